This is an optimization exercise on Yosys and OpenROAD, whose aim is small area, a short achievable clock period and few clock cycles per item, not a production implementation. The RTL was checked by simulation tests, not by an equivalence proof against the original design. The runs stand in the order in which they began. Some may have run side by side, so a run need not build on the results above it, and the first need not be the original design. Not every run is shown, and edits may drop behaviour that the tests do not exercise.

==> flow/design.v <==
module fp32_add (
    input  wire [31:0] a,
    input  wire [31:0] b,
    output reg  [31:0] r,
    output reg         nan_new,
    output reg         inf_new
);
    wire a_nan = (a[30:23] == 8'hFF) && (a[22:0] != 23'd0);
    wire b_nan = (b[30:23] == 8'hFF) && (b[22:0] != 23'd0);
    wire a_inf = (a[30:23] == 8'hFF) && (a[22:0] == 23'd0);
    wire b_inf = (b[30:23] == 8'hFF) && (b[22:0] == 23'd0);
    wire        swap = (b[30:0] > a[30:0]);
    wire [31:0] x    = swap ? b : a;
    wire [31:0] y    = swap ? a : b;
    wire [7:0]  ex   = (x[30:23] == 8'd0) ? 8'd1 : x[30:23];
    wire [7:0]  ey   = (y[30:23] == 8'd0) ? 8'd1 : y[30:23];
    wire [23:0] mx   = {x[30:23] != 8'd0, x[22:0]};
    wire [23:0] my   = {y[30:23] != 8'd0, y[22:0]};
    wire [7:0]  d    = ex - ey;
    wire        sub  = x[31] ^ y[31];
    wire [26:0] mx_g = {mx, 3'b000};
    wire [5:0]  dsh  = (d > 8'd27) ? 6'd27 : d[5:0];
    wire [53:0] y_wide = {my, 3'b000, 27'd0} >> dsh;
    wire [26:0] my_g = {y_wide[53:28], y_wide[27] | (y_wide[26:0] != 27'd0)};
    wire [27:0] sum = sub ? ({1'b0, mx_g} - {1'b0, my_g}) : ({1'b0, mx_g} + {1'b0, my_g});
    reg [27:0] m;
    reg [8:0]  e;
    reg [4:0]  lz;
    reg [8:0]  shl;
    integer i;
    always @(*) begin
        lz = 5'd27;
        shl = 9'd0;
        for (i = 0; i <= 26; i = i + 1)
            if (sum[i]) lz = 5'd26 - i[4:0];
        if (sum[27]) begin
            m = {1'b0, sum[27:2], sum[1] | sum[0]};
            e = {1'b0, ex} + 9'd1;
        end else begin
            shl = ({4'd0, lz} < ({1'b0, ex} - 9'd1)) ? {4'd0, lz} : ({1'b0, ex} - 9'd1);
            m = sum << shl;
            e = {1'b0, ex} - shl;
        end
    end
    wire        up    = m[2] && (m[1] || m[0] || m[3]);
    wire [8:0]  efld  = m[26] ? e : 9'd0;
    wire [31:0] code  = {efld[7:0], m[25:3]} + {31'd0, up};
    wire        ovf   = (code[30:23] == 8'hFF);
    always @(*) begin
        nan_new = 1'b0;
        inf_new = 1'b0;
        if (a_nan || b_nan) begin
            r = 32'h7FC0_0000;
        end else if (a_inf && b_inf && (a[31] != b[31])) begin
            r = 32'h7FC0_0000;
            nan_new = 1'b1;
        end else if (a_inf || b_inf) begin
            r = a_inf ? a : b;
        end else if (sum == 28'd0) begin
            r = {a[31] & b[31], 31'd0};
        end else if (ovf) begin
            r = {x[31], 8'hFF, 23'd0};
            inf_new = 1'b1;
        end else begin
            r = {x[31], code[30:0]};
        end
    end
endmodule
module bf16_rne (
    input  wire [31:0] x,
    output reg  [15:0] y,
    output reg         inf_new
);
    wire        is_nan = (x[30:23] == 8'hFF) && (x[22:0] != 23'd0);
    wire        is_inf = (x[30:23] == 8'hFF) && (x[22:0] == 23'd0);
    wire        up     = x[15] && ((x[14:0] != 15'd0) || x[16]);
    wire [15:0] code   = {1'b0, x[30:16]} + {15'd0, up};
    always @(*) begin
        inf_new = 1'b0;
        if (is_nan)
            y = 16'h7FC0;
        else if (is_inf)
            y = {x[31], 15'h7F80};
        else if (code >= 16'h7F80) begin
            y = {x[31], 15'h7F80};
            inf_new = 1'b1;
        end else
            y = {x[31], code[14:0]};
    end
endmodule
module whey_lane (
    input  wire [31:0] delta,
    input  wire [15:0] p,
    input  wire [15:0] w,
    output wire [15:0] p_new,
    output wire [15:0] w_new,
    output wire [3:0]  flags
);
    function automatic [31:0] widen(input [15:0] v);
        if ((v[14:7] == 8'hFF) && (v[6:0] != 7'd0))
            widen = 32'h7FC0_0000;
        else
            widen = {v, 16'd0};
    endfunction
    function automatic is_nan32(input [31:0] v);
        is_nan32 = (v[30:23] == 8'hFF) && (v[22:0] != 23'd0);
    endfunction
    wire [31:0] w32 = widen(w);
    wire [31:0] p32 = widen(p);
    wire [31:0] a;
    wire        a_nan_new, a_inf_new;
    fp32_add u_add_a (.a(delta), .b(w32), .r(a), .nan_new(a_nan_new), .inf_new(a_inf_new));
    wire [31:0] s;
    wire        s_nan_new, s_inf_new;
    fp32_add u_add_s (.a(p32), .b(a), .r(s), .nan_new(s_nan_new), .inf_new(s_inf_new));
    wire [15:0] p1;
    wire        p1_inf_new;
    bf16_rne u_round_p (.x(s), .y(p1), .inf_new(p1_inf_new));
    wire p1_finite = (p1[14:7] != 8'hFF);
    wire [31:0] p1_32 = widen(p1);
    wire [31:0] diff;
    wire        d_nan_new, d_inf_new;
    fp32_add u_sub (.a(s), .b({~p1_32[31], p1_32[30:0]}), .r(diff), .nan_new(d_nan_new), .inf_new(d_inf_new));
    wire [15:0] w1;
    wire        w1_inf_new;
    bf16_rne u_round_w (.x(diff), .y(w1), .inf_new(w1_inf_new));
    assign p_new = p1;
    assign w_new = p1_finite ? w1 : 16'h0000;
    assign flags[0] = a_nan_new | s_nan_new;
    assign flags[1] = a_inf_new | s_inf_new | p1_inf_new;
    assign flags[2] = 1'b0;
    assign flags[3] = is_nan32(delta) | is_nan32(p32) | is_nan32(w32);
endmodule
module whey_update (
    input  wire        clk,
    input  wire        rst,           
    input  wire        in_valid,
    output wire        in_ready,
    input  wire [63:0] in_delta,      
    input  wire [31:0] in_p,          
    input  wire [31:0] in_w,          
    output wire        out_valid,
    input  wire        out_ready,
    output wire [31:0] out_p,
    output wire [31:0] out_w,
    output wire [7:0]  out_flags      
);
    reg        valid_q;
    reg [31:0] p_q;
    reg [31:0] w_q;
    reg [7:0]  flags_q;
    wire [31:0] p_new;
    wire [31:0] w_new;
    wire [7:0]  flags_new;
    genvar i;
    generate
        for (i = 0; i < 2; i = i + 1) begin : g_lane
            whey_lane u_lane (
                .delta (in_delta[32*i +: 32]),
                .p     (in_p[16*i +: 16]),
                .w     (in_w[16*i +: 16]),
                .p_new (p_new[16*i +: 16]),
                .w_new (w_new[16*i +: 16]),
                .flags (flags_new[4*i +: 4])
            );
        end
    endgenerate
    assign in_ready  = !valid_q || out_ready;
    assign out_valid = valid_q;
    assign out_p     = p_q;
    assign out_w     = w_q;
    assign out_flags = flags_q;
    always @(posedge clk) begin
        if (rst) begin
            valid_q <= 1'b0;
        end else if (in_ready) begin
            valid_q <= in_valid;
            if (in_valid) begin
                p_q     <= p_new;
                w_q     <= w_new;
                flags_q <= flags_new;
            end
        end
    end
endmodule
==> flow/run.sh <==
#!/bin/bash
# synth_recipe.tcl (not shown) runs the flow's synth.tcl, then flattens the netlist and writes it again
# the make line also repeats each setting of config.mk as NAME=value (left out here)
make -C /OpenROAD-flow-scripts/flow DESIGN_CONFIG=/design/flow/config.mk WORK_HOME=/design/flow/orfs CLKGATE_MAP_FILE= SYNTH_SCRIPT=/design/flow/synth_recipe.tcl finish
==> flow/config.mk <==
export PLATFORM = sky130hd
export DESIGN_NAME = whey_update
export DESIGN_NICKNAME = whey_update
export VERILOG_FILES = /design/flow/design.v
export SDC_FILE = /design/flow/constraint.sdc
export NUM_CORES = 4
export LEC_CHECK = 0
export CAP_MARGIN = 20
export CORE_MARGIN = 2
export CORE_UTILIZATION = 40
export SLEW_MARGIN = 20
==> flow/constraint.sdc <==
create_clock -name core_clock -period 75.0 [get_ports {clk}]
set_input_delay 15.0000 -clock core_clock [delete_from_list [all_inputs] [get_ports {clk}]]
set_output_delay 15.0000 -clock core_clock [all_outputs]
set_load 0.01 [all_outputs]
==> impl_metrics.csv, run 1 <==
group,metric,value,unit
floorplanning,core_area,181000,um2
floorplanning,dieHeight,431,um
clocking,path_clk_slew,70,ps
drt,drc,0,
drt,dr.pass1.iters,9,
critical_path,reg2reg_from,"valid_q",
clocking,clk_path_buf_depth,2,
logic_synthesis,synth_comb_area_leader,"compound AO/OA/AOI/OAI gates",
sta,relSlewSlack,0.198,
floorplanning,initial_core_util,0.403,
logic_synthesis,synth_ff_type,"edfxtp_1",
critical_path,slowest_stage,"mux2i_1",
global_route,grt_pass1_vias,84921,
sta,maxSlewViolCount,0,
sta,post-route-period-util,0.963,
sta,finalSetupViolations,0,
logic_synthesis,ys_seq_elements,71,
clocking,root_buffer,"clkbuf_16",
global_route,use_met1,0.424,
global_route,globalRoute.totalOverflow,0,
global_route,grt.met3_usage,0.0412,
critical_path,cp_max_fo,18,
finish,instances_no_fill,13496,
logic_synthesis,synth_compound_area_frac,0.349,
global_route,top_usage_layer,"met2",
sta,fin_ws,2770,ps
logic_synthesis,synth_fa_ha_area_frac,0.0861,
critical_path,cpMostUsedCell,"ha_1",
finish,area.growth.synth_to_final,10.9,%
clocking,htree_levels,3,
floorplanning,die_area,185000,um2
drt,avgViaCountPerCell,6.72,
min_path,min_from,"valid_q",
place,place_congestion,1.07,
drt,wl_per_cell,25.4,um
sta,fin_skew,35.7,ps
drt,vias,90642,
logic_synthesis,yosysWarnings,4,
place,place_inst,13392,
clocking,cts_sinks,71,
critical_path,cp-start-kind,"input pin",
logic_synthesis,yosys.area_share.simple,0.302,
critical_path,required,75110,ps
logic_synthesis,ys_seq_area_frac,0.0291,
finish,nNetsFinal,11734,
logic_synthesis,netlist_area,72800,um2
sta,fmax,13.8,MHz
critical_path,critical_path_class,"in2reg",
sta,worst_pin_slew,1190,ps
finish,drive_above_1_share,0.164,
drt,wl,343000,um
place,port_buffers,203,
finish,fillers,18906,
status,status,"timing/DRC/antenna clean",
floorplanning,row_count,156,
drt,ant_nets,0,
logic_synthesis,synth.distinct_cells,189,
sta,timing.hold.ws,653,ps
run,maxCapViolations,0,
critical_path,startpoint,"in_w[29]",
floorplanning,io-pin-count,206,
min_path,worstHoldPathType,"reg2reg",
critical_path,critPathMaxStageDelay,850,ps
clocking,cts_tree,"done",
critical_path,cp_data_arrival_time,72340,ps
logic_synthesis,synth_xor_xnor_area_share,0.0557,
global_route,grt_max_degree,69,
floorplanning,dieWidth,431,um
place,place_ws,-1900,ps
clocking,cts_buffers,9,
clocking,clkLatencyLatePin,450,ps
sta,period_minus_slack,72230,ps
global_route,met2_usage,0.584,
logic_synthesis,muxShareOfSynthArea,0.0819,
logic_synthesis,ys_async_sr_fraction,0,
place,dp_hpwl,279000,um
sta,tns,0,ps
critical_path,endpoint_kind,"flop",
global_route,antenna_found_initial,16,
sta,finalHoldViolations,0,
logic_synthesis,synthCells,10656,
drt,drt_iter0_drc,11116,
global_route,grt_usage,0.346,
global_route,grt_pass1_wl,515000,um
logic_synthesis,synth_edf_count,70,
logic_synthesis,syn_area_per_cell,6.83,um2
[placed cells by master, fill, tap and decap left out, types with 157 or more instances in the layout]
cell type        count
nor2_1            1124
nand2_1           1010
buf_4              816
a21oi_1            794
o21ai_0            567
inv_1              490
ha_1               478
nor3_1             405
nand3_1            387
mux2i_1            358
xnor2_1            305
clkdlybuf4s50_1    202
a211oi_1           185
a21o_1             178
nand4_1            158
a31oi_1            158
o211ai_1           157
[final timing paths]
check	end	cells past startpoint	slack [ps]
setup / recovery	w_q[22]	214	2770
setup reg to reg	p_q[16]	4	72800
hold / removal	valid_q	3	650
hold reg to reg	valid_q	3	650
[cell families (layout without fill, tap and decap cells)]
logic type	Yosys count	in the layout
XOR/XNOR	460	460
flip-flops	71	71
AO/OA/AOI/OAI	3624	3629
adder cells (fa/ha/maj)	495	495
multiplexers	549	549
other	1	13
buffers and inverters	1111	1560
AND/OR/NAND/NOR	4345	4349
[critical path: cells and delay by family]
kind / cells / cell delay (ps)
AOI/OAI and AO/OA: 72 / 20140
xor gates and xnor gates: 5 / 1200
adders and majority gates: 17 / 4610
buffers and inverters: 24 / 4360
muxes: 7 / 3060
and+or+nand+nor: 89 / 23790
[per-stage QoR]
step	instance area [um2]	utilization
3_3_place_gp	78800	0.436
3_5_place_dp	78800	0.436
2_1_floorplan	72800	-
5_1_grt	80700	0.447
4_1_cts	79100	0.438
6_report	80700	0.447
[cell usage after synthesis, drive strengths merged, types with 58 or more instances]
library cell     n  area, um2
nand2b         101        634
a21oi          821       4180
nand4          166       1110
buf            236       2080
a31oi          168       1110
clkbuf         358       2880
o21a            77        578
or2             96        608
and3           174       1140
nor2b           62        390
a221oi          58        539
nor4           162       1120
or3            119        788
o21bai          89        668
o211ai         166       1310
xor2           136       1190
o21ai          653       3340
ha             481       6020
and2           175       1150
a21o           217       1680
mux2           155       1760
mux2i          378       3830
o22ai          128        820
a22oi           85        638
edfxtp          70       2100
o31ai           95        757
a211o           73        676
a211oi         207       1630
inv            503       1900
nor3           438       2310
nor2          1152       4390
nand2         1022       3870
nand3          393       1990
or4             59        483
xnor2          324       2870
[flip-flops by register name (all words and copies together), names as in the netlist]
signal,cells
w_q,32
valid_q,1
p_q,32
flags_q,6
[layout make-up]
class	instances	area, um2	share of cell area
multi-input combinational	9484	65000	0.805
sequential	71	2120	0.0263
timing repair buffer	1034	8430	0.104
clock inverter	6	68.8	0.000852
inverter	510	1930	0.0239
antenna	11	27.5	0.000341
tap	2370	2970	0.0367
clock buffer	10	229	0.00284
[timing repair]
item                       CTS  global route
setup buffers                0            68
pin swaps                    1            29
setup endpoints to repair   15            30
gates cloned                 1             8
resized for setup            9           200
hold buffers                 0             0
[layer usage]
| layer | part of all wire | vias up | wire length [um] |
|---|---|---|---|
| met1 | 0.39 | 42765 | 135000 |
| li1 | - | 41400 | - |
| met4 | 0.070 | 0 | 24100 |
| met2 | 0.46 | 5309 | 157000 |
| met5 | 0 | - | 0 |
| met3 | 0.079 | 1168 | 27000 |
Testbench counts, summed over its fixed seeds: cycles 16,008, items 16,000.
Power of run 1 is not shown: default switching activity piles up to over one toggle a cycle in this logic, so the estimate is an artifact.
==> inputs of run 2 (changes only) <==
==> flow/design.v (replaced) <==
module rca #(parameter W = 8) (
    input  wire [W-1:0] a,
    input  wire [W-1:0] b,
    input  wire         ci,
    output wire [W-1:0] s,
    output wire         co
);
    wire [W:0] c;
    assign c[0] = ci;
    genvar i;
    generate
        for (i = 0; i < W; i = i + 1) begin : g
            assign s[i]   = a[i] ^ b[i] ^ c[i];
            assign c[i+1] = (a[i] & b[i]) | (c[i] & (a[i] ^ b[i]));
        end
    endgenerate
    assign co = c[W];
endmodule
module inc #(parameter W = 8) (
    input  wire [W-1:0] a,
    input  wire         ci,
    output wire [W-1:0] s,
    output wire         co
);
    wire [W:0] c;
    assign c[0] = ci;
    genvar i;
    generate
        for (i = 0; i < W; i = i + 1) begin : g
            assign s[i]   = a[i] ^ c[i];
            assign c[i+1] = a[i] & c[i];
        end
    endgenerate
    assign co = c[W];
endmodule
module bka #(parameter W = 8) (
    input  wire [W-1:0] a,
    input  wire [W-1:0] b,
    input  wire         ci,
    output wire [W-1:0] s,
    output wire         co
);
    reg [W-1:0] p, g;
    integer i, j;
    always @(*) begin
        p = a ^ b;
        g = a & b;
        g[0] = g[0] | (p[0] & ci);
        for (i = 1; i <= 5; i = i + 1)
            for (j = 2**i - 1; j < W; j = j + 2**i) begin
                g[j] = g[j] | (p[j] & g[j - 2**(i-1)]);
                p[j] = p[j] & p[j - 2**(i-1)];
            end
        for (i = 5; i > 0; i = i - 1)
            for (j = 2**i + 2**(i-1) - 1; j < W; j = j + 2**i) begin
                g[j] = g[j] | (p[j] & g[j - 2**(i-1)]);
                p[j] = p[j] & p[j - 2**(i-1)];
            end
    end
    assign s  = a ^ b ^ {g[W-2:0], ci};
    assign co = g[W-1];
endmodule
module fp32_add (
    input  wire [31:0] a,
    input  wire [15:0] b,
    output wire [31:0] r,
    output wire        ovf
);
    wire        na = |a[30:23];
    wire        nb = |b[14:7];
    wire [7:0]  ea = {a[30:24], a[23] | ~na};
    wire [7:0]  eb = {b[14:8], b[7] | ~nb};
    wire [23:0] ma = {na, a[22:0]};
    wire [7:0]  mb = {nb, b[6:0]};
    wire [7:0]  dab, dba;
    wire        ab_ge, ba_ge;
    rca #(8) u_dab (.a(ea), .b(~eb), .ci(1'b1), .s(dab), .co(ab_ge));
    rca #(8) u_dba (.a(eb), .b(~ea), .ci(1'b1), .s(dba), .co(ba_ge));
    wire [7:0]  mdm;
    wire        ma_ge;
    rca #(8) u_mc (.a(ma[23:16]), .b(~mb), .ci(1'b1), .s(mdm), .co(ma_ge));
    wire        bbig = ~ab_ge | (ab_ge & ba_ge & ~ma_ge);
    wire [7:0]  ex = bbig ? eb : ea;
    wire        sx = bbig ? b[15] : a[31];
    wire [23:0] mx = bbig ? {mb, 16'd0} : ma;
    wire [23:0] my = bbig ? ma : {mb, 16'd0};
    wire [7:0]  d  = bbig ? dba : dab;
    wire        sub = a[31] ^ b[15];
    wire [4:0]  dsh = d[4:0] | {5{|d[7:5]}};
    wire [50:0] yw  = {my, 27'd0} >> dsh;
    wire [26:0] myg = {yw[50:25], |yw[24:0]};
    wire [27:0] sum;
    wire        sco;
    bka #(28) u_sum (.a({1'b0, mx, 3'b000}), .b({1'b0, myg} ^ {28{sub}}), .ci(sub), .s(sum), .co(sco));
    wire [26:0] mark;
    genvar k;
    generate
        for (k = 0; k < 27; k = k + 1) begin : g_mark
            assign mark[k] = (ex == (8'd27 - k));
        end
    endgenerate
    wire [26:0] t0 = sum[26:0];
    wire [26:0] z0 = t0 | mark;
    wire        s16 = ~|z0[26:11];
    wire [26:0] t1 = s16 ? {t0[10:0], 16'd0} : t0;
    wire [26:0] z1 = s16 ? {z0[10:0], 16'd0} : z0;
    wire        s8  = ~|z1[26:19];
    wire [26:0] t2 = s8 ? {t1[18:0], 8'd0} : t1;
    wire [26:0] z2 = s8 ? {z1[18:0], 8'd0} : z1;
    wire        s4  = ~|z2[26:23];
    wire [26:0] t3 = s4 ? {t2[22:0], 4'd0} : t2;
    wire [26:0] z3 = s4 ? {z2[22:0], 4'd0} : z2;
    wire        s2  = ~|z3[26:25];
    wire [26:0] t4 = s2 ? {t3[24:0], 2'd0} : t3;
    wire [26:0] z4 = s2 ? {z3[24:0], 2'd0} : z3;
    wire        s1  = ~z4[26];
    wire [26:0] msh = s1 ? {t4[25:0], 1'd0} : t4;
    wire [4:0]  shl = {s16, s8, s4, s2, s1};
    wire [26:0] m = sum[27] ? {sum[27:2], sum[1] | sum[0]} : msh;
    wire [7:0]  exs, exi;
    wire        c1, c2;
    rca #(8) u_exs (.a(ex), .b(~{3'd0, shl}), .ci(1'b1), .s(exs), .co(c1));
    inc #(8) u_exi (.a(ex), .ci(1'b1), .s(exi), .co(c2));
    wire [7:0]  e = sum[27] ? exi : exs;
    wire        up   = m[2] & (m[1] | m[0] | m[3]);
    wire [7:0]  efld = m[26] ? e : 8'd0;
    wire [30:0] code;
    wire        c3;
    bka #(31) u_rnd (.a({efld, m[25:3]}), .b(31'd0), .ci(up), .s(code), .co(c3));
    assign ovf = &code[30:23];
    wire        zero = ~|sum;
    assign r = {zero ? (a[31] & b[15]) : sx, code};
endmodule
module bf16_rne (
    input  wire [31:0] s,
    output wire [15:0] p1,
    output wire [15:0] w1,
    output wire        ovf
);
    wire        up   = s[15] & ((|s[14:0]) | s[16]);
    wire [14:0] code;
    wire        c0;
    bka #(15) u_p1 (.a(s[30:16]), .b(15'd0), .ci(up), .s(code), .co(c0));
    assign ovf = &code[14:7];
    assign p1  = {s[31], code};
    wire [15:0] rm;
    wire        c1;
    bka #(16) u_neg (.a(s[15:0] ^ {16{up}}), .b(16'd0), .ci(up), .s(rm), .co(c1));
    wire        rs = s[31] ^ up;
    wire        ns = |s[30:23];
    wire [7:0]  es = {s[30:24], s[23] | ~ns};
    wire [23:0] mark;
    genvar k;
    generate
        for (k = 0; k < 24; k = k + 1) begin : g_mark
            assign mark[k] = (es == (8'd24 - k));
        end
    endgenerate
    wire [23:0] t0 = {8'd0, rm};
    wire [23:0] z0 = t0 | mark;
    wire        s16 = ~|z0[23:8];
    wire [23:0] t1 = s16 ? {t0[7:0], 16'd0} : t0;
    wire [23:0] z1 = s16 ? {z0[7:0], 16'd0} : z0;
    wire        s8  = ~|z1[23:16];
    wire [23:0] t2 = s8 ? {t1[15:0], 8'd0} : t1;
    wire [23:0] z2 = s8 ? {z1[15:0], 8'd0} : z1;
    wire        s4  = ~|z2[23:20];
    wire [23:0] t3 = s4 ? {t2[19:0], 4'd0} : t2;
    wire [23:0] z3 = s4 ? {z2[19:0], 4'd0} : z2;
    wire        s2  = ~|z3[23:22];
    wire [23:0] t4 = s2 ? {t3[21:0], 2'd0} : t3;
    wire [23:0] z4 = s2 ? {z3[21:0], 2'd0} : z3;
    wire        s1  = ~z4[23];
    wire [23:0] n  = s1 ? {t4[22:0], 1'd0} : t4;
    wire [4:0]  shl = {s16, s8, s4, s2, s1};
    wire [7:0]  ed;
    wire        c2;
    rca #(8) u_er (.a(es), .b(~{3'd0, shl}), .ci(1'b1), .s(ed), .co(c2));
    wire [7:0]  er  = n[23] ? ed : 8'd0;
    wire        rup = n[15] & ((|n[14:0]) | n[16]);
    wire [14:0] wc;
    wire        c3;
    bka #(15) u_w1 (.a({er, n[22:16]}), .b(15'd0), .ci(rup), .s(wc), .co(c3));
    assign w1 = (rm == 16'd0) ? 16'h0000 : {rs, wc};
endmodule
module whey_lane_a (
    input  wire [31:0] delta,
    input  wire [15:0] w,
    output wire [31:0] a,
    output wire [4:0]  st
);
    wire d_max = &delta[30:23];
    wire w_max = &w[14:7];
    wire d_nan = d_max & (|delta[22:0]);
    wire w_nan = w_max & (|w[6:0]);
    wire d_inf = d_max & ~(|delta[22:0]);
    wire w_inf = w_max & ~(|w[6:0]);
    wire [31:0] r;
    wire        ovf;
    fp32_add u_add (.a(delta), .b(w), .r(r), .ovf(ovf));
    wire nan_new = d_inf & w_inf & (delta[31] ^ w[15]);
    wire is_nan  = d_nan | w_nan | nan_new;
    wire inf_new = ~d_max & ~w_max & ovf;
    wire is_inf  = ~is_nan & (d_inf | w_inf | ovf);
    wire sign    = d_inf ? delta[31] : w_inf ? w[15] : r[31];
    assign a  = {sign, r[30:0]};
    assign st = {d_nan | w_nan, nan_new, inf_new, is_nan, is_inf};
endmodule
module whey_lane_s (
    input  wire [31:0] a,
    input  wire [4:0]  ast,
    input  wire [15:0] p,
    output wire [31:0] s,
    output wire [4:0]  st
);
    wire p_max = &p[14:7];
    wire p_nan = p_max & (|p[6:0]);
    wire p_inf = p_max & ~(|p[6:0]);
    wire a_nan = ast[1];
    wire a_inf = ast[0];
    wire [31:0] r;
    wire        ovf;
    fp32_add u_add (.a(a), .b(p), .r(r), .ovf(ovf));
    wire nan_new = ~a_nan & p_inf & a_inf & (p[15] ^ a[31]);
    wire is_nan  = p_nan | a_nan | nan_new;
    wire inf_new = ~p_max & ~a_nan & ~a_inf & ovf;
    wire is_inf  = ~is_nan & (p_inf | a_inf | ovf);
    wire sign    = p_inf ? p[15] : a_inf ? a[31] : r[31];
    assign s  = {sign, r[30:0]};
    assign st = {ast[4] | p_nan, ast[3] | nan_new, ast[2] | inf_new, is_nan, is_inf};
endmodule
module whey_lane_out (
    input  wire [31:0] s,
    input  wire [4:0]  sst,
    output wire [15:0] p_new,
    output wire [15:0] w_new,
    output wire [3:0]  flags
);
    wire [15:0] p1, w1;
    wire        ovf;
    bf16_rne u_split (.s(s), .p1(p1), .w1(w1), .ovf(ovf));
    wire s_nan = sst[1];
    wire s_inf = sst[0];
    assign p_new = s_nan ? 16'h7FC0 :
                   (s_inf | ovf) ? {s[31], 15'h7F80} : p1;
    assign w_new = (s_nan | s_inf | ovf) ? 16'h0000 : w1;
    assign flags = {sst[4], 1'b0, sst[2] | (~s_nan & ~s_inf & ovf), sst[3]};
endmodule
module whey_lane (
    input  wire [31:0] delta,
    input  wire [15:0] p,
    input  wire [15:0] w,
    output wire [15:0] p_new,
    output wire [15:0] w_new,
    output wire [3:0]  flags
);
    wire [31:0] a, s;
    wire [4:0]  ast, sst;
    whey_lane_a   u_a (.delta(delta), .w(w), .a(a), .st(ast));
    whey_lane_s   u_s (.a(a), .ast(ast), .p(p), .s(s), .st(sst));
    whey_lane_out u_o (.s(s), .sst(sst), .p_new(p_new), .w_new(w_new), .flags(flags));
endmodule
module whey_update (
    input  wire        clk,
    input  wire        rst,           
    input  wire        in_valid,
    output wire        in_ready,
    input  wire [63:0] in_delta,      
    input  wire [31:0] in_p,          
    input  wire [31:0] in_w,          
    output wire        out_valid,
    input  wire        out_ready,
    output wire [31:0] out_p,
    output wire [31:0] out_w,
    output wire [7:0]  out_flags      
);
    reg        h_v, t_v;
    reg [69:0] h_d, t_d;
    wire       go = ~t_v;             
    reg        v0;
    reg [63:0] delta0;
    reg [31:0] p0, w0;
    reg        v1;
    reg [63:0] a1;
    reg [9:0]  ast1;
    reg [31:0] p1;
    reg        v2;
    reg [63:0] s2;
    reg [9:0]  sst2;
    wire [63:0] a_n, s_n;
    wire [9:0]  ast_n, sst_n;
    wire [31:0] pn, wn;
    wire [7:0]  fn;
    genvar i;
    generate
        for (i = 0; i < 2; i = i + 1) begin : g_lane
            whey_lane_a u_a (
                .delta (delta0[32*i +: 32]),
                .w     (w0[16*i +: 16]),
                .a     (a_n[32*i +: 32]),
                .st    (ast_n[5*i +: 5])
            );
            whey_lane_s u_s (
                .a     (a1[32*i +: 32]),
                .ast   (ast1[5*i +: 5]),
                .p     (p1[16*i +: 16]),
                .s     (s_n[32*i +: 32]),
                .st    (sst_n[5*i +: 5])
            );
            whey_lane_out u_o (
                .s     (s2[32*i +: 32]),
                .sst   (sst2[5*i +: 5]),
                .p_new (pn[16*i +: 16]),
                .w_new (wn[16*i +: 16]),
                .flags (fn[4*i +: 4])
            );
        end
    endgenerate
    wire [69:0] res = {fn[7], fn[5:4], fn[3], fn[1:0], wn, pn};
    wire        rd  = h_v & out_ready;
    wire        wr  = go & v2;
    assign in_ready  = go;
    assign out_valid = h_v;
    assign out_p     = h_d[31:0];
    assign out_w     = h_d[63:32];
    assign out_flags = {h_d[69], 1'b0, h_d[68:67], h_d[66], 1'b0, h_d[65:64]};
    always @(posedge clk) begin
        if (rst) begin
            v0  <= 1'b0;
            v1  <= 1'b0;
            v2  <= 1'b0;
            h_v <= 1'b0;
            t_v <= 1'b0;
        end else begin
            if (go) begin
                v0 <= in_valid;
                v1 <= v0;
                v2 <= v1;
            end
            if (t_v) begin
                if (rd) t_v <= 1'b0;
            end else if (wr & h_v & ~rd) begin
                t_v <= 1'b1;
            end else if (wr) begin
                h_v <= 1'b1;
            end else if (rd) begin
                h_v <= 1'b0;
            end
        end
    end
    always @(posedge clk) begin
        if (go) begin
            delta0 <= in_delta;
            p0     <= in_p;
            w0     <= in_w;
            a1     <= a_n;
            ast1   <= ast_n;
            p1     <= p0;
            s2     <= s_n;
            sst2   <= sst_n;
        end
        if (t_v ? rd : (wr & (~h_v | rd)))
            h_d <= t_v ? t_d : res;
        if (~t_v & wr & h_v & ~rd)
            t_d <= res;
    end
endmodule
--- a/flow/config.mk
+++ b/flow/config.mk
@@ -5,6 +5,7 @@
 export SDC_FILE = /design/flow/constraint.sdc
 export NUM_CORES = 4
 export LEC_CHECK = 0
+export ABC_AREA = 1
 export CAP_MARGIN = 20
 export CORE_MARGIN = 2
 export CORE_UTILIZATION = 40
==> run 2 against run 1 <==
  * Via count decreased by 48%
  * Clock skew shrank 1.8 ps
  * Area after synthesis decreased by 32%
  * Routed wire length decreased by 51%
  * Non-clock buffer count down 790
  * Cell area down 33%
  * Final cell count down 33%
  * Clock-buffer cell count is 52 higher
  * Sequential share of layout area increased by 22 points
  * Synthesized cell count shrank 32%
  * Still clean on timing, DRC and antenna
  * Hold slack lost 230 ps
==> impl_metrics.csv, run 2 <==
group,metric,value,unit
floorplanning,io-pin-count,206,
global_route,globalRoute.totalOverflow,0,
floorplanning,dieHeight,356,um
drt,avgViaCountPerCell,5.28,
drt,dr.pass1.iters,8,
sta,period_minus_slack,18330,ps
critical_path,cp.depth,74,
finish,area.growth.synth_to_final,9.93,%
sta,worst_pin_slew,1010,ps
run,maxCapViolations,0,
critical_path,startpoint,"w0[11]",
floorplanning,dieWidth,356,um
finish,instances_no_fill,9000,
logic_synthesis,synth_top_area_share,0.272,
global_route,grt_max_degree,158,
sta,tns,0,ps
drt,ant_nets,0,
drt,wl,167000,um
critical_path,critPathTopFamily,"adder cells",
sta,finalSetupViolations,0,
logic_synthesis,netlist_area,49500,um2
critical_path,cp_data_arrival_time,18810,ps
critical_path,slowest_stage,"a21oi_4",
logic_synthesis,yosysWarnings,5,
place,place_inst,8901,
clocking,htree_levels,2,
floorplanning,row_count,129,
critical_path,cp_max_fo,48,
finish,final_cell_mix,"nand2_1, inv_1, nor2_1, o21ai_0, edfxtp_1",
finish,fillers,13026,
clocking,clkLatencyLatePin,670,ps
global_route,grt_usage,0.259,
place,place_congestion,1.00,
critical_path,critical_path_class,"reg2reg",
logic_synthesis,synth_commonest_cells,"nand2_1, inv_1, nor2_1, o21ai_0, edfxtp_1",
floorplanning,die_area,127000,um2
logic_synthesis,synth_area_leaders,"edfxtp_1, nand2_1, ha_1, inv_1, o21ai_0",
clocking,root_buffer,"clkbuf_16",
sta,maxSlewViolCount,0,
clocking,path_clk_slew,60,ps
finish,layout_commonest_cell,"nand2_1",
drt,vias,47495,
logic_synthesis,ys_seq_area_frac,0.274,
critical_path,rrSetupSlack,56670,ps
sta,finalHoldViolations,0,
critical_path,endpoint_kind,"flop",
logic_synthesis,synth_ff_type,"edfxtp_1",
global_route,grt_pass1_wl,258000,um
critical_path,cpMostUsedCell,"fa_1",
min_path,worstHoldPathType,"reg2reg",
sta,fmax,54.6,MHz
finish,reg.largest.list,"h_d x70, t_d x70",
critical_path,critPathMaxStageDelay,640,ps
clocking,cts.repair.resized,0,
critical_path,path_buf_inv,7,
critical_path,required,75490,ps
critical_path,cp-endpoint,"ast1[2]",
drt,wl_per_cell,18.6,um
critical_path,r2r-end,"ast1[2]",
place,port_buffers,203,
logic_synthesis,yosysMostFrequentCell,"nand2_1",
place,dp_hpwl,136000,um
logic_synthesis,ys_async_sr_fraction,0,
logic_synthesis,syn_area_per_cell,6.79,um2
logic_synthesis,ys_seq_elements,453,
clocking,cts_buffers,54,
floorplanning,core_area,123000,um2
global_route,grt_pass1_vias,44726,
critical_path,cp-start-kind,"flop",
logic_synthesis,synth_edf_count,448,
critical_path,r2r_cells,74,
sta,relSlewSlack,0.323,
floorplanning,initial_core_util,0.401,
sta,post-route-period-util,0.244,
logic_synthesis,synth.distinct_cells,72,
logic_synthesis,synthCells,7291,
finish,nNetsFinal,7888,
status,status,"timing/DRC/antenna clean",
drt,drt_iter0_drc,4312,
clocking,post_cts_buffers,0,
clocking,holdBufCountCts,0,
drt,drc,0,
logic_synthesis,synth_top_area_cell,"edfxtp_1",
sta,fin_skew,33.9,ps
clocking,clk_path_buf_depth,3,
sta,rsz0062_at_grt,"no",
critical_path,reg2reg_from,"w0[11]",
clocking,cts_sinks,453,
finish,drive_above_1_share,0.0551,
finish,finish.utilization,0.441,
global_route,antenna_found_initial,5,
clocking,cts_tree,"done",
## run 2: cell types whose count changed in the layout (fill, tap and decap cells not counted), moves of 139 or more
cell,before,now
a21oi_1,794,134
nor2_1,1124,708
inv_1,490,869
ha_1,478,308
nor3_1,405,71
o211ai_1,157,18
a211oi_1,185,5
buf_4,816,40
edfxtp_1,70,448
nand2_1,1010,2356
mux2_2,139,0
a21o_1,178,14
mux2i_1,358,47
xnor2_1,305,89
## run 2: final cells by class
cell class | instances | area (um2) | area share
diodes | 1 | 2.50 | 0.0000460
clock buffers | 62 | 1380 | 0.0254
clock inverters | 36 | 427 | 0.00784
inverters | 941 | 3540 | 0.0651
multi-input cells | 5626 | 31100 | 0.572
flip-flops and latches | 453 | 13600 | 0.249
well taps | 1637 | 2050 | 0.0376
repair buffers | 244 | 2350 | 0.0432
## run 2: routing by layer
metal  vias to the layer above  GRT usage  part of all wire
met3                       261     0.0257             0.051
met4                         2     0.0763             0.031
li1                      23590          -                 -
met5                         -          0          0.000078
met2                      1444      0.445              0.48
met1                     22198      0.343              0.44
## run 2: stage by stage
step	area, um2	worst slack [ps]	hold slack [ps]
3_3_place_gp	52600	56680	405
4_1_cts	54400	56670	420
3_5_place_dp	52600	56750	408
2_1_floorplan	49500	50870	400
5_1_grt	54400	55060	423
6_report	54400	56670	420
## run 2: logic make-up (layout without fill, tap and decap cells)
kind of cell             count (synthesis)  after routing  synth area share
AO/OA/AOI/OAI                          970            970             0.108
flip-flops                             453            453             0.274
adder cells (fa/ha/maj)                436            436             0.130
other                                    1              3         0.0000757
XOR/XNOR                               271            271            0.0479
multiplexers                            47             47           0.00950
buffers and inverters                 1213           1283            0.0981
AND/OR/NAND/NOR                       3900           3900             0.333
## run 2: how the worst min path moves through the flow
stage,end,from,cells past startpoint,slack [ps]
detailed placement,p1[20],p0[20],0,410
CTS,p1[0],p0[0],0,420
floorplan,p1[0],p0[0],0,400
finish,p1[14],p0[14],0,420
global route,p1[14],p0[14],0,420
global placement,p1[0],p0[0],0,410
Testbench counts for the RTL of run 2, summed over its fixed seeds: cycles 16,032, items 16,000.
Power of run 2 is left out for the same reason.
==> inputs of run 3 (changes only) <==
--- a/flow/design.v
+++ b/flow/design.v
@@ -63,8 +63,9 @@
 module fp32_add (
     input  wire [31:0] a,
     input  wire [15:0] b,
-    output wire [31:0] r,
-    output wire        ovf
+    output wire        sign,
+    output wire [30:0] pre,
+    output wire        up
 );
     wire        na = |a[30:23];
     wire        nb = |b[14:7];
@@ -74,11 +75,11 @@
     wire [7:0]  mb = {nb, b[6:0]};
     wire [7:0]  dab, dba;
     wire        ab_ge, ba_ge;
-    rca #(8) u_dab (.a(ea), .b(~eb), .ci(1'b1), .s(dab), .co(ab_ge));
-    rca #(8) u_dba (.a(eb), .b(~ea), .ci(1'b1), .s(dba), .co(ba_ge));
+    bka #(8) u_dab (.a(ea), .b(~eb), .ci(1'b1), .s(dab), .co(ab_ge));
+    bka #(8) u_dba (.a(eb), .b(~ea), .ci(1'b1), .s(dba), .co(ba_ge));
     wire [7:0]  mdm;
     wire        ma_ge;
-    rca #(8) u_mc (.a(ma[23:16]), .b(~mb), .ci(1'b1), .s(mdm), .co(ma_ge));
+    bka #(8) u_mc (.a(ma[23:16]), .b(~mb), .ci(1'b1), .s(mdm), .co(ma_ge));
     wire        bbig = ~ab_ge | (ab_ge & ba_ge & ~ma_ge);
     wire [7:0]  ex = bbig ? eb : ea;
     wire        sx = bbig ? b[15] : a[31];
@@ -87,13 +88,19 @@
     wire [7:0]  d  = bbig ? dba : dab;
     wire        sub = a[31] ^ b[15];
     wire [4:0]  dsh = d[4:0] | {5{|d[7:5]}};
-    wire [50:0] yw  = {my, 27'd0} >> dsh;
-    wire [26:0] myg = {yw[50:25], |yw[24:0]};
+    wire [25:0] yw  = {my, 2'd0} >> dsh;
+    wire [23:0] below;
+    genvar k;
+    generate
+        for (k = 0; k < 24; k = k + 1) begin : g_below
+            assign below[k] = ({3'd0, dsh} >= k + 3);
+        end
+    endgenerate
+    wire [26:0] myg = {yw, |(my & below)};
     wire [27:0] sum;
     wire        sco;
     bka #(28) u_sum (.a({1'b0, mx, 3'b000}), .b({1'b0, myg} ^ {28{sub}}), .ci(sub), .s(sum), .co(sco));
     wire [26:0] mark;
-    genvar k;
     generate
         for (k = 0; k < 27; k = k + 1) begin : g_mark
             assign mark[k] = (ex == (8'd27 - k));
@@ -119,17 +126,27 @@
     wire [26:0] m = sum[27] ? {sum[27:2], sum[1] | sum[0]} : msh;
     wire [7:0]  exs, exi;
     wire        c1, c2;
-    rca #(8) u_exs (.a(ex), .b(~{3'd0, shl}), .ci(1'b1), .s(exs), .co(c1));
-    inc #(8) u_exi (.a(ex), .ci(1'b1), .s(exi), .co(c2));
+    bka #(8) u_exs (.a(ex), .b(~{3'd0, shl}), .ci(1'b1), .s(exs), .co(c1));
+    bka #(8) u_exi (.a(ex), .b(8'd0), .ci(1'b1), .s(exi), .co(c2));
     wire [7:0]  e = sum[27] ? exi : exs;
-    wire        up   = m[2] & (m[1] | m[0] | m[3]);
+    assign up   = m[2] & (m[1] | m[0] | m[3]);
     wire [7:0]  efld = m[26] ? e : 8'd0;
+    assign pre  = {efld, m[25:3]};
+    wire        zero = ~|sum;
+    assign sign = zero ? (a[31] & b[15]) : sx;
+endmodule
+module fp32_round (
+    input  wire        sign,
+    input  wire [30:0] pre,
+    input  wire        up,
+    output wire [31:0] r,
+    output wire        ovf
+);
     wire [30:0] code;
     wire        c3;
-    bka #(31) u_rnd (.a({efld, m[25:3]}), .b(31'd0), .ci(up), .s(code), .co(c3));
+    bka #(31) u_rnd (.a(pre), .b(31'd0), .ci(up), .s(code), .co(c3));
     assign ovf = &code[30:23];
-    wire        zero = ~|sum;
-    assign r = {zero ? (a[31] & b[15]) : sx, code};
+    assign r   = {sign, code};
 endmodule
 module bf16_rne (
     input  wire [31:0] s,
@@ -187,7 +204,7 @@
     input  wire [31:0] delta,
     input  wire [15:0] w,
     output wire [31:0] a,
-    output wire [4:0]  st
+    output wire [4:0]  ast
 );
     wire d_max = &delta[30:23];
     wire w_max = &w[14:7];
@@ -195,56 +212,58 @@
     wire w_nan = w_max & (|w[6:0]);
     wire d_inf = d_max & ~(|delta[22:0]);
     wire w_inf = w_max & ~(|w[6:0]);
-    wire [31:0] r;
-    wire        ovf;
-    fp32_add u_add (.a(delta), .b(w), .r(r), .ovf(ovf));
+    wire        sign, up, ovf;
+    wire [30:0] pre;
+    fp32_add   u_add (.a(delta), .b(w), .sign(sign), .pre(pre), .up(up));
+    fp32_round u_rnd (.sign(sign), .pre(pre), .up(up), .r(a), .ovf(ovf));
     wire nan_new = d_inf & w_inf & (delta[31] ^ w[15]);
-    wire is_nan  = d_nan | w_nan | nan_new;
-    wire inf_new = ~d_max & ~w_max & ovf;
-    wire is_inf  = ~is_nan & (d_inf | w_inf | ovf);
-    wire sign    = d_inf ? delta[31] : w_inf ? w[15] : r[31];
-    assign a  = {sign, r[30:0]};
-    assign st = {d_nan | w_nan, nan_new, inf_new, is_nan, is_inf};
+    assign ast = {d_nan | w_nan, nan_new, d_inf | w_inf, d_inf ? delta[31] : w[15], ovf};
 endmodule
 module whey_lane_s (
     input  wire [31:0] a,
     input  wire [4:0]  ast,
     input  wire [15:0] p,
-    output wire [31:0] s,
-    output wire [4:0]  st
+    output wire        sign,
+    output wire [30:0] pre,
+    output wire        up,
+    output wire [6:0]  sst
 );
     wire p_max = &p[14:7];
     wire p_nan = p_max & (|p[6:0]);
     wire p_inf = p_max & ~(|p[6:0]);
-    wire a_nan = ast[1];
-    wire a_inf = ast[0];
-    wire [31:0] r;
-    wire        ovf;
-    fp32_add u_add (.a(a), .b(p), .r(r), .ovf(ovf));
-    wire nan_new = ~a_nan & p_inf & a_inf & (p[15] ^ a[31]);
-    wire is_nan  = p_nan | a_nan | nan_new;
-    wire inf_new = ~p_max & ~a_nan & ~a_inf & ovf;
-    wire is_inf  = ~is_nan & (p_inf | a_inf | ovf);
-    wire sign    = p_inf ? p[15] : a_inf ? a[31] : r[31];
-    assign s  = {sign, r[30:0]};
-    assign st = {ast[4] | p_nan, ast[3] | nan_new, ast[2] | inf_new, is_nan, is_inf};
+    wire a_nan     = ast[4] | ast[3];
+    wire a_inf     = ~a_nan & (ast[2] | ast[0]);
+    wire a_inf_new = ~ast[4] & ~ast[2] & ast[0];
+    wire a_sign    = ast[2] ? ast[1] : a[31];
+    fp32_add u_add (.a(a), .b(p), .sign(sign), .pre(pre), .up(up));
+    wire nan_new = ~a_nan & p_inf & a_inf & (p[15] ^ a_sign);
+    wire s_nan   = p_nan | a_nan | nan_new;
+    assign sst = {ast[4] | p_nan, ast[3] | nan_new, a_inf_new, s_nan,
+                  p_inf | a_inf, p_inf ? p[15] : a_sign, ~p_max & ~a_nan & ~a_inf};
 endmodule
 module whey_lane_out (
-    input  wire [31:0] s,
-    input  wire [4:0]  sst,
+    input  wire        sign,
+    input  wire [30:0] pre,
+    input  wire        up,
+    input  wire [6:0]  sst,
     output wire [15:0] p_new,
     output wire [15:0] w_new,
     output wire [3:0]  flags
 );
+    wire [31:0] r;
+    wire        s_ovf;
+    fp32_round u_rnd (.sign(sign), .pre(pre), .up(up), .r(r), .ovf(s_ovf));
+    wire s_nan  = sst[3];
+    wire s_inf  = ~s_nan & (sst[2] | s_ovf);
+    wire s_sign = sst[2] ? sst[1] : r[31];
+    wire s_inf_new = sst[0] & s_ovf;
     wire [15:0] p1, w1;
     wire        ovf;
-    bf16_rne u_split (.s(s), .p1(p1), .w1(w1), .ovf(ovf));
-    wire s_nan = sst[1];
-    wire s_inf = sst[0];
+    bf16_rne u_split (.s(r), .p1(p1), .w1(w1), .ovf(ovf));
     assign p_new = s_nan ? 16'h7FC0 :
-                   (s_inf | ovf) ? {s[31], 15'h7F80} : p1;
+                   (s_inf | ovf) ? {s_sign, 15'h7F80} : p1;
     assign w_new = (s_nan | s_inf | ovf) ? 16'h0000 : w1;
-    assign flags = {sst[4], 1'b0, sst[2] | (~s_nan & ~s_inf & ovf), sst[3]};
+    assign flags = {sst[6], 1'b0, sst[4] | s_inf_new | (~s_nan & ~s_inf & ovf), sst[5]};
 endmodule
 module whey_lane (
     input  wire [31:0] delta,
@@ -254,11 +273,15 @@
     output wire [15:0] w_new,
     output wire [3:0]  flags
 );
-    wire [31:0] a, s;
-    wire [4:0]  ast, sst;
-    whey_lane_a   u_a (.delta(delta), .w(w), .a(a), .st(ast));
-    whey_lane_s   u_s (.a(a), .ast(ast), .p(p), .s(s), .st(sst));
-    whey_lane_out u_o (.s(s), .sst(sst), .p_new(p_new), .w_new(w_new), .flags(flags));
+    wire [31:0] a;
+    wire [4:0]  ast;
+    wire        sign, up;
+    wire [30:0] pre;
+    wire [6:0]  sst;
+    whey_lane_a   u_a (.delta(delta), .w(w), .a(a), .ast(ast));
+    whey_lane_s   u_s (.a(a), .ast(ast), .p(p), .sign(sign), .pre(pre), .up(up), .sst(sst));
+    whey_lane_out u_o (.sign(sign), .pre(pre), .up(up), .sst(sst),
+                       .p_new(p_new), .w_new(w_new), .flags(flags));
 endmodule
 module whey_update (
     input  wire        clk,
@@ -285,10 +308,13 @@
     reg [9:0]  ast1;
     reg [31:0] p1;
     reg        v2;
-    reg [63:0] s2;
-    reg [9:0]  sst2;
-    wire [63:0] a_n, s_n;
-    wire [9:0]  ast_n, sst_n;
+    reg [65:0] s2;                    
+    reg [13:0] sst2;
+    reg        rdy;                   
+    wire [63:0] a_n;
+    wire [65:0] s_n;
+    wire [9:0]  ast_n;
+    wire [13:0] sst_n;
     wire [31:0] pn, wn;
     wire [7:0]  fn;
     genvar i;
@@ -298,18 +324,22 @@
                 .delta (delta0[32*i +: 32]),
                 .w     (w0[16*i +: 16]),
                 .a     (a_n[32*i +: 32]),
-                .st    (ast_n[5*i +: 5])
+                .ast   (ast_n[5*i +: 5])
             );
             whey_lane_s u_s (
                 .a     (a1[32*i +: 32]),
                 .ast   (ast1[5*i +: 5]),
                 .p     (p1[16*i +: 16]),
-                .s     (s_n[32*i +: 32]),
-                .st    (sst_n[5*i +: 5])
+                .sign  (s_n[33*i + 32]),
+                .pre   (s_n[33*i + 1 +: 31]),
+                .up    (s_n[33*i]),
+                .sst   (sst_n[7*i +: 7])
             );
             whey_lane_out u_o (
-                .s     (s2[32*i +: 32]),
-                .sst   (sst2[5*i +: 5]),
+                .sign  (s2[33*i + 32]),
+                .pre   (s2[33*i + 1 +: 31]),
+                .up    (s2[33*i]),
+                .sst   (sst2[7*i +: 7]),
                 .p_new (pn[16*i +: 16]),
                 .w_new (wn[16*i +: 16]),
                 .flags (fn[4*i +: 4])
@@ -319,7 +349,7 @@
     wire [69:0] res = {fn[7], fn[5:4], fn[3], fn[1:0], wn, pn};
     wire        rd  = h_v & out_ready;
     wire        wr  = go & v2;
-    assign in_ready  = go;
+    assign in_ready  = rdy;
     assign out_valid = h_v;
     assign out_p     = h_d[31:0];
     assign out_w     = h_d[63:32];
@@ -331,6 +361,7 @@
             v2  <= 1'b0;
             h_v <= 1'b0;
             t_v <= 1'b0;
+            rdy <= 1'b1;
         end else begin
             if (go) begin
                 v0 <= in_valid;
@@ -338,9 +369,13 @@
                 v2 <= v1;
             end
             if (t_v) begin
-                if (rd) t_v <= 1'b0;
+                if (rd) begin
+                    t_v <= 1'b0;
+                    rdy <= 1'b1;
+                end
             end else if (wr & h_v & ~rd) begin
                 t_v <= 1'b1;
+                rdy <= 1'b0;
             end else if (wr) begin
                 h_v <= 1'b1;
             end else if (rd) begin
==> run 3 against run 2 <==
  * Routed wire length up 0.92%
  * Die area increased by 2.5%
  * Sequential share of layout area shrank 0.33 points
  * Worst setup slack better by 1600 ps
  * Register-to-register slack better by 2800 ps
  * Critical path depth fell by 73
  * Sequential cell count grew 7
  * Non-clock buffer count rose by 10
  * Global-route usage down 0.55 points
  * Cell area rose by 2.8%
  * Critical path type is now reg2out
  * Largest cell class unchanged
==> impl_metrics.csv, run 3 <==
group,metric,value,unit
logic_synthesis,synth_top_area_cell,"edfxtp_1",
logic_synthesis,synth_edf_count,454,
sta,finalSetupViolations,0,
finish,reg.largest.list,"h_d x70, t_d x70, s2 x66",
logic_synthesis,ys_async_sr_fraction,0,
logic_synthesis,netlist_area,50800,um2
logic_synthesis,synth_ff_type,"edfxtp_1",
floorplanning,die_area,130000,um2
finish,drive_above_1_share,0.0477,
logic_synthesis,synth.distinct_cells,77,
clocking,htree_levels,2,
logic_synthesis,synth_commonest_cells,"nand2_1, inv_1, nor2_1, o21ai_0, edfxtp_1",
logic_synthesis,synthCells,7484,
drt,ant_nets,0,
place,place_congestion,0.996,
logic_synthesis,synth_top_area_share,0.268,
sta,fin_skew,22.9,ps
sta,fmax,59.7,MHz
critical_path,slowest_stage,"clkdlybuf4s50_1",
floorplanning,row_count,130,
finish,final_cell_mix,"nand2_1, inv_1, nor2_1, o21ai_0, edfxtp_1",
critical_path,critPathTopFamily,"buffers and inverters",
clocking,post_cts_buffers,0,
floorplanning,core_area,126000,um2
drt,vias,49534,
logic_synthesis,synth_area_leaders,"edfxtp_1, nand2_1, ha_1, o21ai_0, inv_1",
logic_synthesis,yosysWarnings,6,
global_route,globalRoute.totalOverflow,0,
clocking,clk_path_buf_depth,3,
global_route,grt_pass1_vias,47017,
critical_path,cp-start-kind,"flop",
floorplanning,dieHeight,360,um
drt,wl_per_cell,18.3,um
sta,rsz0062_at_grt,"no",
sta,finalHoldViolations,0,
finish,area.growth.synth_to_final,10.2,%
finish,nNetsFinal,8109,
sta,timing.hold.ws,408,ps
sta,relSlewSlack,0.347,
global_route,antenna_found_initial,4,
finish,regArea,13800,um2
critical_path,crit_chain,"clkdlybuf4s50_1",
place,place_ws,57880,ps
run,maxCapViolations,0,
place,dp_hpwl,137000,um
sta,maxSlewViolCount,0,
sta,fin_ws,58250,ps
sta,worst_pin_slew,979,ps
logic_synthesis,yosysMostFrequentCell,"nand2_1",
finish,finish.utilization,0.445,
logic_synthesis,ys_seq_area_frac,0.271,
min_path,worstHoldPathType,"reg2reg",
sta,period_minus_slack,16750,ps
global_route,grt_max_degree,91,
status,status,"timing/DRC/antenna clean",
place,port_buffers,203,
floorplanning,io-pin-count,206,
critical_path,cp_max_fo,1,
sta,post-route-period-util,0.223,
floorplanning,dieWidth,360,um
clocking,cts_buffers,55,
floorplanning,initial_core_util,0.404,
clocking,root_buffer,"clkbuf_16",
critical_path,required,60000,ps
sta,tns,0,ps
critical_path,critPathMaxStageDelay,770,ps
drt,avgViaCountPerCell,5.37,
finish,multiInputGateArea,32300,um2
global_route,grt_pass1_wl,263000,um
critical_path,endpoint_kind,"primary output",
clocking,cts_tree,"done",
drt,drt_iter0_drc,4139,
finish,layout_commonest_cell,"nand2_1",
drt,dr.pass1.iters,6,
finish,fillers,13170,
finish,diodes,0,
logic_synthesis,ys_seq_elements,460,
critical_path,critical_path_class,"reg2out",
clocking,cts.repair.resized,0,
critical_path,cp_data_arrival_time,1750,ps
logic_synthesis,syn_area_per_cell,6.79,um2
clocking,cts_sinks,460,
clocking,clkLatencyLatePin,670,ps
drt,wl,169000,um
critical_path,path_buf_inv,1,
drt,drc,0,
clocking,path_clk_slew,70,ps
global_route,grt_usage,0.253,
clocking,holdBufCountCts,0,
[run 3: cell types whose count changed after synthesis, sizes merged, moves of 15 or more]
cell,before,now
a211oi,5,23
a21oi,144,207
fa,128,100
ha,308,350
mux2i,47,32
nand2,2437,2256
nand4,77,127
nor2,773,841
nor4,81,60
o21ai,672,738
o22ai,6,37
[run 3: stage by stage]
stage / std cells / cell area (um2)
after global routing: 9223 / 56000
final: 9223 / 56000
after floorplan: 7485 / 50800
after global placement: 9120 / 54100
after detailed placement: 9120 / 54100
after CTS: 9223 / 56000
[run 3: per-layer routing]
metal	GRT usage	routed length [um]
met1	0.321	72200
met2	0.440	80500
met3	0.0283	9340
met4	0.0989	6810
met5	0	0
[run 3: area by class of cell]
| cell class | instances | share of cell area |
|---|---|---|
| flip-flops and latches | 460 | 0.246 |
| well taps | 1650 | 0.0369 |
| clock buffers | 61 | 0.0250 |
| inverters | 948 | 0.0638 |
| clock inverters | 42 | 0.00870 |
| multi-input cells | 5808 | 0.577 |
| repair buffers | 254 | 0.0431 |
[run 3: final timing paths]
path	start	to	slack [ps]	depth (start not counted)
hold / removal	p0[30]	p1[30]	410	0
hold reg to reg	p0[30]	p1[30]	410	0
setup / recovery	h_d[67]	out_flags[4]	58250	1
setup reg to reg	delta0[57]	ast1[5]	59430	71
[run 3: worst register-to-register path, delay by kind of cell, from the launching register on]
family	cells	cell delay, ps
AND/OR/NAND/NOR	40	6780
adder cells (fa/ha/maj)	9	2650
AO/OA/AOI/OAI	11	2580
buffers and inverters	8	2190
XOR/XNOR	3	670
flip-flops	1	500
[run 3: kinds of logic after synthesis]
group,Yosys count,synth area share
and+or+nand+nor,3816,0.318
buffers and inverters,1217,0.0940
AOI/OAI and AO/OA,1214,0.134
DFF,460,0.271
adders and majority gates,450,0.126
xor gates and xnor gates,292,0.0505
muxes,34,0.00675
other,1,0.0000738
Testbench counts for the RTL of run 3, summed over its fixed seeds: cycles 16,032, items 16,000.
Power of run 3 is left out for the same reason.
==> inputs of run 4 (changes only) <==
--- a/flow/design.v
+++ b/flow/design.v
@@ -60,6 +60,29 @@
     assign s  = a ^ b ^ {g[W-2:0], ci};
     assign co = g[W-1];
 endmodule
+module lzshift #(parameter W = 27) (
+    input  wire [W-1:0] t,
+    input  wire [7:0]   lim,
+    output wire [W-1:0] y,
+    output wire [4:0]   shl
+);
+    wire [4:0]   b0 = (|lim[7:5]) ? 5'd31 : lim[4:0];
+    wire         s16 = ~|t[W-1:W-16] & b0[4];
+    wire [W-1:0] t1  = s16 ? {t[W-17:0], 16'd0} : t;
+    wire [3:0]   b1  = (b0[4] & ~s16) ? 4'd15 : b0[3:0];
+    wire         s8  = ~|t1[W-1:W-8] & b1[3];
+    wire [W-1:0] t2  = s8 ? {t1[W-9:0], 8'd0} : t1;
+    wire [2:0]   b2  = (b1[3] & ~s8) ? 3'd7 : b1[2:0];
+    wire         s4  = ~|t2[W-1:W-4] & b2[2];
+    wire [W-1:0] t3  = s4 ? {t2[W-5:0], 4'd0} : t2;
+    wire [1:0]   b3  = (b2[2] & ~s4) ? 2'd3 : b2[1:0];
+    wire         s2  = ~|t3[W-1:W-2] & b3[1];
+    wire [W-1:0] t4  = s2 ? {t3[W-3:0], 2'd0} : t3;
+    wire         b4  = (b3[1] & ~s2) | b3[0];
+    wire         s1  = ~t4[W-1] & b4;
+    assign y   = s1 ? {t4[W-2:0], 1'b0} : t4;
+    assign shl = {s16, s8, s4, s2, s1};
+endmodule
 module fp32_add (
     input  wire [31:0] a,
     input  wire [15:0] b,
@@ -100,35 +123,13 @@
     wire [27:0] sum;
     wire        sco;
     bka #(28) u_sum (.a({1'b0, mx, 3'b000}), .b({1'b0, myg} ^ {28{sub}}), .ci(sub), .s(sum), .co(sco));
-    wire [26:0] mark;
-    generate
-        for (k = 0; k < 27; k = k + 1) begin : g_mark
-            assign mark[k] = (ex == (8'd27 - k));
-        end
-    endgenerate
-    wire [26:0] t0 = sum[26:0];
-    wire [26:0] z0 = t0 | mark;
-    wire        s16 = ~|z0[26:11];
-    wire [26:0] t1 = s16 ? {t0[10:0], 16'd0} : t0;
-    wire [26:0] z1 = s16 ? {z0[10:0], 16'd0} : z0;
-    wire        s8  = ~|z1[26:19];
-    wire [26:0] t2 = s8 ? {t1[18:0], 8'd0} : t1;
-    wire [26:0] z2 = s8 ? {z1[18:0], 8'd0} : z1;
-    wire        s4  = ~|z2[26:23];
-    wire [26:0] t3 = s4 ? {t2[22:0], 4'd0} : t2;
-    wire [26:0] z3 = s4 ? {z2[22:0], 4'd0} : z2;
-    wire        s2  = ~|z3[26:25];
-    wire [26:0] t4 = s2 ? {t3[24:0], 2'd0} : t3;
-    wire [26:0] z4 = s2 ? {z3[24:0], 2'd0} : z3;
-    wire        s1  = ~z4[26];
-    wire [26:0] msh = s1 ? {t4[25:0], 1'd0} : t4;
-    wire [4:0]  shl = {s16, s8, s4, s2, s1};
+    wire [26:0] msh;
+    wire [4:0]  shl;
+    lzshift #(27) u_norm (.t(sum[26:0]), .lim(ex - 8'd1), .y(msh), .shl(shl));
     wire [26:0] m = sum[27] ? {sum[27:2], sum[1] | sum[0]} : msh;
-    wire [7:0]  exs, exi;
-    wire        c1, c2;
-    bka #(8) u_exs (.a(ex), .b(~{3'd0, shl}), .ci(1'b1), .s(exs), .co(c1));
-    bka #(8) u_exi (.a(ex), .b(8'd0), .ci(1'b1), .s(exi), .co(c2));
-    wire [7:0]  e = sum[27] ? exi : exs;
+    wire [7:0]  e;
+    wire        c1;
+    bka #(8) u_exs (.a(ex), .b(sum[27] ? 8'd0 : ~{3'd0, shl}), .ci(1'b1), .s(e), .co(c1));
     assign up   = m[2] & (m[1] | m[0] | m[3]);
     wire [7:0]  efld = m[26] ? e : 8'd0;
     assign pre  = {efld, m[25:3]};
@@ -149,47 +150,36 @@
     assign r   = {sign, code};
 endmodule
 module bf16_rne (
-    input  wire [31:0] s,
+    input  wire        sign,
+    input  wire [30:0] pre,
+    input  wire        up,
     output wire [15:0] p1,
     output wire [15:0] w1,
+    output wire        s_ovf,
     output wire        ovf
 );
-    wire        up   = s[15] & ((|s[14:0]) | s[16]);
+    wire        all1 = &pre[14:0];
+    wire        all0 = ~|pre[14:0];
+    wire        s15  = pre[15] ^ (up & all1);
+    wire        c16  = up & all1 & pre[15];
+    wire        s16  = pre[16] ^ c16;
+    wire        z14  = up ? all1 : all0;            
+    wire        upp  = s15 & (~z14 | s16);         
     wire [14:0] code;
     wire        c0;
-    bka #(15) u_p1 (.a(s[30:16]), .b(15'd0), .ci(up), .s(code), .co(c0));
-    assign ovf = &code[14:7];
-    assign p1  = {s[31], code};
+    bka #(15) u_p1 (.a(pre[30:16]), .b(15'd0), .ci(c16 | upp), .s(code), .co(c0));
+    assign ovf   = &code[14:7];
+    assign p1    = {sign, code};
+    assign s_ovf = (&pre[30:23]) | ((pre[30:23] == 8'hFE) & (&pre[22:0]) & up);
     wire [15:0] rm;
     wire        c1;
-    bka #(16) u_neg (.a(s[15:0] ^ {16{up}}), .b(16'd0), .ci(up), .s(rm), .co(c1));
-    wire        rs = s[31] ^ up;
-    wire        ns = |s[30:23];
-    wire [7:0]  es = {s[30:24], s[23] | ~ns};
-    wire [23:0] mark;
-    genvar k;
-    generate
-        for (k = 0; k < 24; k = k + 1) begin : g_mark
-            assign mark[k] = (es == (8'd24 - k));
-        end
-    endgenerate
-    wire [23:0] t0 = {8'd0, rm};
-    wire [23:0] z0 = t0 | mark;
-    wire        s16 = ~|z0[23:8];
-    wire [23:0] t1 = s16 ? {t0[7:0], 16'd0} : t0;
-    wire [23:0] z1 = s16 ? {z0[7:0], 16'd0} : z0;
-    wire        s8  = ~|z1[23:16];
-    wire [23:0] t2 = s8 ? {t1[15:0], 8'd0} : t1;
-    wire [23:0] z2 = s8 ? {z1[15:0], 8'd0} : z1;
-    wire        s4  = ~|z2[23:20];
-    wire [23:0] t3 = s4 ? {t2[19:0], 4'd0} : t2;
-    wire [23:0] z3 = s4 ? {z2[19:0], 4'd0} : z2;
-    wire        s2  = ~|z3[23:22];
-    wire [23:0] t4 = s2 ? {t3[21:0], 2'd0} : t3;
-    wire [23:0] z4 = s2 ? {z3[21:0], 2'd0} : z3;
-    wire        s1  = ~z4[23];
-    wire [23:0] n  = s1 ? {t4[22:0], 1'd0} : t4;
-    wire [4:0]  shl = {s16, s8, s4, s2, s1};
+    bka #(16) u_neg (.a(pre[15:0] ^ {16{upp}}), .b(16'd0), .ci(up ^ upp), .s(rm), .co(c1));
+    wire        rs = sign ^ upp;
+    wire        ns = |pre[30:23];
+    wire [7:0]  es = {pre[30:24], pre[23] | ~ns};
+    wire [23:0] n;
+    wire [4:0]  shl;
+    lzshift #(24) u_norm (.t({8'd0, rm}), .lim(es - 8'd1), .y(n), .shl(shl));
     wire [7:0]  ed;
     wire        c2;
     rca #(8) u_er (.a(es), .b(~{3'd0, shl}), .ci(1'b1), .s(ed), .co(c2));
@@ -226,7 +216,7 @@
     output wire        sign,
     output wire [30:0] pre,
     output wire        up,
-    output wire [6:0]  sst
+    output wire [5:0]  sst
 );
     wire p_max = &p[14:7];
     wire p_nan = p_max & (|p[6:0]);
@@ -239,31 +229,28 @@
     wire nan_new = ~a_nan & p_inf & a_inf & (p[15] ^ a_sign);
     wire s_nan   = p_nan | a_nan | nan_new;
     assign sst = {ast[4] | p_nan, ast[3] | nan_new, a_inf_new, s_nan,
-                  p_inf | a_inf, p_inf ? p[15] : a_sign, ~p_max & ~a_nan & ~a_inf};
+                  p_inf | a_inf, p_inf ? p[15] : a_sign};
 endmodule
 module whey_lane_out (
     input  wire        sign,
     input  wire [30:0] pre,
     input  wire        up,
-    input  wire [6:0]  sst,
+    input  wire [5:0]  sst,
     output wire [15:0] p_new,
     output wire [15:0] w_new,
     output wire [3:0]  flags
 );
-    wire [31:0] r;
-    wire        s_ovf;
-    fp32_round u_rnd (.sign(sign), .pre(pre), .up(up), .r(r), .ovf(s_ovf));
-    wire s_nan  = sst[3];
-    wire s_inf  = ~s_nan & (sst[2] | s_ovf);
-    wire s_sign = sst[2] ? sst[1] : r[31];
-    wire s_inf_new = sst[0] & s_ovf;
     wire [15:0] p1, w1;
-    wire        ovf;
-    bf16_rne u_split (.s(r), .p1(p1), .w1(w1), .ovf(ovf));
+    wire        s_ovf, ovf;
+    bf16_rne u_split (.sign(sign), .pre(pre), .up(up), .p1(p1), .w1(w1), .s_ovf(s_ovf), .ovf(ovf));
+    wire s_nan  = sst[2];
+    wire s_inf  = ~s_nan & (sst[1] | s_ovf);
+    wire s_sign = sst[1] ? sst[0] : sign;
+    wire s_inf_new = ~s_nan & ~sst[1] & s_ovf;
     assign p_new = s_nan ? 16'h7FC0 :
                    (s_inf | ovf) ? {s_sign, 15'h7F80} : p1;
     assign w_new = (s_nan | s_inf | ovf) ? 16'h0000 : w1;
-    assign flags = {sst[6], 1'b0, sst[4] | s_inf_new | (~s_nan & ~s_inf & ovf), sst[5]};
+    assign flags = {sst[5], 1'b0, sst[3] | s_inf_new | (~s_nan & ~s_inf & ovf), sst[4]};
 endmodule
 module whey_lane (
     input  wire [31:0] delta,
@@ -277,7 +264,7 @@
     wire [4:0]  ast;
     wire        sign, up;
     wire [30:0] pre;
-    wire [6:0]  sst;
+    wire [5:0]  sst;
     whey_lane_a   u_a (.delta(delta), .w(w), .a(a), .ast(ast));
     whey_lane_s   u_s (.a(a), .ast(ast), .p(p), .sign(sign), .pre(pre), .up(up), .sst(sst));
     whey_lane_out u_o (.sign(sign), .pre(pre), .up(up), .sst(sst),
@@ -309,12 +296,12 @@
     reg [31:0] p1;
     reg        v2;
     reg [65:0] s2;                    
-    reg [13:0] sst2;
+    reg [11:0] sst2;
     reg        rdy;                   
     wire [63:0] a_n;
     wire [65:0] s_n;
     wire [9:0]  ast_n;
-    wire [13:0] sst_n;
+    wire [11:0] sst_n;
     wire [31:0] pn, wn;
     wire [7:0]  fn;
     genvar i;
@@ -333,13 +320,13 @@
                 .sign  (s_n[33*i + 32]),
                 .pre   (s_n[33*i + 1 +: 31]),
                 .up    (s_n[33*i]),
-                .sst   (sst_n[7*i +: 7])
+                .sst   (sst_n[6*i +: 6])
             );
             whey_lane_out u_o (
                 .sign  (s2[33*i + 32]),
                 .pre   (s2[33*i + 1 +: 31]),
                 .up    (s2[33*i]),
-                .sst   (sst2[7*i +: 7]),
+                .sst   (sst2[6*i +: 6]),
                 .p_new (pn[16*i +: 16]),
                 .w_new (wn[16*i +: 16]),
                 .flags (fn[4*i +: 4])
==> flow/flow/run.sh (new file) <==
#!/bin/bash
# The standard layout (standard.sh: ORFS synthesis to finish), with one
# change: the buffers that ORFS puts on every input and output port are
# sky130_fd_sc_hd__buf_2 cells instead of the resizer's default pick
# (clkdlybuf4s50_1, a slow delay buffer). Everything else, including the
# synthesis, floorplan, power grid, tap cells and clock tree, is standard.
set -euo pipefail
export BUFFER_PORTS_ARGS="-buffer_cell sky130_fd_sc_hd__buf_2"
bash standard.sh finish > flow_make.log 2>&1
==> flow/standard.sh (new file) <==
#!/bin/bash
# synth_recipe.tcl (not shown) runs the flow's synth.tcl, then flattens the netlist and writes it again
# the make line also repeats each setting of config.mk as NAME=value (left out here)
make -C /OpenROAD-flow-scripts/flow DESIGN_CONFIG=/design/flow/config.mk WORK_HOME=/design/flow/orfs CLKGATE_MAP_FILE= SYNTH_SCRIPT=/design/flow/synth_recipe.tcl "${@:-finish}"
--- a/flow/config.mk
+++ b/flow/config.mk
@@ -8,5 +8,6 @@
 export ABC_AREA = 1
 export CAP_MARGIN = 20
 export CORE_MARGIN = 2
-export CORE_UTILIZATION = 40
+export CORE_UTILIZATION = 65
+export PLACE_DENSITY = 0.78
 export SLEW_MARGIN = 20
removed: flow/run.sh
==> run 4 against run 3 <==
  * Maximum frequency is 1.5% higher
  * Clock-buffer cell count stayed put
  * Via count is 4.8% lower
  * Die area is 42% lower
  * First-iteration DRC count is 43% higher
  * Final cell count is 14% lower
  * Clock skew is 4.6 ps higher
  * Critical path depth is 71 higher
  * Cell area is 9.5% lower
  * Global-route usage is 13 points higher
  * Sequential share of layout area is 2.5 points higher
  * Synthesized cell count is 8.1% lower
==> impl_metrics.csv, run 4 <==
group,metric,value,unit
critical_path,r2r-end,"ast1[5]",
critical_path,required,75390,ps
sta,post-route-period-util,0.220,
global_route,antenna_found_initial,4,
drt,drt-met1-wl,57500,um
clocking,cts_buffers,49,
floorplanning,initial_core_util,0.654,
critical_path,rrSetupSlack,58500,ps
critical_path,critical_path_class,"reg2reg",
sta,fin_skew,27.4,ps
critical_path,reg2reg_from,"delta0[59]",
floorplanning,core_area,72600,um2
drt,wl,150000,um
clocking,cts.repair.resized,0,
finish,fillers,6336,
place,place_ws,58120,ps
run,maxCapViolations,0,
sta,period_minus_slack,16500,ps
clocking,cts_sinks,458,
sta,tns,0,ps
finish,regArea,13700,um2
drt,dr.pass1.iters,10,
clocking,path_clk_slew,80,ps
status,status,"timing/DRC/antenna clean",
drt,drc,0,
floorplanning,row_count,99,
drt,ant_nets,0,
clocking,clkLatencyLatePin,640,ps
drt,top_layer_used,"met5",
finish,multiInputGateArea,29000,um2
logic_synthesis,synth_top_area_cell,"edfxtp_1",
floorplanning,dieHeight,274,um
finish,layout_commonest_cell,"nand2_1",
min_path,hold-path-endpoint,"p1[9]",
place,port_buffers,203,
global_route,grt_max_degree,115,
min_path,hold_depth,0,
clocking,root_buffer,"clkbuf_16",
sta,worst_pin_slew,1070,ps
critical_path,cpMostUsedCell,"nand2_1",
critical_path,slowest_stage,"fa_1",
logic_synthesis,yosysMostFrequentCell,"nand2_1",
finish,final_cell_mix,"nand2_1, inv_1, o21ai_0, nor2_1, edfxtp_1",
logic_synthesis,netlist_area,47500,um2
clocking,post_cts_buffers,0,
finish,drive_above_1_share,0.0678,
critical_path,cp_max_fo,33,
logic_synthesis,yosysWarnings,6,
clocking,htree_levels,2,
clocking,clk_path_buf_depth,3,
drt,avgViaCountPerCell,5.95,
logic_synthesis,ys_seq_area_frac,0.289,
logic_synthesis,synth.distinct_cells,76,
logic_synthesis,synth_commonest_cells,"nand2_1, inv_1, o21ai_0, nor2_1, edfxtp_1",
critical_path,r2r_cells,72,
sta,finalHoldViolations,0,
clocking,cts_tree,"done",
sta,fin_ws,58500,ps
logic_synthesis,syn_area_per_cell,6.90,um2
sta,fmax,60.6,MHz
logic_synthesis,synth_top_area_share,0.286,
finish,diodes,0,
finish,area.growth.synth_to_final,6.68,%
global_route,grt_pass1_wl,231000,um
global_route,grt_pass1_vias,43032,
logic_synthesis,ys_seq_elements,458,
place,dp_hpwl,118000,um
min_path,worstHoldPathType,"reg2reg",
drt,dr_wl_met2,69500,um
logic_synthesis,synth_ff_type,"edfxtp_1",
drt,drt_iter0_drc,5906,
sta,maxSlewViolCount,0,
critical_path,critPathMaxStageDelay,780,ps
sta,finalSetupViolations,0,
min_path,min_from,"p0[9]",
finish,nNetsFinal,7456,
place,place_congestion,1.04,
floorplanning,dieWidth,274,um
finish,reg.largest.list,"h_d x70, t_d x70, s2 x66",
drt,vias,47138,
critical_path,cp_data_arrival_time,16880,ps
global_route,globalRoute.totalOverflow,0,
floorplanning,io-pin-count,206,
global_route,grt_usage,0.388,
clocking,holdBufCountCts,0,
logic_synthesis,synth_area_leaders,"edfxtp_1, nand2_1, ha_1, inv_1, o21ai_0",
floorplanning,die_area,75200,um2
logic_synthesis,synthCells,6878,
drt,met3WireLength,13300,um
sta,timing.hold.ws,423,ps
sta,relSlewSlack,0.289,
critical_path,cp-start-kind,"flop",
critical_path,endpoint_kind,"flop",
drt,wl_per_cell,18.9,um
logic_synthesis,ys_async_sr_fraction,0,
sta,rsz0062_at_grt,"no",
logic_synthesis,synth_edf_count,452,
[run 4: cell types whose count changed in the layout (fill, tap and decap cells not counted), sizes merged, moves of 47 or more]
cell | previous run | this run
a21oi | 207 | 160
nand2 | 2256 | 2041
ha | 350 | 300
nor2 | 841 | 656
buf | 51 | 249
clkdlybuf4s50 | 203 | 0
[run 4: worst max-delay path by stage]
| stage | slack [ps] | to | start |
|---|---|---|---|
| after global placement | 58270 | rdy | out_ready |
| after detailed placement | 58120 | rdy | out_ready |
| after global routing | 56890 | ast1[5] | w0[27] |
| final | 58500 | ast1[5] | delta0[59] |
| after CTS | 58730 | rdy | out_ready |
| after floorplan | 54440 | h_d[0] | out_ready |
[run 4: layer usage]
layer,global-route usage,vias up
li1,-,22621
met1,0.480,21403
met2,0.646,2552
met3,0.0610,556
met4,0.221,6
met5,0,-
[run 4: cell families after synthesis]
group	after synthesis	share of synthesized area
buffers and inverters	1216	0.100
AND/OR/NAND/NOR	3359	0.296
XOR/XNOR	293	0.0541
multiplexers	27	0.00570
AO/OA/AOI/OAI	1120	0.132
adder cells (fa/ha/maj)	404	0.123
other	1	0.0000790
flip-flops	458	0.289
[run 4: layout make-up]
type,count,share of cell area
flip-flops and latches,458,0.271
well taps,959,0.0237
repair buffers,249,0.0270
clock inverters,31,0.00734
multi-input cells,5205,0.573
inverters,957,0.0711
clock buffers,61,0.0269
[run 4: per-stage QoR]
stage          instance area (um2)   util  cells
2_1_floorplan                47500      -   6879
3_3_place_gp                 48900  0.673   7827
3_5_place_dp                 48900  0.673   7827
4_1_cts                      50600  0.697   7919
5_1_grt                      50600  0.697   7920
6_report                     50600  0.697   7920
[run 4: critical path: cells and delay by family (launching register included)]
kind | cells | cell delay, ps
compound gates | 8 | 1830
xor+xnor | 2 | 250
fa+ha+maj | 9 | 3090
buf+inv | 7 | 1300
flops | 1 | 520
simple gates | 46 | 9240
Testbench counts for the RTL of run 4, summed over its fixed seeds: cycles 16,032, items 16,000.
Power of run 4 is left out for the same reason.
==> inputs of run 5 (changes only) <==
--- a/flow/design.v
+++ b/flow/design.v
@@ -194,7 +194,7 @@
     input  wire [31:0] delta,
     input  wire [15:0] w,
     output wire [31:0] a,
-    output wire [4:0]  ast
+    output wire [3:0]  ast
 );
     wire d_max = &delta[30:23];
     wire w_max = &w[14:7];
@@ -207,11 +207,11 @@
     fp32_add   u_add (.a(delta), .b(w), .sign(sign), .pre(pre), .up(up));
     fp32_round u_rnd (.sign(sign), .pre(pre), .up(up), .r(a), .ovf(ovf));
     wire nan_new = d_inf & w_inf & (delta[31] ^ w[15]);
-    assign ast = {d_nan | w_nan, nan_new, d_inf | w_inf, d_inf ? delta[31] : w[15], ovf};
+    assign ast = {d_nan | w_nan, nan_new, d_inf | w_inf, d_inf ? delta[31] : w[15]};
 endmodule
 module whey_lane_s (
     input  wire [31:0] a,
-    input  wire [4:0]  ast,
+    input  wire [3:0]  ast,
     input  wire [15:0] p,
     output wire        sign,
     output wire [30:0] pre,
@@ -221,14 +221,15 @@
     wire p_max = &p[14:7];
     wire p_nan = p_max & (|p[6:0]);
     wire p_inf = p_max & ~(|p[6:0]);
-    wire a_nan     = ast[4] | ast[3];
-    wire a_inf     = ~a_nan & (ast[2] | ast[0]);
-    wire a_inf_new = ~ast[4] & ~ast[2] & ast[0];
-    wire a_sign    = ast[2] ? ast[1] : a[31];
+    wire a_ovf     = &a[30:23];
+    wire a_nan     = ast[3] | ast[2];
+    wire a_inf     = ~a_nan & (ast[1] | a_ovf);
+    wire a_inf_new = ~ast[3] & ~ast[1] & a_ovf;
+    wire a_sign    = ast[1] ? ast[0] : a[31];
     fp32_add u_add (.a(a), .b(p), .sign(sign), .pre(pre), .up(up));
     wire nan_new = ~a_nan & p_inf & a_inf & (p[15] ^ a_sign);
     wire s_nan   = p_nan | a_nan | nan_new;
-    assign sst = {ast[4] | p_nan, ast[3] | nan_new, a_inf_new, s_nan,
+    assign sst = {ast[3] | p_nan, ast[2] | nan_new, a_inf_new, s_nan,
                   p_inf | a_inf, p_inf ? p[15] : a_sign};
 endmodule
 module whey_lane_out (
@@ -261,7 +262,7 @@
     output wire [3:0]  flags
 );
     wire [31:0] a;
-    wire [4:0]  ast;
+    wire [3:0]  ast;
     wire        sign, up;
     wire [30:0] pre;
     wire [5:0]  sst;
@@ -292,7 +293,7 @@
     reg [31:0] p0, w0;
     reg        v1;
     reg [63:0] a1;
-    reg [9:0]  ast1;
+    reg [7:0]  ast1;
     reg [31:0] p1;
     reg        v2;
     reg [65:0] s2;                    
@@ -300,7 +301,7 @@
     reg        rdy;                   
     wire [63:0] a_n;
     wire [65:0] s_n;
-    wire [9:0]  ast_n;
+    wire [7:0]  ast_n;
     wire [11:0] sst_n;
     wire [31:0] pn, wn;
     wire [7:0]  fn;
@@ -311,11 +312,11 @@
                 .delta (delta0[32*i +: 32]),
                 .w     (w0[16*i +: 16]),
                 .a     (a_n[32*i +: 32]),
-                .ast   (ast_n[5*i +: 5])
+                .ast   (ast_n[4*i +: 4])
             );
             whey_lane_s u_s (
                 .a     (a1[32*i +: 32]),
-                .ast   (ast1[5*i +: 5]),
+                .ast   (ast1[4*i +: 4]),
                 .p     (p1[16*i +: 16]),
                 .sign  (s_n[33*i + 32]),
                 .pre   (s_n[33*i + 1 +: 31]),
@@ -381,9 +382,9 @@
             s2     <= s_n;
             sst2   <= sst_n;
         end
-        if (t_v ? rd : (wr & (~h_v | rd)))
+        if (~h_v | out_ready)
             h_d <= t_v ? t_d : res;
-        if (~t_v & wr & h_v & ~rd)
+        if (~t_v)
             t_d <= res;
     end
 endmodule
--- a/flow/config.mk
+++ b/flow/config.mk
@@ -8,6 +8,5 @@
 export ABC_AREA = 1
 export CAP_MARGIN = 20
 export CORE_MARGIN = 2
-export CORE_UTILIZATION = 65
-export PLACE_DENSITY = 0.78
+export CORE_UTILIZATION = 40
 export SLEW_MARGIN = 20
==> run 5 against run 4 <==
  * Routed wire length is 7.3% lower
  * Global-route usage shrank 16 points
  * Clock-buffer cell count unchanged
  * Final cell count grew 4.7%
  * Non-clock buffer count rose by 1
  * Hold slack lost 4.7 ps
  * First-iteration DRC count down 42%
  * Synthesized cell count fell by 2.9%
  * Critical path depth shrank 71
  * Maximum frequency up 1.7%
==> impl_metrics.csv, run 5 <==
group,metric,value,unit
status,status,"timing/DRC/antenna clean",
global_route,grt.met3_usage,0.0255,
clocking,clk_path_buf_depth,3,
sta,fmax,61.7,MHz
drt,drt_iter0_drc,3448,
finish,final_cell_mix,"nand2_1, inv_1, o21ai_0, nor2_1, edfxtp_1",
critical_path,r2r_cells,67,
critical_path,path_buf_inv,1,
critical_path,critical_path_class,"reg2out",
finish,multiInputGateArea,28600,um2
finish,layout_commonest_cell,"nand2_1",
logic_synthesis,synth_top_area_cell,"edfxtp_1",
critical_path,cp-start-kind,"flop",
min_path,worstHoldPathType,"reg2reg",
critical_path,rrSetupSlack,59080,ps
floorplanning,dieHeight,343,um
logic_synthesis,netlist_area,46000,um2
floorplanning,dieWidth,343,um
clocking,clkLatencyLatePin,700,ps
global_route,grt_usage,0.232,
drt,dr.pass1.iters,6,
floorplanning,row_count,124,
clocking,cts_tree,"done",
sta,worst_pin_slew,1030,ps
critical_path,slowest_stage,"edfxtp_1",
clocking,post_cts_buffers,0,
finish,fillers,11999,
critical_path,reg2reg_from,"w0[27]",
global_route,antenna_found_initial,2,
place,port_buffers,203,
global_route,globalRoute.totalOverflow,0,
finish,area.growth.synth_to_final,8.81,%
critical_path,crit_chain,"buf_2",
floorplanning,die_area,118000,um2
global_route,grt_pass1_vias,40607,
critical_path,cp_max_fo,1,
floorplanning,core_area,114000,um2
critical_path,endpoint_kind,"primary output",
logic_synthesis,synth_ff_type,"edfxtp_1",
critical_path,cp_data_arrival_time,1220,ps
sta,fin_skew,74.4,ps
finish,drive_above_1_share,0.0711,
sta,relSlewSlack,0.312,
sta,post-route-period-util,0.216,
critical_path,required,60000,ps
drt,drc,0,
clocking,cts_buffers,53,
global_route,grt_pass1_wl,220000,um
clocking,root_buffer,"clkbuf_16",
logic_synthesis,synth.distinct_cells,79,
logic_synthesis,synthCells,6679,
critical_path,critPathTopFamily,"flip-flops",
min_path,hold_depth,0,
min_path,min_from,"p0[28]",
critical_path,critPathMaxStageDelay,410,ps
sta,tns,0,ps
clocking,cts_sinks,456,
clocking,path_clk_slew,60,ps
place,place_inst,8193,
drt,vias,43490,
sta,rsz0062_at_grt,"no",
floorplanning,initial_core_util,0.403,
logic_synthesis,synth_top_area_share,0.248,
logic_synthesis,synth_edf_count,380,
logic_synthesis,yosysWarnings,6,
drt,wl_per_cell,16.8,um
min_path,hold-path-endpoint,"p1[28]",
place,dp_hpwl,111000,um
finish,nNetsFinal,7272,
place,place_congestion,0.986,
logic_synthesis,synth_area_leaders,"edfxtp_1, nand2_1, ha_1, o21ai_0, inv_1",
clocking,cts.repair.resized,0,
clocking,holdBufCountCts,0,
drt,wl,139000,um
global_route,grt_max_degree,178,
logic_synthesis,syn_area_per_cell,6.89,um2
logic_synthesis,yosysMostFrequentCell,"nand2_1",
global_route,top_usage_layer,"met2",
sta,period_minus_slack,16220,ps
run,maxCapViolations,0,
logic_synthesis,ys_async_sr_fraction,0,
global_route,met2_usage,0.379,
logic_synthesis,ys_seq_elements,456,
finish,reg.largest.list,"h_d x70, t_d x70, s2 x66",
logic_synthesis,synth_commonest_cells,"nand2_1, inv_1, o21ai_0, nor2_1, edfxtp_1",
finish,regArea,12900,um2
drt,avgViaCountPerCell,5.24,
global_route,use_met1,0.317,
sta,finalHoldViolations,0,
floorplanning,io-pin-count,206,
sta,finalSetupViolations,0,
finish,instances_no_fill,8293,
critical_path,r2r-end,"a1[62]",
logic_synthesis,ys_seq_area_frac,0.281,
drt,ant_nets,0,
sta,maxSlewViolCount,0,
clocking,htree_levels,2,
## run 5: changes by cell type after synthesis, sizes merged, moves of 21 or more
| cell | previous run | this run |
|---|---|---|
| nand2 | 2041 | 1903 |
| edfxtp | 452 | 380 |
| dfxtp | 6 | 76 |
| inv | 944 | 901 |
| nor2 | 656 | 627 |
| a31oi | 51 | 27 |
| a22o | 4 | 26 |
| o21ai | 716 | 737 |
## run 5: how the worst max path moves through the flow
| stage | start | endpoint | depth (start not counted) |
|---|---|---|---|
| floorplan | out_ready | h_d[0] | 2 |
| global placement | out_ready | h_d[38] | 4 |
| detailed placement | out_ready | h_d[10] | 4 |
| CTS | h_d[26] | out_p[26] | 1 |
| global route | w0[27] | a1[62] | 67 |
| finish | h_d[27] | out_p[27] | 1 |
## run 5: routing by layer
metal / wire [um] / part of all wire / up-vias
li1: - / - / 22080
met1: 63700 / 0.46 / 19772
met2: 62400 / 0.45 / 1385
met3: 7830 / 0.056 / 249
met4: 5110 / 0.037 / 4
met5: 23 / 0.00017 / -
## run 5: kinds of logic (layout without fill, tap and decap cells)
logic type | Yosys count | after routing | share of synthesized area
other | 1 | 3 | 0.0000815
AO/OA/AOI/OAI | 1155 | 1155 | 0.142
buffers and inverters | 1158 | 1258 | 0.0981
AND/OR/NAND/NOR | 3194 | 3194 | 0.292
multiplexers | 24 | 24 | 0.00522
flip-flops | 456 | 456 | 0.281
XOR/XNOR | 287 | 287 | 0.0546
adder cells (fa/ha/maj) | 404 | 404 | 0.127
## run 5: final cells by class
cell class              instances  share of cell area
clock inverters                38             0.00977
inverters                     909              0.0683
multi-input cells            5066               0.571
repair buffers                250              0.0276
diodes                          1           0.0000500
well taps                    1512              0.0378
clock buffers                  61              0.0273
flip-flops and latches        456               0.258
## run 5: through the flow
step | area, um2 | utilization | worst slack [ps] | hold slack, ps
final | 50100 | 0.439 | 58780 | 419
after global routing | 50100 | 0.439 | 57630 | 421
after detailed placement | 48200 | 0.422 | 58370 | 405
after CTS | 50100 | 0.439 | 58720 | 421
after global placement | 48200 | 0.422 | 58390 | 402
after floorplan | 46000 | - | 58170 | 400
Testbench counts for the RTL of run 5, summed over its fixed seeds: cycles 16,032, items 16,000.
Power of run 5 is left out for the same reason.
==> inputs of run 6 (changes only) <==
--- a/flow/design.v
+++ b/flow/design.v
@@ -100,10 +100,7 @@
     wire        ab_ge, ba_ge;
     bka #(8) u_dab (.a(ea), .b(~eb), .ci(1'b1), .s(dab), .co(ab_ge));
     bka #(8) u_dba (.a(eb), .b(~ea), .ci(1'b1), .s(dba), .co(ba_ge));
-    wire [7:0]  mdm;
-    wire        ma_ge;
-    bka #(8) u_mc (.a(ma[23:16]), .b(~mb), .ci(1'b1), .s(mdm), .co(ma_ge));
-    wire        bbig = ~ab_ge | (ab_ge & ba_ge & ~ma_ge);
+    wire        bbig = {eb, mb} > {ea, ma[23:16]};
     wire [7:0]  ex = bbig ? eb : ea;
     wire        sx = bbig ? b[15] : a[31];
     wire [23:0] mx = bbig ? {mb, 16'd0} : ma;
==> run 6 against run 5 <==
  * Worst setup slack got worse by 78 ps
  * Critical path depth increased by 60
  * Non-clock buffer count is 11 lower
  * Synthesized cell count decreased by 0.46%
  * Final cell count fell by 0.42%
  * First-iteration DRC count grew 16%
  * Register-to-register slack worse by 380 ps
  * Clock-buffer cell count up 6
  * Routed wire length up 7.8%
  * Hold slack improved by 1.5 ps
  * Sequential cell count unchanged
  * Maximum frequency is 0.48% lower
  * Critical path type is now reg2reg
==> impl_metrics.csv, run 6 <==
group,metric,value,unit
logic_synthesis,yosysMostFrequentCell,"nand2_1",
run,maxCapViolations,0,
critical_path,cpMostUsedCell,"nand2_1",
drt,avgViaCountPerCell,5.36,
logic_synthesis,synth.distinct_cells,77,
place,dp_hpwl,121000,um
logic_synthesis,netlist_area,46200,um2
global_route,globalRoute.totalOverflow,0,
min_path,worstHoldPathType,"reg2reg",
place,port_buffers,203,
logic_synthesis,synth_top_area_share,0.247,
logic_synthesis,synthCells,6648,
logic_synthesis,ys_seq_area_frac,0.280,
clocking,clk_path_buf_depth,3,
critical_path,r2r_cells,61,
clocking,post_cts_buffers,0,
critical_path,cp_data_arrival_time,16680,ps
floorplanning,row_count,124,
floorplanning,dieWidth,344,um
logic_synthesis,synth_commonest_cells,"nand2_1, inv_1, o21ai_0, nor2_1, edfxtp_1",
floorplanning,initial_core_util,0.403,
clocking,root_buffer,"clkbuf_16",
global_route,grt_max_degree,139,
logic_synthesis,synth_top_area_cell,"edfxtp_1",
critical_path,slowest_stage,"nor4b_2",
logic_synthesis,synth_ff_type,"edfxtp_1",
floorplanning,io-pin-count,206,
clocking,cts_buffers,54,
critical_path,endpoint_kind,"flop",
critical_path,critPathMaxStageDelay,960,ps
drt,vias,44261,
drt,drt_iter0_drc,3990,
logic_synthesis,syn_area_per_cell,6.95,um2
sta,tns,0,ps
critical_path,required,75380,ps
floorplanning,die_area,118000,um2
place,place_congestion,0.997,
clocking,htree_levels,2,
drt,drc,0,
sta,period_minus_slack,16300,ps
sta,maxSlewViolCount,0,
sta,relSlewSlack,0.188,
finish,reg.largest.list,"h_d x70, t_d x70, s2 x66",
logic_synthesis,yosysWarnings,6,
finish,drive_above_1_share,0.0781,
drt,ant_nets,0,
finish,nNetsFinal,7243,
sta,fmax,61.4,MHz
drt,wl_per_cell,18.2,um
global_route,grt_pass1_wl,234000,um
logic_synthesis,ys_async_sr_fraction,0,
clocking,holdBufCountCts,0,
global_route,antenna_found_initial,1,
finish,diodes,0,
logic_synthesis,ys_seq_elements,456,
sta,worst_pin_slew,1210,ps
finish,final_cell_area,50100,um2
sta,rsz0062_at_grt,"no",
critical_path,cp_max_fo,62,
logic_synthesis,synth_area_leaders,"edfxtp_1, nand2_1, ha_1, o21ai_0, inv_1",
finish,area.growth.synth_to_final,8.40,%
floorplanning,core_area,115000,um2
drt,wl,150000,um
sta,fin_skew,23.6,ps
critical_path,critical_path_class,"reg2reg",
min_path,hold_depth,0,
global_route,grt_usage,0.249,
sta,finalHoldViolations,0,
clocking,cts.repair.resized,0,
finish,fillers,12058,
critical_path,cp-start-kind,"flop",
floorplanning,dieHeight,344,um
clocking,clkLatencyLatePin,650,ps
finish,layout_commonest_cell,"nand2_1",
sta,finalSetupViolations,0,
place,place_area,48300,um2
finish,final_cell_mix,"nand2_1, inv_1, o21ai_0, nor2_1, edfxtp_1",
global_route,grt_pass1_vias,41455,
logic_synthesis,synth_edf_count,380,
drt,dr.pass1.iters,9,
clocking,cts_tree,"done",
clocking,cts_sinks,456,
status,status,"timing/DRC/antenna clean",
sta,post-route-period-util,0.217,
clocking,path_clk_slew,70,ps
[run 6: changes by cell type after synthesis, sizes merged, moves of 15 or more]
cell and delta:
buf +17, nor2 -15, a31oi +17, inv +31, nand2 -78, nand3 -17
o21ai +34, clkbuf -23
[run 6: layout make-up]
type / instances / area [um2] / share of cell area
multi-input cells: 5010 / 28600 / 0.571
flip-flops and latches: 456 / 12900 / 0.258
inverters: 940 / 3540 / 0.0706
well taps: 1512 / 1890 / 0.0378
clock buffers: 67 / 1460 / 0.0292
repair buffers: 239 / 1290 / 0.0257
clock inverters: 34 / 344 / 0.00687
[run 6: layer usage]
metal,GRT usage,routed length [um],part of all wire,vias up
met3,0.0262,8960,0.060,244
met2,0.408,68200,0.46,1516
met1,0.344,67800,0.45,20474
met5,0,0,0,-
met4,0.0780,4920,0.033,0
li1,-,-,-,22027
[run 6: logic make-up after synthesis]
kind of cell / Yosys count / share of synthesized area
muxes: 20 / 0.00436
other: 1 / 0.0000812
and+or+nand+nor: 3088 / 0.286
AOI/OAI and AO/OA: 1205 / 0.147
xor gates and xnor gates: 285 / 0.0540
DFF: 456 / 0.280
buffers and inverters: 1183 / 0.101
adders and majority gates: 410 / 0.128
[run 6: final timing paths]
check | start | endpoint | slack, ps
worst min-delay path | p0[9] | p1[9] | 420
worst max register to register | delta0[61] | a1[60] | 58700
worst min register to register | p0[9] | p1[9] | 420
worst max-delay path | delta0[61] | a1[60] | 58700
[run 6: through the flow]
stage / utilization / hold slack (ps) / setup slack, ps / instances
floorplan: - / 400 / 58170 / 6649
global route: 0.437 / 424 / 57390 / 8258
global placement: 0.421 / 403 / 58660 / 8157
CTS: 0.437 / 420 / 58720 / 8258
detailed placement: 0.421 / 415 / 58670 / 8157
finish: 0.437 / 420 / 58700 / 8258
[run 6: critical path: cells and delay by family, from the launching register on]
| family | cells | cell delay, ps |
|---|---|---|
| xor+xnor | 1 | 120 |
| fa+ha+maj | 8 | 2630 |
| compound gates | 9 | 2390 |
| buf+inv | 9 | 2130 |
| flops | 1 | 480 |
| simple gates | 34 | 8220 |
Testbench counts for the RTL of run 6, summed over its fixed seeds: cycles 16,032, items 16,000.
Power of run 6 is left out for the same reason.
==> inputs of run 7 (changes only) <==
--- a/flow/design.v
+++ b/flow/design.v
@@ -164,13 +164,13 @@
     wire        upp  = s15 & (~z14 | s16);         
     wire [14:0] code;
     wire        c0;
-    bka #(15) u_p1 (.a(pre[30:16]), .b(15'd0), .ci(c16 | upp), .s(code), .co(c0));
+    inc #(15) u_p1 (.a(pre[30:16]), .ci(c16 | upp), .s(code), .co(c0));
     assign ovf   = &code[14:7];
     assign p1    = {sign, code};
     assign s_ovf = (&pre[30:23]) | ((pre[30:23] == 8'hFE) & (&pre[22:0]) & up);
     wire [15:0] rm;
     wire        c1;
-    bka #(16) u_neg (.a(pre[15:0] ^ {16{upp}}), .b(16'd0), .ci(up ^ upp), .s(rm), .co(c1));
+    inc #(16) u_neg (.a(pre[15:0] ^ {16{upp}}), .ci(up ^ upp), .s(rm), .co(c1));
     wire        rs = sign ^ upp;
     wire        ns = |pre[30:23];
     wire [7:0]  es = {pre[30:24], pre[23] | ~ns};
@@ -184,7 +184,7 @@
     wire        rup = n[15] & ((|n[14:0]) | n[16]);
     wire [14:0] wc;
     wire        c3;
-    bka #(15) u_w1 (.a({er, n[22:16]}), .b(15'd0), .ci(rup), .s(wc), .co(c3));
+    inc #(15) u_w1 (.a({er, n[22:16]}), .ci(rup), .s(wc), .co(c3));
     assign w1 = (rm == 16'd0) ? 16'h0000 : {rs, wc};
 endmodule
 module whey_lane_a (
==> run 7 against run 6 <==
  * Via count is 1.8% lower
  * Highest routed layer is now met5
  * Critical path depth is 60 lower
  * Sequential cell count is the same
  * Maximum frequency rose by 0.47%
  * Cell area fell by 0.20%
  * Area after synthesis down 0.50%
  * Critical endpoint is now out_p[6]
  * Die area is 0.50% lower
==> impl_metrics.csv, run 7 <==
group,metric,value,unit
critical_path,cp_max_fo,1,
critical_path,critPathMaxStageDelay,400,ps
clocking,clk_path_buf_depth,3,
place,port_buffers,203,
drt,vias,43467,
floorplanning,initial_core_util,0.402,
global_route,grt_max_degree,136,
logic_synthesis,synth_ff_type,"edfxtp_1",
sta,fin_skew,57.7,ps
drt,drc,0,
clocking,root_buffer,"clkbuf_16",
finish,final_cell_mix,"nand2_1, inv_1, o21ai_0, nor2_1, nand3_1",
finish,layout_commonest_cell,"nand2_1",
logic_synthesis,ys_async_sr_fraction,0,
drt,drt_iter0_drc,3788,
sta,fmax,61.6,MHz
logic_synthesis,ys_seq_area_frac,0.281,
global_route,grt_pass1_wl,229000,um
sta,post-route-period-util,0.216,
sta,relSlewSlack,0.230,
sta,finalHoldViolations,0,
clocking,htree_levels,2,
run,maxCapViolations,0,
drt,wl_per_cell,18.1,um
clocking,path_clk_slew,60,ps
critical_path,slowest_stage,"edfxtp_1",
critical_path,crit_chain,"buf_2",
logic_synthesis,netlist_area,46000,um2
sta,tns,0,ps
drt,ant_nets,0,
logic_synthesis,synth_edf_count,380,
sta,finalSetupViolations,0,
drt,avgViaCountPerCell,5.31,
global_route,antenna_found_initial,3,
clocking,cts_sinks,456,
floorplanning,io-pin-count,206,
global_route,globalRoute.totalOverflow,0,
finish,drive_above_1_share,0.0770,
logic_synthesis,yosysWarnings,4,
drt,dr.pass1.iters,6,
logic_synthesis,synth_commonest_cells,"nand2_1, inv_1, o21ai_0, nor2_1, nand3_1",
finish,area.growth.synth_to_final,8.73,%
logic_synthesis,syn_area_per_cell,7.00,um2
sta,period_minus_slack,16220,ps
floorplanning,core_area,114000,um2
place,place_congestion,0.984,
floorplanning,die_area,118000,um2
critical_path,endpoint_kind,"primary output",
logic_synthesis,yosysMostFrequentCell,"nand2_1",
floorplanning,dieHeight,343,um
critical_path,path_buf_inv,1,
status,status,"timing/DRC/antenna clean",
sta,worst_pin_slew,1150,ps
global_route,grt_usage,0.246,
finish,reg.largest.list,"h_d x70, t_d x70, s2 x66",
clocking,cts.repair.resized,0,
critical_path,required,60000,ps
critical_path,critical_path_class,"reg2out",
logic_synthesis,synth_area_leaders,"edfxtp_1, nand2_1, ha_1, o21ai_0, inv_1",
finish,nNetsFinal,7206,
logic_synthesis,synthCells,6564,
global_route,grt_pass1_vias,40400,
sta,maxSlewViolCount,0,
min_path,worstHoldPathType,"reg2reg",
critical_path,critPathTopFamily,"flip-flops",
logic_synthesis,synth_top_area_cell,"edfxtp_1",
critical_path,cp_data_arrival_time,1220,ps
logic_synthesis,ys_seq_elements,456,
clocking,clkLatencyLatePin,670,ps
sta,rsz0062_at_grt,"no",
place,dp_hpwl,120000,um
floorplanning,row_count,124,
drt,wl,148000,um
logic_synthesis,synth_top_area_share,0.248,
clocking,holdBufCountCts,0,
floorplanning,dieWidth,343,um
critical_path,cp-start-kind,"flop",
clocking,cts_tree,"done",
logic_synthesis,synth.distinct_cells,79,
clocking,post_cts_buffers,0,
clocking,cts_buffers,52,
run 7: worst paths after layout:
kind                                  from       end  slack, ps  cells after the start
worst max-delay path                h_d[6]  out_p[6]      58780                      1
worst min-delay path                p0[21]    p1[21]        410                      0
worst max register to register  delta0[25]    a1[30]      59500                     69
worst min register to register      p0[21]    p1[21]        410                      0
run 7: area by class of cell:
type	count	area, um2
multi-input cells	4991	28700
clock buffers	63	1360
repair buffers	249	1360
fillers	12071	64200
inverters	878	3300
clock inverters	35	434
diodes	1	2.50
flip-flops and latches	456	12900
well taps	1512	1890
run 7: per-stage QoR:
stage                     instances   util  setup WS, ps  instance area (um2)  hold WS (ps)
final                          8185  0.438         58780                50000           412
after global routing           8184  0.438         58270                50000           420
after CTS                      8184  0.438         58740                50000           413
after detailed placement       8086  0.422         58680                48200           408
after global placement         8086  0.422         58680                48200           406
after floorplan                6565      -         58170                46000           400
run 7: kinds of logic after synthesis:
kind of cell               synth area share
xor gates and xnor gates             0.0501
AOI/OAI and AO/OA                     0.144
buffers and inverters                0.0952
other                             0.0000816
adders and majority gates             0.138
DFF                                   0.281
and+or+nand+nor                       0.287
muxes                               0.00438
run 7: per-layer routing:
metal	track usage	vias up	wire length (um)
met1	0.336	20024	67000
met2	0.413	1359	68800
met4	0.0702	2	4390
met5	0	-	15
met3	0.0237	223	7840
li1	-	21859	-
Testbench counts for the RTL of run 7, summed over its fixed seeds: cycles 16,032, items 16,000.
Power of run 7 is left out for the same reason.
==> inputs of run 8 (changes only) <==
--- a/flow/design.v
+++ b/flow/design.v
@@ -100,7 +100,10 @@
     wire        ab_ge, ba_ge;
     bka #(8) u_dab (.a(ea), .b(~eb), .ci(1'b1), .s(dab), .co(ab_ge));
     bka #(8) u_dba (.a(eb), .b(~ea), .ci(1'b1), .s(dba), .co(ba_ge));
-    wire        bbig = {eb, mb} > {ea, ma[23:16]};
+    wire [7:0]  mdm;
+    wire        ma_ge;
+    bka #(8) u_mc (.a(ma[23:16]), .b(~mb), .ci(1'b1), .s(mdm), .co(ma_ge));
+    wire        bbig = ~ab_ge | (ab_ge & ba_ge & ~ma_ge);
     wire [7:0]  ex = bbig ? eb : ea;
     wire        sx = bbig ? b[15] : a[31];
     wire [23:0] mx = bbig ? {mb, 16'd0} : ma;
==> run 8 against run 7 <==
  * Clock-buffer cell count grew 4
  * Synthesized cell count shrank 0.64%
  * Clock skew shrank 25 ps
  * Largest cell class unchanged
  * Maximum frequency shrank 0.25%
  * Critical path type unchanged
  * Cell area shrank 0.97%
  * Final cell count shrank 0.83%
  * Area after synthesis shrank 0.63%
  * Non-clock buffer count is the same
  * Critical endpoint is now out_p[22]
==> impl_metrics.csv, run 8 <==
group,metric,value,unit
critical_path,cp_data_arrival_time,1260,ps
clocking,htree_levels,2,
finish,area.growth.synth_to_final,8.35,%
critical_path,slowest_stage,"edfxtp_1",
global_route,grt_usage,0.238,
critical_path,path_buf_inv,1,
sta,tns,0,ps
floorplanning,row_count,123,
clocking,root_buffer,"clkbuf_16",
clocking,cts_buffers,51,
global_route,top_usage_layer,"met2",
critical_path,cp_max_fo,1,
drt,vias,43211,
sta,finalSetupViolations,0,
clocking,cts_sinks,456,
logic_synthesis,yosysWarnings,4,
floorplanning,io-pin-count,206,
critical_path,crit_chain,"buf_2",
critical_path,required,60000,ps
clocking,post_cts_buffers,0,
global_route,met2_usage,0.391,
drt,drt_iter0_drc,3566,
sta,fin_skew,32.6,ps
logic_synthesis,ys_seq_area_frac,0.283,
finish,reg.largest.list,"h_d x70, t_d x70, s2 x66",
global_route,grt_pass1_wl,224000,um
sta,finalHoldViolations,0,
logic_synthesis,synth.distinct_cells,81,
clocking,path_clk_slew,60,ps
finish,drive_above_1_share,0.0730,
logic_synthesis,syn_area_per_cell,7.00,um2
global_route,grt_max_degree,132,
logic_synthesis,yosysMostFrequentCell,"nand2_1",
status,status,"timing/DRC/antenna clean",
place,dp_hpwl,114000,um
global_route,globalRoute.totalOverflow,0,
global_route,grt.met3_usage,0.0306,
logic_synthesis,ys_seq_elements,456,
drt,ant_nets,0,
clocking,holdBufCountCts,0,
finish,layout_commonest_cell,"nand2_1",
finish,nNetsFinal,7148,
place,port_buffers,203,
floorplanning,dieWidth,342,um
finish,diodes,0,
critical_path,critPathMaxStageDelay,440,ps
clocking,cts.repair.resized,0,
run,maxCapViolations,0,
drt,dr.pass1.iters,7,
floorplanning,die_area,117000,um2
logic_synthesis,synth_top_area_cell,"edfxtp_1",
clocking,clk_path_buf_depth,3,
logic_synthesis,synthCells,6522,
global_route,grt_pass1_vias,40493,
critical_path,endpoint_kind,"primary output",
critical_path,cp-start-kind,"flop",
drt,drc,0,
sta,rsz0062_at_grt,"no",
global_route,use_met1,0.325,
logic_synthesis,synth_commonest_cells,"nand2_1, inv_1, o21ai_0, nor2_1, edfxtp_1",
logic_synthesis,synth_ff_type,"edfxtp_1",
logic_synthesis,synth_area_leaders,"edfxtp_1, nand2_1, ha_1, o21ai_0, inv_1",
drt,avgViaCountPerCell,5.32,
logic_synthesis,netlist_area,45700,um2
logic_synthesis,synth_edf_count,380,
drt,wl,142000,um
logic_synthesis,ys_async_sr_fraction,0,
floorplanning,core_area,113000,um2
place,place_congestion,0.983,
drt,wl_per_cell,17.5,um
clocking,clkLatencyLatePin,660,ps
sta,worst_pin_slew,1010,ps
sta,fmax,61.5,MHz
clocking,cts_tree,"done",
floorplanning,dieHeight,342,um
logic_synthesis,synth_top_area_share,0.250,
min_path,worstHoldPathType,"reg2reg",
critical_path,critical_path_class,"reg2out",
sta,maxSlewViolCount,0,
floorplanning,initial_core_util,0.405,
sta,relSlewSlack,0.308,
critical_path,critPathTopFamily,"flip-flops",
finish,final_cell_mix,"nand2_1, inv_1, o21ai_0, nor2_1, edfxtp_1",
global_route,antenna_found_initial,1,
sta,post-route-period-util,0.217,
sta,period_minus_slack,16260,ps
-- run 8: final timing paths --
kind / from / endpoint / slack [ps] / cells after the start
setup / recovery: h_d[22] / out_p[22] / 58740 / 1
hold / removal: p0[11] / p1[11] / 420 / 0
setup reg to reg: delta0[59] / a1[62] / 58880 / 65
hold reg to reg: p0[11] / p1[11] / 420 / 0
-- run 8: cell type report --
cell class	instances	area (um2)
fill	11808	63300
timing repair buffer	249	1370
sequential	456	12900
clock buffer	67	1430
tap	1500	1880
multi-input combinational	4925	28300
clock inverter	27	248
inverter	893	3360
-- run 8: cell families after synthesis --
| logic type | after synthesis | synth area share |
|---|---|---|
| XOR/XNOR | 263 | 0.0504 |
| AND/OR/NAND/NOR | 3026 | 0.279 |
| other | 1 | 0.0000821 |
| buffers and inverters | 1142 | 0.0981 |
| flip-flops | 456 | 0.283 |
| adder cells (fa/ha/maj) | 440 | 0.138 |
| multiplexers | 29 | 0.00641 |
| AO/OA/AOI/OAI | 1165 | 0.145 |
-- run 8: routing by layer --
metal / wire length (um) / up-vias
li1: - / 21653
met1: 64400 / 19940
met2: 64300 / 1355
met3: 8540 / 263
met4: 4530 / 0
met5: 0 / -
-- run 8: per-stage QoR --
| step | instances | util | setup WS [ps] | area [um2] | hold WS [ps] |
|---|---|---|---|---|---|
| after floorplan | 6523 | - | 58170 | 45700 | 400 |
| after global placement | 8023 | 0.424 | 58690 | 47800 | 403 |
| after detailed placement | 8023 | 0.424 | 58710 | 47800 | 406 |
| after CTS | 8117 | 0.439 | 58670 | 49500 | 421 |
| after global routing | 8117 | 0.439 | 57110 | 49500 | 424 |
| final | 8117 | 0.439 | 58740 | 49500 | 421 |
Testbench counts for the RTL of run 8, summed over its fixed seeds: cycles 16,032, items 16,000.
Power of run 8 is left out for the same reason.
==> inputs of run 9 (changes only) <==
--- a/flow/design.v
+++ b/flow/design.v
@@ -100,10 +100,7 @@
     wire        ab_ge, ba_ge;
     bka #(8) u_dab (.a(ea), .b(~eb), .ci(1'b1), .s(dab), .co(ab_ge));
     bka #(8) u_dba (.a(eb), .b(~ea), .ci(1'b1), .s(dba), .co(ba_ge));
-    wire [7:0]  mdm;
-    wire        ma_ge;
-    bka #(8) u_mc (.a(ma[23:16]), .b(~mb), .ci(1'b1), .s(mdm), .co(ma_ge));
-    wire        bbig = ~ab_ge | (ab_ge & ba_ge & ~ma_ge);
+    wire        bbig = {eb, mb} > {ea, ma[23:16]};
     wire [7:0]  ex = bbig ? eb : ea;
     wire        sx = bbig ? b[15] : a[31];
     wire [23:0] mx = bbig ? {mb, 16'd0} : ma;
--- a/flow/config.mk
+++ b/flow/config.mk
@@ -9,4 +9,7 @@
 export CAP_MARGIN = 20
 export CORE_MARGIN = 2
 export CORE_UTILIZATION = 40
+export CTS_BUF_LIST = sky130_fd_sc_hd__clkbuf_16
+export CTS_CLUSTER_DIAMETER = 100
+export CTS_CLUSTER_SIZE = 25
 export SLEW_MARGIN = 20
==> run 9 against run 8 <==
  * Sequential share of layout area is 0.17 points higher
  * Critical path type unchanged
  * Die area is 0.62% higher
  * Critical endpoint is now out_p[6]
  * Routed wire length is 3.8% higher
  * Final cell count is 0.26% higher
==> impl_metrics.csv, run 9 <==
group,metric,value,unit
sta,finalHoldViolations,0,
critical_path,cp_max_fo,1,
global_route,globalRoute.totalOverflow,0,
place,place_congestion,0.984,
critical_path,cp_data_arrival_time,1260,ps
critical_path,slowest_stage,"edfxtp_1",
drt,wl,147000,um
clocking,root_buffer,"clkbuf_16",
clocking,holdBufCountCts,0,
critical_path,crit_chain,"buf_2",
global_route,antenna_found_initial,2,
floorplanning,io-pin-count,206,
critical_path,r2r_cells,66,
sta,finalSetupViolations,0,
critical_path,required,60000,ps
finish,instances_no_fill,8138,
sta,period_minus_slack,16260,ps
logic_synthesis,syn_area_per_cell,7.00,um2
finish,reg.largest.list,"h_d x70, t_d x70, s2 x66",
sta,tns,0,ps
sta,worst_pin_slew,1120,ps
logic_synthesis,synth.distinct_cells,79,
logic_synthesis,ys_seq_area_frac,0.281,
sta,timing.hold.ws,430,ps
place,place_area,48200,um2
drt,wl_per_cell,18.1,um
floorplanning,dieWidth,343,um
drt,avgViaCountPerCell,5.33,
logic_synthesis,synth_edf_count,380,
global_route,grt_pass1_wl,228000,um
logic_synthesis,ys_seq_elements,456,
critical_path,rrSetupSlack,59520,ps
sta,maxSlewViolCount,0,
critical_path,critical_path_class,"reg2out",
logic_synthesis,synth_top_area_cell,"edfxtp_1",
critical_path,path_buf_inv,1,
finish,nNetsFinal,7182,
sta,fin_skew,46.6,ps
floorplanning,core_area,114000,um2
sta,rsz0062_at_grt,"no",
drt,drc,0,
status,status,"timing/DRC/antenna clean",
sta,post-route-period-util,0.217,
critical_path,cp-endpoint,"out_p[6]",
logic_synthesis,synth_ff_type,"edfxtp_1",
logic_synthesis,netlist_area,46000,um2
critical_path,reg2reg_from,"delta0[57]",
critical_path,critPathMaxStageDelay,420,ps
clocking,cts_buffers,28,
critical_path,endpoint_kind,"primary output",
sta,relSlewSlack,0.255,
logic_synthesis,synth_area_leaders,"edfxtp_1, nand2_1, ha_1, o21ai_0, inv_1",
run,maxCapViolations,0,
finish,final_cell_mix,"nand2_1, inv_1, o21ai_0, nor2_1, nand3_1",
drt,vias,43385,
min_path,worstHoldPathType,"reg2reg",
clocking,htree_levels,1,
logic_synthesis,synth_top_area_share,0.248,
global_route,grt_usage,0.243,
drt,ant_nets,0,
clocking,path_clk_slew,100,ps
clocking,clk_path_buf_depth,3,
finish,layout_commonest_cell,"nand2_1",
logic_synthesis,synth_commonest_cells,"nand2_1, inv_1, o21ai_0, nor2_1, nand3_1",
finish,fillers,12118,
finish,area.growth.synth_to_final,6.96,%
floorplanning,dieHeight,343,um
floorplanning,initial_core_util,0.402,
clocking,cts.repair.resized,0,
drt,dr.pass1.iters,7,
clocking,post_cts_buffers,0,
clocking,cts_sinks,456,
logic_synthesis,yosysWarnings,4,
critical_path,r2r-end,"a1[62]",
clocking,cts_tree,"done",
finish,final_cell_area,49200,um2
place,dp_hpwl,120000,um
floorplanning,die_area,118000,um2
place,place_inst,8086,
logic_synthesis,ys_async_sr_fraction,0,
global_route,grt_pass1_vias,40165,
critical_path,cp.depth,1,
clocking,clkLatencyLatePin,680,ps
finish,diodes,0,
floorplanning,row_count,124,
place,port_buffers,203,
finish,drive_above_1_share,0.0712,
logic_synthesis,synthCells,6564,
drt,drt_iter0_drc,3755,
global_route,grt_max_degree,136,
critical_path,startpoint,"h_d[6]",
critical_path,cp-start-kind,"flop",
logic_synthesis,yosysMostFrequentCell,"nand2_1",
critical_path,critPathTopFamily,"flip-flops",
sta,fmax,61.5,MHz
[run 9: cell count changes in the layout (fill, tap and decap cells not counted), sizes merged, moves of 6 or more]
cell	previous run	this run
o21ai	729	736
nand2	1802	1857
ha	336	342
nand3	388	407
xnor2	79	86
nor3	51	42
nor4	55	62
mux2i	27	19
xor2	184	177
nand4	89	97
clkbuf	67	29
inv	887	876
[run 9: logic make-up after synthesis]
logic type / count (synthesis) / share of synthesized area
AO/OA/AOI/OAI: 1162 / 0.144
XOR/XNOR: 263 / 0.0501
adder cells (fa/ha/maj): 446 / 0.138
buffers and inverters: 1118 / 0.0952
flip-flops: 456 / 0.281
multiplexers: 20 / 0.00438
other: 1 / 0.0000816
AND/OR/NAND/NOR: 3098 / 0.287
[run 9: area by class of cell]
type	instances	area, um2	area share
clock inverters	23	264	0.00537
flip-flops and latches	456	12900	0.263
repair buffers	249	1360	0.0277
multi-input cells	4991	28700	0.583
clock buffers	29	726	0.0148
well taps	1512	1890	0.0385
inverters	878	3300	0.0672
[run 9: worst min-delay path by stage]
stage / startpoint / end / slack, ps / cells past startpoint
2_1_floorplan: p0[0] / p1[0] / 400 / 0
3_3_place_gp: p0[21] / p1[21] / 410 / 0
3_5_place_dp: p0[18] / p1[18] / 410 / 0
4_1_cts: p0[18] / p1[18] / 430 / 0
5_1_grt: p0[14] / p1[14] / 440 / 0
6_report: p0[18] / p1[18] / 430 / 0
[run 9: layer usage]
| layer | GRT usage | share of wire |
|---|---|---|
| met5 | 0 | 0.000088 |
| met4 | 0.0678 | 0.030 |
| met3 | 0.0220 | 0.056 |
| met2 | 0.409 | 0.46 |
| met1 | 0.334 | 0.45 |
[run 9: metrics by stage]
| stage | util | worst slack [ps] |
|---|---|---|
| after floorplan | - | 58170 |
| after global placement | 0.422 | 58680 |
| after detailed placement | 0.422 | 58680 |
| after CTS | 0.430 | 58710 |
| after global routing | 0.430 | 58190 |
| final | 0.430 | 58740 |
Testbench counts for the RTL of run 9, summed over its fixed seeds: cycles 16,032, items 16,000.
Power of run 9 is left out for the same reason.

## re-timing with driven ports
The results above use ideal ports. As a check the final layouts listed here were re-extracted and re-timed, cells and wires unchanged. Step 1 sets driving cells, clkbuf_16 on the clock port and buf_2 on the other inputs (assumed; they add their load-dependent delay and slew). Step 2 adds t to the input delays and takes it off the output delays; t is the mean of the earliest and latest rising clock arrival at the registers after step 1. Input paths then give back, and output paths get back, about the clock's delay inside the block. a / b / c = ideal ports / drivers / drivers and shift; a / b = the first two.
run | t, ns | slack for setup (ns) | worst register clock-pin slew, ns | worst data-port slew with drivers (ns) | cell pins on the clock port's net
run 1 | 0.485 | 2.768 / 2.655 / 2.170 | 0.11 / 0.11 | 0.22 | 1
run 2 | 0.726 | 56.672 / 56.672 / 56.672 | 0.07 / 0.07 | 0.13 | 1
run 3 | 0.732 | 58.251 / 58.179 / 57.885 | 0.08 / 0.08 | 0.06 | 1
run 4 | 0.697 | 58.503 / 58.503 / 57.994 | 0.08 / 0.08 | 0.05 | 1
run 5 | 0.732 | 58.781 / 58.711 / 58.391 | 0.08 / 0.08 | 0.06 | 1
run 6 | 0.720 | 58.703 / 58.690 / 58.660 | 0.07 / 0.07 | 0.04 | 1
run 7 | 0.717 | 58.779 / 58.704 / 58.707 | 0.07 / 0.07 | 0.05 | 1
run 8 | 0.720 | 58.738 / 58.663 / 58.682 | 0.07 / 0.07 | 0.06 | 1
run 9 | 0.733 | 58.736 / 58.664 / 58.702 | 0.10 / 0.10 | 0.05 | 1
After both steps setup and hold are still met in every run listed. For run 1, which loses most, drivers alone change the setup slack by -0.113 ns; drivers and shift together by -0.598 ns.
